This is an optimization exercise on Yosys and OpenROAD, whose aim is small area, a short achievable clock period and few clock cycles per item, not a production implementation. The RTL was checked by simulation tests, not by an equivalence proof against the original design. The runs stand in the order in which they began. Some may have run side by side, so a run need not build on the results above it, and the first need not be the original design. The series may have gaps, and a smaller design here may also do less where the tests do not look.

### flow/design.v
module seal_sha256 (
    input  wire         clk,
    input  wire         rst,
    input  wire         in_valid,
    output wire         in_ready,
    input  wire [31:0]  in_data,
    input  wire         in_new,
    output wire         out_valid,
    output wire [255:0] digest
);
    localparam [255:0] IV = {32'h6a09e667, 32'hbb67ae85, 32'h3c6ef372, 32'ha54ff53a,
                             32'h510e527f, 32'h9b05688c, 32'h1f83d9ab, 32'h5be0cd19};
    reg  [5:0]   t;           
    reg          running;     
    reg          fin;         
    reg  [1:0]   pre;         
    reg          new0;        
    reg          fresh;       
    reg          newblk;      
    reg          out_valid_r;
    reg          in_ready_r;
    reg  [31:0]  a, b, c, d, e, f, g, hh;
    reg  [31:0]  kwh;         
    reg  [31:0]  w [0:15];    
    reg  [255:0] hreg;        
    assign in_ready  = in_ready_r;
    assign out_valid = out_valid_r;
    assign digest    = hreg;
    wire accept  = in_valid && in_ready_r;
    wire early   = (t >= 6'd1) && (t <= 6'd14);           
    wire fire    = running && (!early || accept);
    wire pf_acc  = accept && !(running && early);         
    wire start   = !running && (pre == 2'd2);
    wire new_eff = new0 || fresh;
    wire sched   = running && (t >= 6'd15) && (t <= 6'd62);  
    wire shift   = accept || sched;
    reg  [31:0]  k_t;
    always @(*) begin
        case (t)
            6'd0:  k_t = 32'h428a2f98; 6'd1:  k_t = 32'h71374491;
            6'd2:  k_t = 32'hb5c0fbcf; 6'd3:  k_t = 32'he9b5dba5;
            6'd4:  k_t = 32'h3956c25b; 6'd5:  k_t = 32'h59f111f1;
            6'd6:  k_t = 32'h923f82a4; 6'd7:  k_t = 32'hab1c5ed5;
            6'd8:  k_t = 32'hd807aa98; 6'd9:  k_t = 32'h12835b01;
            6'd10: k_t = 32'h243185be; 6'd11: k_t = 32'h550c7dc3;
            6'd12: k_t = 32'h72be5d74; 6'd13: k_t = 32'h80deb1fe;
            6'd14: k_t = 32'h9bdc06a7; 6'd15: k_t = 32'hc19bf174;
            6'd16: k_t = 32'he49b69c1; 6'd17: k_t = 32'hefbe4786;
            6'd18: k_t = 32'h0fc19dc6; 6'd19: k_t = 32'h240ca1cc;
            6'd20: k_t = 32'h2de92c6f; 6'd21: k_t = 32'h4a7484aa;
            6'd22: k_t = 32'h5cb0a9dc; 6'd23: k_t = 32'h76f988da;
            6'd24: k_t = 32'h983e5152; 6'd25: k_t = 32'ha831c66d;
            6'd26: k_t = 32'hb00327c8; 6'd27: k_t = 32'hbf597fc7;
            6'd28: k_t = 32'hc6e00bf3; 6'd29: k_t = 32'hd5a79147;
            6'd30: k_t = 32'h06ca6351; 6'd31: k_t = 32'h14292967;
            6'd32: k_t = 32'h27b70a85; 6'd33: k_t = 32'h2e1b2138;
            6'd34: k_t = 32'h4d2c6dfc; 6'd35: k_t = 32'h53380d13;
            6'd36: k_t = 32'h650a7354; 6'd37: k_t = 32'h766a0abb;
            6'd38: k_t = 32'h81c2c92e; 6'd39: k_t = 32'h92722c85;
            6'd40: k_t = 32'ha2bfe8a1; 6'd41: k_t = 32'ha81a664b;
            6'd42: k_t = 32'hc24b8b70; 6'd43: k_t = 32'hc76c51a3;
            6'd44: k_t = 32'hd192e819; 6'd45: k_t = 32'hd6990624;
            6'd46: k_t = 32'hf40e3585; 6'd47: k_t = 32'h106aa070;
            6'd48: k_t = 32'h19a4c116; 6'd49: k_t = 32'h1e376c08;
            6'd50: k_t = 32'h2748774c; 6'd51: k_t = 32'h34b0bcb5;
            6'd52: k_t = 32'h391c0cb3; 6'd53: k_t = 32'h4ed8aa4a;
            6'd54: k_t = 32'h5b9cca4f; 6'd55: k_t = 32'h682e6ff3;
            6'd56: k_t = 32'h748f82ee; 6'd57: k_t = 32'h78a5636f;
            6'd58: k_t = 32'h84c87814; 6'd59: k_t = 32'h8cc70208;
            6'd60: k_t = 32'h90befffa; 6'd61: k_t = 32'ha4506ceb;
            6'd62: k_t = 32'hbef9a3f7; default: k_t = 32'hc67178f2;
        endcase
    end
    wire [31:0] s1_e = {e[5:0], e[31:6]} ^ {e[10:0], e[31:11]} ^ {e[24:0], e[31:25]};
    wire [31:0] ch   = (e & f) ^ (~e & g);
    wire [31:0] s0_a = {a[1:0], a[31:2]} ^ {a[12:0], a[31:13]} ^ {a[21:0], a[31:22]};
    wire [31:0] maj  = (a & b) ^ (a & c) ^ (b & c);
    wire [31:0] e_new = d + kwh + ch + s1_e;
    wire [31:0] a_new = kwh + ch + maj + s1_e + s0_a;
    wire [31:0] ws0   = {w[1][6:0], w[1][31:7]} ^ {w[1][17:0], w[1][31:18]} ^ (w[1] >> 3);
    wire [31:0] ws1   = {w[14][16:0], w[14][31:17]} ^ {w[14][18:0], w[14][31:19]} ^ (w[14] >> 10);
    wire [31:0] w_new = ws1 + w[9] + ws0 + w[0];
    wire [255:0] base = newblk ? IV : hreg;
    wire [255:0] st   = {a, b, c, d, e, f, g, hh};
    wire [255:0] sum  = {base[255:224] + a,  base[223:192] + b,  base[191:160] + c,  base[159:128] + d,
                         base[127:96]  + e,  base[95:64]   + f,  base[63:32]    + g,  base[31:0]     + hh};
    wire [31:0] kp = start ? (new_eff ? IV[31:0] : (fin ? base[31:0] : hh)) : g;
    wire [31:0] kq = (start && fin && !new_eff) ? hh : 32'd0;
    wire [31:0] kw = start ? w[14] : w[15];
    wire [31:0] kwh_new = kp + kq + k_t + kw;
    wire       running_n = start || (running && !(t == 6'd0));
    wire [5:0] t_n       = (start || (fire && t != 6'd0)) ? t + 6'd1 : t;
    wire [1:0] pre_n     = start ? 2'd0 : (pf_acc ? pre + 2'd1 : pre);
    wire       early_n   = (t_n >= 6'd1) && (t_n <= 6'd14);
    wire       ready_n   = running_n ? (early_n || ((t_n == 6'd63 || t_n == 6'd0) && pre_n != 2'd2))
                                     : (pre_n != 2'd2);
    integer i;
    always @(posedge clk) begin
        if (rst) begin
            t           <= 6'd0;
            running     <= 1'b0;
            fin         <= 1'b0;
            pre         <= 2'd0;
            fresh       <= 1'b1;
            out_valid_r <= 1'b0;
            in_ready_r  <= 1'b1;
        end else begin
            t           <= t_n;
            running     <= running_n;
            fin         <= running && (t == 6'd0);
            pre         <= pre_n;
            out_valid_r <= fin;
            in_ready_r  <= ready_n;
            if (start)
                fresh <= 1'b0;
        end
        if (pf_acc && pre == 2'd0)
            new0 <= in_new;
        if (start)
            newblk <= new_eff;
        if (fire || start)
            kwh <= kwh_new;
        if (shift) begin
            for (i = 0; i < 15; i = i + 1)
                w[i] <= w[i + 1];
            w[15] <= accept ? in_data : w_new;
        end
        if (fin)
            hreg <= sum;
        if (fire) begin
            hh <= g;
            g  <= f;
            f  <= e;
            e  <= e_new;
            d  <= c;
            c  <= b;
            b  <= a;
            a  <= a_new;
        end else if (start && new_eff) begin
            {a, b, c, d, e, f, g, hh} <= IV;
        end else if (fin) begin
            {a, b, c, d, e, f, g, hh} <= sum;
        end
    end
endmodule
### flow/run.sh
#!/bin/bash
# synth_recipe.tcl (not shown) runs the flow's synth.tcl, then flattens the netlist and writes it again
# the make line also repeats each setting of config.mk as NAME=value (left out here)
make -C /OpenROAD-flow-scripts/flow DESIGN_CONFIG=/design/flow/config.mk WORK_HOME=/design/flow/orfs CLKGATE_MAP_FILE= SYNTH_SCRIPT=/design/flow/synth_recipe.tcl finish
### flow/config.mk
export PLATFORM = sky130hd
export DESIGN_NAME = seal_sha256
export DESIGN_NICKNAME = seal_sha256
export VERILOG_FILES = /design/flow/design.v
export SDC_FILE = /design/flow/constraint.sdc
export NUM_CORES = 4
export LEC_CHECK = 0
export CAP_MARGIN = 20
export CORE_MARGIN = 2
export CORE_UTILIZATION = 30
export PLACE_DENSITY = 0.5
export SLEW_MARGIN = 20
### flow/constraint.sdc
create_clock -name core_clock -period 10.0 [get_ports {clk}]
set_input_delay 2.0000 -clock core_clock [delete_from_list [all_inputs] [get_ports {clk}]]
set_output_delay 2.0000 -clock core_clock [all_outputs]
set_load 0.01 [all_outputs]
==> results of run 1 <==
## stage by stage
stage / worst slack (ns) / utilization (%) / instance area (um^2)
after CTS: 3.01 / 34.9 / 80400
after global placement: 3.03 / 33.0 / 75900
final: 3.10 / 34.9 / 80400
after floorplan: 0.537 / - / 69500
after detailed placement: 3.05 / 33.0 / 75900
after global routing: 2.60 / 34.9 / 80400
## logic make-up after synthesis
| group | share of synthesized area, % |
|---|---|
| muxes | 1.40 |
| xor gates and xnor gates | 7.39 |
| DFF | 47.0 |
| and+or+nand+nor | 9.39 |
| buffers and inverters | 4.20 |
| adders and majority gates | 15.8 |
| AOI/OAI and AO/OA | 14.8 |
## routing by layer
| layer | global-route usage [%] | part of all wire [%] | wire length, um |
|---|---|---|---|
| met1 | 28.7 | 44 | 113000 |
| met2 | 34.1 | 46 | 118000 |
| met3 | 3.16 | 5.8 | 14900 |
| met4 | 9.46 | 4.8 | 12300 |
| met5 | 0 | 0 | 0 |
## worst paths after layout
check | startpoint | endpoint | slack (ns) | cells after the start
worst min-delay path | w[10][21] | w[9][21] | 0.41 | 0
worst max-delay path | running | kwh[31] | 3.10 | 22
worst min register to register | w[10][21] | w[9][21] | 0.41 | 0
worst max register to register | running | kwh[31] | 3.10 | 22
## Yosys cell counts (98+ instances only)
cell         n
a21o_1     153
a21oi_1    378
a22o_1      98
clkbuf_1   207
edfxtp_1  1058
fa_1       286
ha_1       396
inv_1      494
nand2_1    329
nor2_1     319
nor2b_1    149
o21ai_0    269
o22a_1     113
or2_2      149
xnor2_1    426
xor2_1     158
## layout make-up
type                       instances  share of cell area [%]
antenna                            2                 0.00622
multi-input combinational       4232                    42.3
inverter                         499                    2.33
clock buffer                     163                    4.30
tap                             3026                    4.71
timing repair buffer             370                    4.47
clock inverter                    81                    1.25
sequential                      1103                    40.6
==> key figures, run 1 <==
STA
  – Maximum clock frequency: 0.145 GHz
  – Final Cycle Share: 69.0%
  – Fin. max-slew vios: 0
  – Fin. Hold Viols: 0
  – Clk_skew: 0.0451 ns
  – Post-layout minimum cycle time: 6.90 ns
  – Fin Hold WS: 0.407 ns
  – Measured slew at the worst slew-check pin: 1.13 ns
  – Setup TNS: 0 ns
  – Setup Viol. Count Final: 0
  – Slew margin rel.: 24.5%
  – RSZ-0062 raised after global routing: no

Die
  – Area of the die: 235,000 um^2
  – I/O Pins: 294
  – Core area: 230,000 um^2
  – Starting density of the core: 30.2%
  – Die Y: 485 um
  – DIE WIDTH: 485 um
  – Row count: 176

Worst setup path
  – Startpoint types: register
  – Crit-path max cell delay: 0.65 ns
  – Crit path buffers/inverters: 5
  – Critical Path AT: 7.44 ns
  – CP max FO: 32
  – Crit-path leading delay family: compound AO/OA/AOI/OAI gates
  – CP cell instances: inv_1 > nand2_1 > buf_4 > inv_2 > nand2_1 > o21ai_0 > fa_1 > inv_1 > fa_1 > inv_1 > ha_1 > fa_1 > a211oi_1 > o21ai_0 > a32o_1 > a221oi_1 > o22ai_1 > a21oi_1 > o31ai_1 > a211o_1 > a21oi_1 > xnor2_1
  – Element type at the critical path end: register
  – CP max stage cell: nand2_1
  – WS Path Type: register to register
  – Worst EP required: 10.54 ns

Drt
  – Number of detailed-route iterations in the first pass: 7
  – ANT nets after route: 0
  – Post-DR wirelength/cell: 27.2 um
  – DR DRC count: 0
  – Iteration-0 DRC Markers: 4,863
  – Final WL: 258,000 um
  – Vias per inst: 5.29
  – Via count: 50,100

Placed design
  – Placer congestion estimate: 0.927
  – Dpl cells: 9,230
  – Buffers on Ports: 293
  – HPWL after DPL: 192,000 um

Cells and area
  – Most frequent cells in the layout: edfxtp_1, inv_1, xnor2_1
  – Area Overhead vs Synth: 15.7%
  – Layout cell share with drive strength beyond 1: 7.85%
  – Fin cells: 9,476
  – Most flop-heavy register: w
  – Multi-input gate area: 34,000 um^2
  – Commonest non-fill, non-tap cell in the layout: edfxtp_1
  – # fillers: 22,800
  – Register Area: 32,700 um^2
  – Top Registers: w: 512 flops, hreg: 256 flops
  – Final Net Count: 7,057
  – Max reg flops: 512

Synth
  – Syn Area/Cell: 11.4 um^2
  – Top-area cell type share of the netlist area: 45.7%
  – Mapped Area: 69,500 um^2
  – Yosys cell types: 99
  – Leading area contributor after synthesis: edfxtp_1
  – Synth async-reset ratio: 0%
  – Synth top area cells: edfxtp_1, fa_1, ha_1, xnor2_1, a21oi_1
  – EDFF count, synth: 1,058
  – Post-synthesis sequential area ratio: 47.0%
  – Post-synthesis instance total: 6,091
  – Seq cells post-synth: 1,103
  – Synth warn: 2
  – Synth Flop Type: edfxtp_1
  – Mapped Nets: 6,809

Clock network
  – CTS resizes: 0
  – Clk buf depth: 3
  – CTS root buffer: clkbuf_16
  – Post-CTS Setup Bufs: 0
  – Worst-Skew Late Latency: 0.82 ns
  – Clock-pin slew on the worst setup and hold paths: 0.07 ns
  – Cts bufs inserted: 133
  – # H-tree levels: 4
  – CTS tree: done
  – Hold Buf Count CTS: 0
  – Number of clock sinks: 1,103

GRT
  – Antenna violations before repair: 2
  – Vias in the first global route: 49,200
  – Gr usage total: 21.4%
  – Largest net degree at the start of global routing: 141
  – Grt total ovfl: 0
  – First-pass GRT wire length: 364,000 um

Flow run
  – Max Cap Viol: 0

Outcome
  – Status: timing/DRC/antenna clean

Min path
  – Worst Hold Class: register to register
Testbench counts, summed over its fixed seeds: cycles 33,312, blocks 512.
Power of run 1 is not shown: the default activity estimate is doubtful for this run.
==> run 2, diff against run 1 <==
==> flow/design.v (replaced) <==
module seal_sha256 (
    input  wire         clk,
    input  wire         rst,
    input  wire         in_valid,
    output wire         in_ready,
    input  wire [31:0]  in_data,
    input  wire         in_new,
    output wire         out_valid,
    output wire [255:0] digest
);
    localparam [255:0] IV = {32'h6a09e667, 32'hbb67ae85, 32'h3c6ef372, 32'ha54ff53a,
                             32'h510e527f, 32'h9b05688c, 32'h1f83d9ab, 32'h5be0cd19};
    reg  [5:0]   t;           
    reg          running;     
    reg          cfin;        
    reg          pre;         
    reg          new0;        
    reg          fresh;       
    reg  [3:0]   rot;         
    reg          in_ready_r;
    wire accept = in_valid && in_ready_r;
    wire early  = running && (t >= 6'd1) && (t <= 6'd14);    
    wire fire   = running && (!early || accept);
    wire start  = !running && pre && accept;                  
    wire take0  = accept && !pre && !early;                   
    wire new_eff = new0 || fresh;
    wire last   = running && (t == 6'd0);                     
    wire       running_n = start || (running && !last);
    wire [5:0] t_n       = (start || (fire && !last)) ? t + 6'd1 : t;
    wire       pre_n     = start ? 1'b0 : (take0 ? 1'b1 : pre);
    wire [3:0] rot_n     = (accept || (running && !early)) ? 4'd0 : rot + 4'd1;
    wire       early_n   = running_n && (t_n >= 6'd1) && (t_n <= 6'd14);
    wire       ready_n   = running_n ? (early_n ? (rot_n == 4'd0) : (t_n == 6'd0 && !pre_n))
                                     : (!pre_n || rot_n == 4'd0);
    reg          d_fire, d_start, d_ldiv, d_sfin, d_fin, d_fadd, d_take, d_sched, d_new;
    reg  [1:0]   d_fidx;
    reg  [31:0]  d_k;
    reg  [31:0]  in_reg;
    reg          out_valid_r;
    reg  [31:0]  k_n;
    always @(*) begin
        case (t)
            6'd0:  k_n = 32'h428a2f98; 6'd1:  k_n = 32'h71374491;
            6'd2:  k_n = 32'hb5c0fbcf; 6'd3:  k_n = 32'he9b5dba5;
            6'd4:  k_n = 32'h3956c25b; 6'd5:  k_n = 32'h59f111f1;
            6'd6:  k_n = 32'h923f82a4; 6'd7:  k_n = 32'hab1c5ed5;
            6'd8:  k_n = 32'hd807aa98; 6'd9:  k_n = 32'h12835b01;
            6'd10: k_n = 32'h243185be; 6'd11: k_n = 32'h550c7dc3;
            6'd12: k_n = 32'h72be5d74; 6'd13: k_n = 32'h80deb1fe;
            6'd14: k_n = 32'h9bdc06a7; 6'd15: k_n = 32'hc19bf174;
            6'd16: k_n = 32'he49b69c1; 6'd17: k_n = 32'hefbe4786;
            6'd18: k_n = 32'h0fc19dc6; 6'd19: k_n = 32'h240ca1cc;
            6'd20: k_n = 32'h2de92c6f; 6'd21: k_n = 32'h4a7484aa;
            6'd22: k_n = 32'h5cb0a9dc; 6'd23: k_n = 32'h76f988da;
            6'd24: k_n = 32'h983e5152; 6'd25: k_n = 32'ha831c66d;
            6'd26: k_n = 32'hb00327c8; 6'd27: k_n = 32'hbf597fc7;
            6'd28: k_n = 32'hc6e00bf3; 6'd29: k_n = 32'hd5a79147;
            6'd30: k_n = 32'h06ca6351; 6'd31: k_n = 32'h14292967;
            6'd32: k_n = 32'h27b70a85; 6'd33: k_n = 32'h2e1b2138;
            6'd34: k_n = 32'h4d2c6dfc; 6'd35: k_n = 32'h53380d13;
            6'd36: k_n = 32'h650a7354; 6'd37: k_n = 32'h766a0abb;
            6'd38: k_n = 32'h81c2c92e; 6'd39: k_n = 32'h92722c85;
            6'd40: k_n = 32'ha2bfe8a1; 6'd41: k_n = 32'ha81a664b;
            6'd42: k_n = 32'hc24b8b70; 6'd43: k_n = 32'hc76c51a3;
            6'd44: k_n = 32'hd192e819; 6'd45: k_n = 32'hd6990624;
            6'd46: k_n = 32'hf40e3585; 6'd47: k_n = 32'h106aa070;
            6'd48: k_n = 32'h19a4c116; 6'd49: k_n = 32'h1e376c08;
            6'd50: k_n = 32'h2748774c; 6'd51: k_n = 32'h34b0bcb5;
            6'd52: k_n = 32'h391c0cb3; 6'd53: k_n = 32'h4ed8aa4a;
            6'd54: k_n = 32'h5b9cca4f; 6'd55: k_n = 32'h682e6ff3;
            6'd56: k_n = 32'h748f82ee; 6'd57: k_n = 32'h78a5636f;
            6'd58: k_n = 32'h84c87814; 6'd59: k_n = 32'h8cc70208;
            6'd60: k_n = 32'h90befffa; 6'd61: k_n = 32'ha4506ceb;
            6'd62: k_n = 32'hbef9a3f7; default: k_n = 32'hc67178f2;
        endcase
    end
    always @(posedge clk) begin
        if (rst) begin
            t           <= 6'd0;
            running     <= 1'b0;
            cfin        <= 1'b0;
            pre         <= 1'b0;
            fresh       <= 1'b1;
            rot         <= 4'd0;
            in_ready_r  <= 1'b1;
            d_fire      <= 1'b0;
            d_start     <= 1'b0;
            d_ldiv      <= 1'b0;
            d_fin       <= 1'b0;
            d_fadd      <= 1'b0;
            out_valid_r <= 1'b0;
        end else begin
            t           <= t_n;
            running     <= running_n;
            cfin        <= last;
            pre         <= pre_n;
            rot         <= rot_n;
            in_ready_r  <= ready_n;
            if (start)
                fresh <= 1'b0;
            d_fire      <= fire;
            d_start     <= start;
            d_ldiv      <= start && new_eff;
            d_fin       <= cfin;
            d_fadd      <= (running && (t == 6'd62 || t == 6'd63 || t == 6'd0)) || cfin;
            out_valid_r <= d_fin;
        end
        if (take0)
            new0 <= in_new;
        d_sfin  <= cfin;
        d_new   <= new_eff;
        d_take  <= accept;
        d_sched <= running && !early;
        d_fidx  <= cfin ? 2'd0 : (t[1:0] == 2'd2 ? 2'd3 : (t[1:0] == 2'd3 ? 2'd2 : 2'd1));
        d_k     <= k_n;
        in_reg  <= in_data;
    end
    reg  [31:0]  a, b, c, d, e, f, g, hh;
    reg  [31:0]  kwh;         
    reg  [31:0]  w [0:15];    
    reg  [31:0]  hA [0:3];    
    reg  [31:0]  hE [0:3];    
    reg          newblk;      
    assign in_ready  = in_ready_r;
    assign out_valid = out_valid_r;
    assign digest    = {hA[0], hA[1], hA[2], hA[3], hE[0], hE[1], hE[2], hE[3]};
    wire [31:0] s1_e = {e[5:0], e[31:6]} ^ {e[10:0], e[31:11]} ^ {e[24:0], e[31:25]};
    wire [31:0] ch   = (e & f) ^ (~e & g);
    wire [31:0] s0_a = {a[1:0], a[31:2]} ^ {a[12:0], a[31:13]} ^ {a[21:0], a[31:22]};
    wire [31:0] maj  = (a & b) ^ (a & c) ^ (b & c);
    wire [31:0] e_new = d + kwh + ch + s1_e;
    wire [31:0] a_new = kwh + ch + maj + s1_e + s0_a;
    wire [31:0] ws0   = {w[1][6:0], w[1][31:7]} ^ {w[1][17:0], w[1][31:18]} ^ (w[1] >> 3);
    wire [31:0] ws1   = {w[14][16:0], w[14][31:17]} ^ {w[14][18:0], w[14][31:19]} ^ (w[14] >> 10);
    wire [31:0] w_new = ws1 + w[9] + ws0 + w[0];
    reg  [31:0] ivA, ivE;
    always @(*) begin
        case (d_fidx)
            2'd3:    begin ivA = IV[159:128]; ivE = IV[31:0];  end
            2'd2:    begin ivA = IV[191:160]; ivE = IV[63:32]; end
            2'd1:    begin ivA = IV[223:192]; ivE = IV[95:64]; end
            default: begin ivA = IV[255:224]; ivE = IV[127:96]; end
        endcase
    end
    wire [31:0] sumA = (newblk ? ivA : hA[3]) + a;
    wire [31:0] sumE = (newblk ? ivE : hE[3]) + e;
    wire [31:0] kp = d_start ? (d_new ? IV[31:0] : (d_sfin ? hE[2] : hh)) : g;
    wire [31:0] kwh_new = kp + d_k + w[15];
    integer i;
    always @(posedge clk) begin
        if (d_start)
            newblk <= d_new;
        if (d_fire || d_start)
            kwh <= kwh_new;
        for (i = 0; i < 15; i = i + 1)
            w[i] <= w[i + 1];
        w[15] <= d_take ? in_reg : (d_sched ? w_new : w[0]);
        if (d_fadd) begin
            hA[0] <= sumA; hA[1] <= hA[0]; hA[2] <= hA[1]; hA[3] <= hA[2];
            hE[0] <= sumE; hE[1] <= hE[0]; hE[2] <= hE[1]; hE[3] <= hE[2];
        end
        if (d_fire) begin
            hh <= g;
            g  <= f;
            f  <= e;
            e  <= e_new;
            d  <= c;
            c  <= b;
            b  <= a;
            a  <= a_new;
        end else if (d_ldiv) begin
            {a, b, c, d, e, f, g, hh} <= IV;
        end else if (d_fin) begin
            {a, b, c, d, e, f, g, hh} <= {sumA, hA[0], hA[1], hA[2], sumE, hE[0], hE[1], hE[2]};
        end
    end
endmodule
--- a/flow/config.mk
+++ b/flow/config.mk
@@ -10,3 +10,4 @@
 export CORE_UTILIZATION = 30
 export PLACE_DENSITY = 0.5
+export SETUP_SLACK_MARGIN = 5
 export SLEW_MARGIN = 20
==> key figures, run 2 <==
Outcome
  – Status: timing/DRC/antenna clean

Synth
  – Seq cells post-synth: 1,149
  – Synth warn: 4
  – Most frequent cells after synthesis: dfxtp_1, inv_1, edfxtp_1
  – Top-count cell post-synth: dfxtp_1
  – Top-area cell type share of the netlist area: 29.7%
  – Yosys cell types: 95
  – Synth Flop Type: dfxtp_1
  – Post-synthesis sequential area ratio: 51.6%
  – Mapped Nets: 5,275
  – Leading area contributor after synthesis: edfxtp_1
  – Mapped Area: 55,200 um^2
  – Synth top area cells: edfxtp_1, dfxtp_1, fa_1, ha_1, xnor2_1
  – Synth async-reset ratio: 0%
  – EDFF count, synth: 546
  – Post-synthesis instance total: 4,769
  – Syn Area/Cell: 11.6 um^2

Placed design
  – Buffers on Ports: 293
  – Dpl cells: 7,347
  – Area after DPL: 60,700 um^2
  – Placer congestion estimate: 0.936
  – HPWL after DPL: 146,000 um

Cells and area
  – Multi-input gate area: 24,200 um^2
  – Max reg flops: 512
  – Commonest non-fill, non-tap cell in the layout: dfxtp_1
  – Final Net Count: 5,574
  – Most frequent cells in the layout: dfxtp_1, inv_1, edfxtp_1
  – Area Overhead vs Synth: 19.9%
  – # fillers: 18,100
  – Top Registers: w: 512 flops, hA: 128 flops, hE: 128 flops
  – Post-route cell area: 66,200 um^2
  – Layout cell share with drive strength beyond 1: 9.09%
  – Most flop-heavy register: w
  – Fin cells: 7,645
  – Register Area: 28,500 um^2

STA
  – Final Cycle Share: 51.3%
  – Setup TNS: 0 ns
  – Slew margin rel.: 25.7%
  – Maximum clock frequency: 0.195 GHz
  – Fin. Hold Viols: 0
  – Clk_skew: 0.0435 ns
  – Fin. max-slew vios: 0
  – Measured slew at the worst slew-check pin: 1.11 ns
  – RSZ-0062 raised after global routing: yes
  – Setup Viol. Count Final: 0
  – Post-layout minimum cycle time: 5.13 ns

Clock network
  – Worst-Skew Late Latency: 0.80 ns
  – CTS tree: done
  – Clock-pin slew on the worst setup and hold paths: 0.06 ns
  – Clk buf depth: 3
  – Number of clock sinks: 1,149
  – Hold Buf Count CTS: 0
  – # H-tree levels: 4
  – CTS root buffer: clkbuf_16
  – Cts bufs inserted: 132

GRT
  – Gr usage total: 20.2%
  – Antenna violations before repair: 14
  – First-pass GRT wire length: 271,000 um
  – Vias in the first global route: 37,200
  – Grt total ovfl: 0
  – Largest net degree at the start of global routing: 108

Drt
  – Post-DR wirelength/cell: 25.1 um
  – Iteration-0 DRC Markers: 3,424
  – Number of detailed-route iterations in the first pass: 5
  – Final WL: 192,000 um
  – Vias per inst: 4.93
  – Via count: 37,700
  – ANT nets after route: 0
  – DR DRC count: 0

Die
  – Core area: 183,000 um^2
  – Area of the die: 187,000 um^2
  – Starting density of the core: 30.2%
  – DIE WIDTH: 433 um
  – I/O Pins: 294
  – Die Y: 433 um
  – Row count: 157

Worst setup path
  – CP max FO: 5
  – Startpoint types: register
  – Critical Path AT: 5.65 ns
  – R2R Setup Slk: 4.87 ns
  – WS Path Type: register to register
  – Worst EP required: 10.52 ns
  – Element type at the critical path end: register

Min path
  – Worst Hold Class: register to register

Flow run
  – Max Cap Viol: 0
[run 2: cell count changes in the layout (fill, tap and decap cells not counted), moves of 42 or more]
cell | previous run | this run
a21o_1 | 153 | 89
a21oi_1 | 376 | 238
dfxtp_1 | 44 | 594
edfxtp_1 | 1058 | 546
ha_1 | 396 | 218
inv_1 | 493 | 551
nand2_1 | 327 | 195
nor2_1 | 318 | 218
nor2b_1 | 149 | 32
o21ai_0 | 269 | 227
or2_2 | 149 | 15
xnor2_1 | 424 | 298
xor2_1 | 157 | 98
[run 2: final cells by class]
class                   count  share of cell area, %
diodes                      2                0.00756
clock buffers             176                   5.60
repair buffers            392                   5.64
inverters                 556                   3.16
well taps                2464                   4.66
clock inverters            69                   1.39
flip-flops and latches   1149                   43.0
multi-input cells        2837                   36.5
[run 2: worst paths after layout]
| path | cells past startpoint | end | startpoint |
|---|---|---|---|
| hold / removal | 0 | w[6][24] | w[7][24] |
| setup reg to reg | 17 | a[28] | e[26] |
| hold reg to reg | 0 | w[6][24] | w[7][24] |
| setup / recovery | 17 | a[28] | e[26] |
[run 2: worst max-delay path, stage by stage, from the launching register on]
cell      delay (ns)
edfxtp_1        0.50
xnor2_2         0.29
xor2_2          0.30
fa_1            0.46
fa_1            0.49
inv_1           0.05
fa_1            0.45
ha_2            0.23
buf_6           0.12
a211oi_2        0.24
nor2_2          0.09
o41a_4          0.39
a41oi_4         0.30
o21ai_4         0.15
a2111o_1        0.40
a21oi_2         0.16
xnor2_1         0.08
a22o_1          0.17
[run 2: metal layers]
layer	vias to the layer above	part of all wire, %	track usage, %
li1	17200	-	-
met3	234	5.3	3.24
met4	0	3.2	6.33
met5	-	0	0
met1	19100	44	27.3
met2	1174	48	32.9
[run 2: repair_timing]
item | in CTS | in global routing
resized for setup | 52 | 49
pin swaps | 13 | 22
setup buffers | 32 | 19
endpoints found under the setup margin | 79 | 40
[run 2: through the flow]
step | hold slack [ns] | util (%) | worst slack [ns]
final | 0.313 | 36.2 | 4.87
after global routing | 0.315 | 36.2 | 4.73
after CTS | 0.307 | 36.0 | 4.95
after detailed placement | 0.312 | 33.2 | 3.98
after global placement | 0.310 | 33.2 | 4.04
after floorplan | 0.310 | - | 5.27
[run 2: cell families (layout without fill, tap and decap cells)]
group,Yosys count,in the layout,synth area share [%]
buffers and inverters,783,1193,5.40
adders and majority gates,501,501,14.6
other,0,2,0
xor gates and xnor gates,410,410,6.51
DFF,1149,1149,51.6
AOI/OAI and AO/OA,1134,1134,14.1
and+or+nand+nor,696,696,5.87
muxes,96,96,1.93
Testbench counts for the RTL of run 2, summed over its fixed seeds: cycles 33,312, blocks 512.
Power of run 2 is left out: the tool's default activity adds up to more than one toggle a clock period on the data nets, which glitch-free logic cannot reach.
==> run 3, diff against run 2 <==
--- a/flow/design.v
+++ b/flow/design.v
@@ -129,6 +129,16 @@
     wire [31:0] s0_a = {a[1:0], a[31:2]} ^ {a[12:0], a[31:13]} ^ {a[21:0], a[31:22]};
     wire [31:0] maj  = (a & b) ^ (a & c) ^ (b & c);
-    wire [31:0] e_new = d + kwh + ch + s1_e;
-    wire [31:0] a_new = kwh + ch + maj + s1_e + s0_a;
+    wire [31:0] ex_s = d ^ kwh ^ ch;
+    wire [31:0] ex_c = (d & kwh) | (d & ch) | (kwh & ch);
+    wire [31:0] ey_s = ex_s ^ {ex_c[30:0], 1'b0} ^ s1_e;
+    wire [31:0] ey_c = (ex_s & {ex_c[30:0], 1'b0}) | (ex_s & s1_e) | ({ex_c[30:0], 1'b0} & s1_e);
+    wire [31:0] e_new = ey_s + {ey_c[30:0], 1'b0};
+    wire [31:0] ax_s = kwh ^ ch ^ maj;
+    wire [31:0] ax_c = (kwh & ch) | (kwh & maj) | (ch & maj);
+    wire [31:0] ay_s = ax_s ^ {ax_c[30:0], 1'b0} ^ s1_e;
+    wire [31:0] ay_c = (ax_s & {ax_c[30:0], 1'b0}) | (ax_s & s1_e) | ({ax_c[30:0], 1'b0} & s1_e);
+    wire [31:0] az_s = ay_s ^ {ay_c[30:0], 1'b0} ^ s0_a;
+    wire [31:0] az_c = (ay_s & {ay_c[30:0], 1'b0}) | (ay_s & s0_a) | ({ay_c[30:0], 1'b0} & s0_a);
+    wire [31:0] a_new = az_s + {az_c[30:0], 1'b0};
     wire [31:0] ws0   = {w[1][6:0], w[1][31:7]} ^ {w[1][17:0], w[1][31:18]} ^ (w[1] >> 3);
     wire [31:0] ws1   = {w[14][16:0], w[14][31:17]} ^ {w[14][18:0], w[14][31:19]} ^ (w[14] >> 10);
--- a/flow/config.mk
+++ b/flow/config.mk
@@ -8,6 +8,6 @@
 export CAP_MARGIN = 20
 export CORE_MARGIN = 2
-export CORE_UTILIZATION = 30
-export PLACE_DENSITY = 0.5
+export CORE_UTILIZATION = 60
+export PLACE_DENSITY = 0.75
 export SETUP_SLACK_MARGIN = 5
 export SLEW_MARGIN = 20
==> key figures, run 3 <==
STA
  – Final Cycle Share: 49.1%
  – Fin. max-slew vios: 0
  – Setup TNS: 0 ns
  – Post-layout minimum cycle time: 4.91 ns
  – Setup Viol. Count Final: 0
  – Clk_skew: 0.0616 ns
  – Measured slew at the worst slew-check pin: 1.16 ns
  – Maximum clock frequency: 0.204 GHz
  – Fin. Hold Viols: 0
  – Slew margin rel.: 22.1%
  – RSZ-0062 raised after global routing: yes

Clock network
  – Cts bufs inserted: 112
  – Number of clock sinks: 1,149
  – # H-tree levels: 3
  – Hold Buf Count CTS: 0
  – CTS root buffer: clkbuf_16
  – CTS tree: done
  – Worst-Skew Late Latency: 0.75 ns
  – Clk buf depth: 3
  – Clock-pin slew on the worst setup and hold paths: 0.07 ns

Synth
  – Syn Area/Cell: 11.5 um^2
  – Main combinational cell family by area after synthesis: adder cells
  – Post-synthesis sequential area ratio: 52.1%
  – Complex-gate fraction of the synthesized area: 14.0%
  – Mapped Area: 54,600 um^2
  – Seq cells post-synth: 1,149
  – EDFF count, synth: 546
  – Top-area cell type share of the netlist area: 30.0%
  – Synth warn: 4
  – Synth async-reset ratio: 0%
  – Synth Flop Type: dfxtp_1
  – Mapped Nets: 5,245
  – Simple-gate share of the synthesized area: 5.97%
  – XOR/XNOR Fraction of Synth Area: 6.72%
  – Yosys cell types: 80
  – Adder and majority gate portion of the synthesized area: 14.1%
  – Post-synthesis instance total: 4,743
  – Most frequent cells after synthesis: dfxtp_1, edfxtp_1, inv_1
  – Top-count cell post-synth: dfxtp_1
  – Synth top area cells: edfxtp_1, dfxtp_1, fa_1, xnor2_1, ha_1
  – Leading area contributor after synthesis: edfxtp_1
  – Mux contribution to synthesized area: 1.92%

Cells and area
  – Final Net Count: 5,543
  – Layout cell share with drive strength beyond 1: 8.37%
  – Top Registers: w: 512 flops, hA: 128 flops, hE: 128 flops
  – Most flop-heavy register: w
  – Area Overhead vs Synth: 16.0%
  – Max reg flops: 512
  – Most frequent cells in the layout: dfxtp_1, edfxtp_1, inv_1
  – Fin cells: 6,319
  – Commonest non-fill, non-tap cell in the layout: dfxtp_1

Drt
  – Vias per inst: 6.14
  – Post-DR wirelength/cell: 26.3 um
  – Number of detailed-route iterations in the first pass: 6
  – Iteration-0 DRC Markers: 5,314
  – DR DRC count: 0
  – Final WL: 166,000 um
  – Via count: 38,800
  – ANT nets after route: 0

Worst setup path
  – Crit-path max cell delay: 0.69 ns
  – CP startpoint: a[15]
  – CP max stage cell: edfxtp_1
  – CP cell instances: a21o_1 > o21ai_1 > fa_1 > inv_1 > fa_1 > fa_1 > ha_1 > a21o_1 > a21oi_1 > nor2_1 > nor2_1 > o22ai_1 > a21oi_2 > o21ai_2 > a21boi_1 > xor2_1 > a21oi_1
  – Critical Path AT: 5.32 ns
  – WP depth: 17
  – Element type at the critical path end: register
  – Worst EP required: 10.42 ns
  – Crit path buffers/inverters: 1
  – Most frequent CP cell: fa_1
  – Crit Reg-Reg Startpoint: a[15]
  – Startpoint types: register
  – WS Path Type: register to register
  – Crit-path leading delay family: adder cells
  – CP max FO: 7
  – Register-to-Register Path Depth: 17

GRT
  – Vias in the first global route: 36,800
  – First-pass GRT wire length: 242,000 um
  – Gr usage total: 35.2%
  – Largest net degree at the start of global routing: 146
  – Antenna violations before repair: 10
  – Grt total ovfl: 0

Placed design
  – Buffers on Ports: 293
  – HPWL after DPL: 123,000 um
  – Dpl cells: 6,026
  – Placer congestion estimate: 1.00

Die
  – Core area: 90,100 um^2
  – I/O Pins: 294
  – Row count: 110
  – Starting density of the core: 60.6%
  – Area of the die: 93,500 um^2
  – Die Y: 306 um
  – DIE WIDTH: 306 um

Min path
  – Worst hold start: w[10][30]
  – WHS Path Cells: 0
  – Worst Hold Class: register to register

Flow run
  – Max Cap Viol: 0

Outcome
  – Status: timing/DRC/antenna clean
run 3: cell types whose count changed in the layout (fill, tap and decap cells not counted), sizes merged, moves of 18 or more:
cell,delta
clkbuf,-38
inv,-34
xnor2,+18
maj3,-30
o21ai,+34
a21o,+28
run 3: cells by family after synthesis:
family                     Yosys count
AOI/OAI and AO/OA                 1150
xor gates and xnor gates           419
adders and majority gates          467
buffers and inverters              749
DFF                               1149
muxes                               96
and+or+nand+nor                    713
run 3: worst reg2reg max path, cell delays in order, from the launching register on:
cell and delay, ns:
edfxtp_1 0.69, a21o_1 0.20, o21ai_1 0.15, fa_1 0.55
inv_1 0.05, fa_1 0.52, fa_1 0.42, ha_1 0.38
a21o_1 0.20, a21oi_1 0.14, nor2_1 0.06, nor2_1 0.20
o22ai_1 0.15, a21oi_2 0.29, o21ai_2 0.14, a21boi_1 0.18
xor2_1 0.18, a21oi_1 0.08
run 3: timing repair:
item	in CTS	in global routing
setup endpoints to repair	43	50
pin swaps	5	25
setup buffers	22	55
gates resized for setup	39	73
cloned	0	0
run 3: through the flow:
stage | cell area [um^2] | hold WS, ns | worst slack (ns) | util [%]
3_3_place_gp | 58500 | 0.310 | 4.36 | 64.9
5_1_grt | 63300 | 0.307 | 4.94 | 70.3
3_5_place_dp | 58500 | 0.312 | 4.34 | 64.9
2_1_floorplan | 54600 | 0.310 | 5.05 | -
4_1_cts | 62700 | 0.292 | 5.00 | 69.5
6_report | 63400 | 0.296 | 5.09 | 70.3
run 3: path summary, 6_finish.rpt:
check | to | slack, ns
max | a[30] | 5.09
min | w[9][30] | 0.30
max reg2reg | a[30] | 5.09
min reg2reg | w[9][30] | 0.30
run 3: layout make-up:
class                   instances  area (um^2)
diodes                          7         17.5
clock buffers                 139         3040
clock inverters                70          797
fillers                      6600        26800
inverters                     526         1980
multi-input cells            2845        23700
flip-flops and latches       1149        28500
well taps                    1176         1470
repair buffers                407         3850
run 3: routing by layer:
layer	part of all wire (%)	global-route usage, %	wire length, um
met5	0.0078	0	13
met4	3.0	9.94	5000
met3	12	9.32	20500
met2	42	50.4	70300
met1	42	52.8	70100
Testbench counts for the RTL of run 3, summed over its fixed seeds: cycles 33,312, blocks 512.
Power of run 3 is left out for the same reason.
==> run 4, diff against run 3 <==
--- a/flow/design.v
+++ b/flow/design.v
@@ -33,8 +33,7 @@
     wire       ready_n   = running_n ? (early_n ? (rot_n == 4'd0) : (t_n == 6'd0 && !pre_n))
                                      : (!pre_n || rot_n == 4'd0);
-    reg          d_fire, d_start, d_ldiv, d_sfin, d_fin, d_fadd, d_take, d_sched, d_new;
+    reg          d_fire, d_start, d_ldiv, d_sfin, d_fin, d_fadd, d_new;
     reg  [1:0]   d_fidx;
     reg  [31:0]  d_k;
-    reg  [31:0]  in_reg;
     reg          out_valid_r;
     reg  [31:0]  k_n;
@@ -110,11 +109,8 @@
         d_sfin  <= cfin;
         d_new   <= new_eff;
-        d_take  <= accept;
-        d_sched <= running && !early;
         d_fidx  <= cfin ? 2'd0 : (t[1:0] == 2'd2 ? 2'd3 : (t[1:0] == 2'd3 ? 2'd2 : 2'd1));
         d_k     <= k_n;
-        in_reg  <= in_data;
     end
-    reg  [31:0]  a, b, c, d, e, f, g, hh;
+    reg  [31:0]  a, b, c, d, e, f, g;    
     reg  [31:0]  kwh;         
     reg  [31:0]  w [0:15];    
@@ -155,6 +151,6 @@
     wire [31:0] sumA = (newblk ? ivA : hA[3]) + a;
     wire [31:0] sumE = (newblk ? ivE : hE[3]) + e;
-    wire [31:0] kp = d_start ? (d_new ? IV[31:0] : (d_sfin ? hE[2] : hh)) : g;
-    wire [31:0] kwh_new = kp + d_k + w[15];
+    wire [31:0] kp = d_start ? (d_new ? IV[31:0] : (d_sfin ? hE[2] : hE[3])) : g;
+    wire [31:0] kwh_new = kp + d_k + w[14];
     integer i;
     always @(posedge clk) begin
@@ -165,5 +161,5 @@
         for (i = 0; i < 15; i = i + 1)
             w[i] <= w[i + 1];
-        w[15] <= d_take ? in_reg : (d_sched ? w_new : w[0]);
+        w[15] <= accept ? in_data : ((running && !early) ? w_new : w[0]);
         if (d_fadd) begin
             hA[0] <= sumA; hA[1] <= hA[0]; hA[2] <= hA[1]; hA[3] <= hA[2];
@@ -171,5 +167,4 @@
         end
         if (d_fire) begin
-            hh <= g;
             g  <= f;
             f  <= e;
@@ -180,7 +175,7 @@
             a  <= a_new;
         end else if (d_ldiv) begin
-            {a, b, c, d, e, f, g, hh} <= IV;
+            {a, b, c, d, e, f, g} <= IV[255:32];
         end else if (d_fin) begin
-            {a, b, c, d, e, f, g, hh} <= {sumA, hA[0], hA[1], hA[2], sumE, hE[0], hE[1], hE[2]};
+            {a, b, c, d, e, f, g} <= {sumA, hA[0], hA[1], hA[2], sumE, hE[0], hE[1]};
         end
     end
==> flow/flow/run.sh (new file) <==
#!/bin/bash
# The standard layout, with each port buffered by the smallest buffer
# (sky130_fd_sc_hd__buf_1) instead of the one buffer_ports picks by default.
set -euo pipefail
export BUFFER_PORTS_ARGS="-buffer_cell sky130_fd_sc_hd__buf_1"
bash standard.sh > standard_flow.log 2>&1
==> flow/standard.sh (new file) <==
#!/bin/bash
# synth_recipe.tcl (not shown) runs the flow's synth.tcl, then flattens the netlist and writes it again
# the make line also repeats each setting of config.mk as NAME=value (left out here)
make -C /OpenROAD-flow-scripts/flow DESIGN_CONFIG=/design/flow/config.mk WORK_HOME=/design/flow/orfs CLKGATE_MAP_FILE= SYNTH_SCRIPT=/design/flow/synth_recipe.tcl "${@:-finish}"
removed: flow/run.sh
==> key figures, run 4 <==
Outcome
  – Status: timing/DRC/antenna clean

Synth
  – Synth top area cells: edfxtp_1, dfxtp_1, fa_1, xnor2_1, ha_1
  – Mapped Area: 52,600 um^2
  – Syn Area/Cell: 11.3 um^2
  – Post-synthesis instance total: 4,654
  – Top-count cell post-synth: dfxtp_1
  – Yosys cell types: 77
  – Mapped Nets: 5,156
  – Synth async-reset ratio: 0%
  – Synth Flop Type: dfxtp_1
  – Post-synthesis sequential area ratio: 51.0%
  – Leading area contributor after synthesis: edfxtp_1
  – EDFF count, synth: 514
  – Synth warn: 4
  – Most frequent cells after synthesis: dfxtp_1, edfxtp_1, inv_1
  – Seq cells post-synth: 1,083
  – Top-area cell type share of the netlist area: 29.3%

STA
  – Clk_skew: 0.0493 ns
  – Final Cycle Share: 49.4%
  – Setup Viol. Count Final: 0
  – Maximum clock frequency: 0.202 GHz
  – Fin. max-slew vios: 0
  – Post-layout minimum cycle time: 4.94 ns
  – Fin. Hold Viols: 0
  – Slew margin rel.: 25.0%
  – RSZ-0062 raised after global routing: yes
  – Setup TNS: 0 ns
  – Measured slew at the worst slew-check pin: 1.12 ns

Clock network
  – CTS root buffer: clkbuf_16
  – Cts bufs inserted: 105
  – Number of clock sinks: 1,083
  – Clk buf depth: 3
  – CTS tree: done
  – Hold Buf Count CTS: 0
  – Worst-Skew Late Latency: 0.73 ns
  – Clock-pin slew on the worst setup and hold paths: 0.07 ns
  – # H-tree levels: 3

Worst setup path
  – Crit-path max cell delay: 0.61 ns
  – Crit Reg-Reg Startpoint: newblk
  – Reg-to-Reg End: e[30]
  – Crit path buffers/inverters: 1
  – CP max FO: 34
  – CP max stage cell: nand2b_1
  – WP depth: 15
  – R2R Setup Slk: 5.06 ns
  – Critical Path AT: 5.39 ns
  – Register-to-Register Path Depth: 15
  – Most frequent CP cell: o21ai_1
  – Worst EP required: 10.45 ns
  – Startpoint types: register
  – CP startpoint: newblk
  – Crit-path leading delay family: compound AO/OA/AOI/OAI gates
  – Element type at the critical path end: register
  – WS Path Type: register to register
  – CP endpoint: e[30]
  – CP cell instances: buf_4 > nand2b_1 > o21ai_0 > ha_1 > fa_1 > a211oi_1 > o21ba_4 > o32ai_2 > a211o_1 > a21o_1 > a221o_1 > a311oi_2 > xnor2_1 > o21ai_1 > o21ai_1

Die
  – Area of the die: 90,100 um^2
  – Row count: 108
  – Starting density of the core: 60.6%
  – I/O Pins: 294
  – DIE WIDTH: 300 um
  – Die Y: 300 um
  – Core area: 86,900 um^2

Placed design
  – HPWL after DPL: 123,000 um
  – Placer congestion estimate: 0.964
  – Dpl cells: 5,923
  – Buffers on Ports: 293
  – Area after DPL: 54,700 um^2

Drt
  – Final WL: 166,000 um
  – Iteration-0 DRC Markers: 3,620
  – ANT nets after route: 0
  – Via count: 37,200
  – Number of detailed-route iterations in the first pass: 8
  – Post-DR wirelength/cell: 26.8 um
  – Vias per inst: 6.01
  – DR DRC count: 0

Cells and area
  – Area Overhead vs Synth: 12.8%
  – Max reg flops: 512
  – Top Registers: w: 512 flops, hA: 128 flops, hE: 128 flops
  – Layout cell share with drive strength beyond 1: 8.07%
  – Multi-input gate area: 23,400 um^2
  – Commonest non-fill, non-tap cell in the layout: dfxtp_1
  – Final Net Count: 5,443
  – Most frequent cells in the layout: dfxtp_1, edfxtp_1, inv_1
  – Fin cells: 6,187
  – Post-route cell area: 59,400 um^2
  – # fillers: 6,353
  – Register Area: 26,900 um^2
  – Most flop-heavy register: w

Min path
  – Worst Hold Class: register to register

GRT
  – Grt total ovfl: 0
  – Antenna violations before repair: 8
  – First-pass GRT wire length: 241,000 um
  – Largest net degree at the start of global routing: 130
  – Gr usage total: 36.7%
  – Vias in the first global route: 37,000

Flow run
  – Max Cap Viol: 0
## run 4: changes by cell type after synthesis, sizes merged, moves of 8 or more
cell,change
a21oi,+15
a22o,-10
dfxtp,-34
edfxtp,-32
inv,-11
mux2,-9
mux2i,-16
nor2,+23
nor3,-9
o211ai,-14
o221ai,+8
o22a,-13
xor2,+13
## run 4: worst min-delay path by stage
stage          startpoint   endpoint  depth (start not counted)
6_report         w[13][7]   w[12][7]                          0
5_1_grt         w[11][10]  w[10][10]                          0
4_1_cts          w[13][7]   w[12][7]                          0
3_5_place_dp     w[15][8]   w[14][8]                          0
3_3_place_gp     w[5][13]   w[4][13]                          0
2_1_floorplan    w[11][0]   w[10][0]                          0
## run 4: logic make-up after synthesis
| group | share of synthesized area (%) |
|---|---|
| buf+inv | 5.27 |
| compound gates | 14.3 |
| simple gates | 6.41 |
| fa+ha+maj | 14.7 |
| xor+xnor | 7.09 |
| mux | 1.36 |
| flops | 51.0 |
## run 4: layout make-up
class,instances,share of cell area [%]
diodes,1,0.00422
multi-input cells,2832,39.5
well taps,1155,2.43
clock buffers,133,4.93
clock inverters,64,1.33
repair buffers,402,3.28
flip-flops and latches,1083,45.2
inverters,517,3.28
## run 4: through the flow
| step | utilization, % | hold WS [ns] | setup slack, ns |
|---|---|---|---|
| final | 68.3 | 0.315 | 5.06 |
| after floorplan | - | 0.310 | 5.14 |
| after global routing | 68.3 | 0.326 | 4.87 |
| after global placement | 63.0 | 0.310 | 4.41 |
| after CTS | 67.7 | 0.313 | 5.00 |
| after detailed placement | 63.0 | 0.312 | 4.39 |
## run 4: repair_timing
item	in CTS	in global routing
pin swaps	9	13
resized for setup	48	52
setup buffers	26	40
endpoints found under the setup margin	46	38
## run 4: layer usage
metal | share of wire, % | track usage [%] | vias up
met5 | 0.025 | 0 | -
met4 | 6.2 | 19.3 | 6
met3 | 8.1 | 5.33 | 390
met2 | 47 | 59.2 | 1916
met1 | 39 | 48.4 | 18300
li1 | - | - | 16600
Testbench counts for the RTL of run 4, summed over its fixed seeds: cycles 33,312, blocks 512.
Power of run 4 is not shown: the default activity estimate is doubtful for this run.
==> run 5, diff against run 4 <==
--- a/flow/config.mk
+++ b/flow/config.mk
@@ -9,4 +9,7 @@
 export CORE_MARGIN = 2
 export CORE_UTILIZATION = 60
+export CTS_BUF_LIST = sky130_fd_sc_hd__clkbuf_8
+export CTS_CLUSTER_DIAMETER = 40
+export CTS_CLUSTER_SIZE = 16
 export PLACE_DENSITY = 0.75
 export SETUP_SLACK_MARGIN = 5
==> key figures, run 5 <==
Min path
  – Worst Hold Class: register to register

Synth
  – Seq cells post-synth: 1,083
  – Synth Flop Type: dfxtp_1
  – XOR/XNOR Fraction of Synth Area: 7.09%
  – Yosys cell types: 77
  – Simple-gate share of the synthesized area: 6.41%
  – Leading area contributor after synthesis: edfxtp_1
  – Complex-gate fraction of the synthesized area: 14.3%
  – Post-synthesis sequential area ratio: 51.0%
  – Main combinational cell family by area after synthesis: adder cells
  – Post-synthesis instance total: 4,654
  – Top-count cell post-synth: dfxtp_1
  – EDFF count, synth: 514
  – Synth top area cells: edfxtp_1, dfxtp_1, fa_1, xnor2_1, ha_1
  – Synth async-reset ratio: 0%
  – Mapped Area: 52,600 um^2
  – Mux contribution to synthesized area: 1.36%
  – Mapped Nets: 5,156
  – Top-area cell type share of the netlist area: 29.3%
  – Syn Area/Cell: 11.3 um^2
  – Adder and majority gate portion of the synthesized area: 14.7%
  – Most frequent cells after synthesis: dfxtp_1, edfxtp_1, inv_1
  – Synth warn: 4

STA
  – Fin. max-slew vios: 0
  – Setup TNS: 0 ns
  – Clk_skew: 0.0686 ns
  – Fin. Hold Viols: 0
  – Final Cycle Share: 49.6%
  – RSZ-0062 raised after global routing: yes
  – Slew margin rel.: 29.7%
  – Setup Viol. Count Final: 0
  – Measured slew at the worst slew-check pin: 1.05 ns
  – Maximum clock frequency: 0.202 GHz
  – Post-layout minimum cycle time: 4.96 ns

Drt
  – Top sig layer: met4
  – Post-DR wirelength/cell: 26.3 um
  – Met3 Routed Length: 13,000 um
  – Iteration-0 DRC Markers: 3,812
  – Via count: 37,300
  – Number of detailed-route iterations in the first pass: 7
  – ANT nets after route: 0
  – Met2 routed WL: 76,500 um
  – Final WL: 164,000 um
  – Wire length on met1: 65,000 um
  – Vias per inst: 5.97
  – DR DRC count: 0

GRT
  – Gr usage total: 36.4%
  – Largest net degree at the start of global routing: 130
  – First-pass GRT wire length: 238,000 um
  – Vias in the first global route: 36,400
  – Antenna violations before repair: 7
  – Grt total ovfl: 0

Clock network
  – # H-tree levels: 4
  – Number of clock sinks: 1,083
  – Cts bufs inserted: 139
  – Worst-Skew Late Latency: 0.88 ns
  – CTS tree: done
  – Clock-pin slew on the worst setup and hold paths: 0.09 ns
  – Clk buf depth: 3
  – CTS root buffer: clkbuf_8

Die
  – Core area: 86,900 um^2
  – Row count: 108
  – I/O Pins: 294
  – Starting density of the core: 60.6%
  – DIE WIDTH: 300 um
  – Die Y: 300 um
  – Area of the die: 90,100 um^2

Placed design
  – HPWL after DPL: 123,000 um
  – Area after DPL: 54,700 um^2
  – Placer congestion estimate: 0.964
  – Buffers on Ports: 293

Worst setup path
  – CP max FO: 3
  – Critical Path AT: 5.56 ns
  – Worst EP required: 10.60 ns
  – Startpoint types: register
  – Element type at the critical path end: register
  – WS Path Type: register to register

Cells and area
  – Top Registers: w: 512 flops, hA: 128 flops, hE: 128 flops
  – Most flop-heavy register: w
  – Layout cell share with drive strength beyond 1: 9.15%
  – Area Overhead vs Synth: 11.5%
  – Final Net Count: 5,478
  – Most frequent cells in the layout: dfxtp_1, inv_1, edfxtp_1
  – Final Util: 67.5%
  – Max reg flops: 512
  – # fillers: 6,516
  – Post-route cell area: 58,700 um^2
  – Commonest non-fill, non-tap cell in the layout: dfxtp_1

Flow run
  – Max Cap Viol: 0

Outcome
  – Status: timing/DRC/antenna clean
run 5: what timing repair did:
item	4_1_cts	5_1_grt
setup buffers	23	44
gates resized for setup	50	65
pin swaps	10	17
hold buffers	0	0
endpoints found under the setup margin	45	41
run 5: cells by family after synthesis:
group                      count (synthesis)
AOI/OAI and AO/OA                       1136
xor gates and xnor gates                 426
buffers and inverters                    739
muxes                                     68
and+or+nand+nor                          735
DFF                                     1083
adders and majority gates                467
run 5: final timing paths:
path                              start  endpoint  slack [ns]  cells past startpoint
worst max register to register     e[1]     a[31]        5.04                     17
worst min-delay path            w[8][3]   w[7][3]        0.30                      0
worst max-delay path               e[1]     a[31]        5.04                     17
worst min register to register  w[8][3]   w[7][3]        0.30                      0
run 5: through the flow:
stage	hold slack [ns]	worst slack, ns	std cells
3_5_place_dp	0.312	4.39	5923
4_1_cts	0.293	4.95	6192
2_1_floorplan	0.310	5.14	4654
3_3_place_gp	0.310	4.41	5923
5_1_grt	0.302	4.94	6238
6_report	0.296	5.04	6241
run 5: final cells by class:
type                       instances  area, um^2  area share (%)
sequential                      1083       26900            45.8
multi-input combinational       2832       23500            40.0
clock buffer                     144        1980            3.38
timing repair buffer             403        1950            3.33
inverter                         517        1940            3.31
tap                             1155        1450            2.46
clock inverter                   102         980            1.67
antenna                            5        12.5          0.0213
run 5: critical path: stages (launching register included):
cell       delay, ns
edfxtp_1        0.43
mux2i_4         0.30
fa_1            0.47
fa_1            0.52
inv_1           0.05
fa_1            0.51
ha_2            0.21
inv_1           0.06
fa_2            0.37
nor2b_4         0.15
o2111ai_2       0.15
nand3_2         0.14
nand2_2         0.10
a211o_1         0.35
a211o_1         0.34
o31ai_2         0.29
xnor2_1         0.09
a22o_1          0.17
run 5: metal layers:
layer / up-vias / track usage, %
li1: 16700 / -
met1: 18300 / 48.2
met2: 1883 / 58.4
met3: 389 / 5.84
met4: 0 / 18.8
met5: - / 0
Power of run 5 is not shown: the default activity estimate is doubtful for this run.
==> run 6, diff against run 5 <==
==> flow/flow/run.sh (replaced) <==
#!/bin/bash
# The standard layout, with two changes to how it is made:
#  - each port is buffered by the smallest buffer (sky130_fd_sc_hd__buf_1)
#    instead of the one buffer_ports picks by default;
#  - timing repair aims for a setup slack of 5.5 ns at the 10 ns clock.
set -euo pipefail
export BUFFER_PORTS_ARGS="-buffer_cell sky130_fd_sc_hd__buf_1"
export SETUP_SLACK_MARGIN=5.5
bash standard.sh > standard_flow.log 2>&1
--- a/flow/config.mk
+++ b/flow/config.mk
@@ -13,4 +13,3 @@
 export CTS_CLUSTER_SIZE = 16
 export PLACE_DENSITY = 0.75
-export SETUP_SLACK_MARGIN = 5
 export SLEW_MARGIN = 20
==> key figures, run 6 <==
Outcome
  – Status: timing/DRC/antenna clean

Cells and area
  – Most frequent cells in the layout: dfxtp_1, edfxtp_1, inv_1
  – Post-route cell area: 60,500 um^2
  – Top Registers: w: 512 flops, hA: 128 flops, hE: 128 flops
  – Commonest non-fill, non-tap cell in the layout: dfxtp_1
  – Area Overhead vs Synth: 14.9%
  – Most flop-heavy register: w
  – Final Net Count: 5,562
  – Layout cell share with drive strength beyond 1: 13.6%
  – Max reg flops: 512

Synth
  – Seq cells post-synth: 1,083
  – Synth async-reset ratio: 0%
  – Top-count cell post-synth: dfxtp_1
  – Yosys cell types: 77
  – Synth Flop Type: dfxtp_1
  – Post-synthesis sequential area ratio: 51.0%
  – EDFF count, synth: 514
  – Post-synthesis instance total: 4,654
  – Most frequent cells after synthesis: dfxtp_1, edfxtp_1, inv_1
  – Syn Area/Cell: 11.3 um^2
  – Leading area contributor after synthesis: edfxtp_1
  – Synth top area cells: edfxtp_1, dfxtp_1, fa_1, xnor2_1, ha_1
  – Top-area cell type share of the netlist area: 29.3%
  – Mapped Nets: 5,156
  – Synth warn: 4
  – Mapped Area: 52,600 um^2

Drt
  – Post-DR wirelength/cell: 28.8 um
  – Final WL: 182,000 um
  – Via count: 39,400
  – ANT nets after route: 0
  – Vias per inst: 6.23
  – DR DRC count: 0
  – Number of detailed-route iterations in the first pass: 8
  – Iteration-0 DRC Markers: 4,656

STA
  – Measured slew at the worst slew-check pin: 1.19 ns
  – RSZ-0062 raised after global routing: yes
  – Setup Viol. Count Final: 0
  – Setup TNS: 0 ns
  – Fin. Hold Viols: 0
  – Post-layout minimum cycle time: 4.87 ns
  – Fin Hold WS: 0.299 ns
  – Slew margin rel.: 20.4%
  – Fin. max-slew vios: 0
  – Maximum clock frequency: 0.205 GHz
  – Clk_skew: 0.0558 ns
  – Final Cycle Share: 48.7%

Worst setup path
  – Crit-path leading delay family: adder cells
  – WS Path Type: register to register
  – R2R Setup Slk: 5.13 ns
  – Element type at the critical path end: register
  – CP cell instances: mux2i_2 > fa_1 > fa_1 > inv_1 > fa_1 > ha_4 > o21a_1 > o21ai_2 > o31ai_4 > o21ai_2 > or3_4 > a31oi_4 > a221oi_4 > o21bai_1 > xor2_1 > a22o_1
  – Crit-path max cell delay: 0.53 ns
  – Startpoint types: register
  – CP max stage cell: fa_1
  – CP max FO: 5
  – Most frequent CP cell: fa_1
  – Crit path buffers/inverters: 1
  – Worst EP required: 10.62 ns
  – Critical Path AT: 5.49 ns

Die
  – Core area: 86,900 um^2
  – DIE WIDTH: 300 um
  – Area of the die: 90,100 um^2
  – I/O Pins: 294
  – Starting density of the core: 60.6%
  – Row count: 108
  – Die Y: 300 um

Clock network
  – CTS root buffer: clkbuf_8
  – Clock-pin slew on the worst setup and hold paths: 0.09 ns
  – Hold Buf Count CTS: 0
  – Clk buf depth: 3
  – Cts bufs inserted: 135
  – # H-tree levels: 4
  – Number of clock sinks: 1,083
  – CTS tree: done
  – Worst-Skew Late Latency: 0.89 ns

GRT
  – Largest net degree at the start of global routing: 159
  – Antenna violations before repair: 5
  – Vias in the first global route: 38,200
  – First-pass GRT wire length: 255,000 um
  – Gr usage total: 39.4%
  – Grt total ovfl: 0

Placed design
  – HPWL after DPL: 132,000 um
  – Placer congestion estimate: 1.01
  – Area after DPL: 54,800 um^2
  – Buffers on Ports: 293

Min path
  – Worst Hold Class: register to register

Flow run
  – Max Cap Viol: 0
[run 6: cell counts after synthesis]
No cell type changed its count.
[run 6: layout make-up]
class	instances	area, um^2
Sequential cell	1083	27000
Timing Repair Buffer	491	2720
Antenna cell	2	5.00
Clock buffer	139	1910
Tap cell	1155	1450
Inverter	517	1950
Multi-Input combinational cell	2832	24400
Fill cell	6142	26400
Clock inverter	106	1070
[run 6: worst reg2reg max path, stage by stage, from the launching register on]
cell and delay (ns):
edfxtp_1 0.44, mux2i_2 0.35, fa_1 0.52, fa_1 0.53, inv_1 0.05, fa_1 0.49, ha_4 0.34, o21a_1 0.16
o21ai_2 0.07, o31ai_4 0.32, o21ai_2 0.12, or3_4 0.43, a31oi_4 0.25, a221oi_4 0.12, o21bai_1 0.19, xor2_1 0.09
a22o_1 0.18
[run 6: repair_timing]
item	4_1_cts	5_1_grt
gates cloned	0	2
pin swaps	50	76
gates resized for setup	167	180
setup buffers	79	79
setup endpoints to repair	109	65
[run 6: logic make-up after synthesis]
logic type                 share of synthesized area [%]
AOI/OAI and AO/OA                                   14.3
xor gates and xnor gates                            7.09
adders and majority gates                           14.7
buffers and inverters                               5.27
DFF                                                 51.0
muxes                                               1.36
and+or+nand+nor                                     6.41
[run 6: layer usage]
metal,global-route usage (%),share of wire (%),vias up
met5,0,0.0071,-
met2,60.6,45,2554
met1,51.9,38,19400
met3,9.43,11,572
met4,21.2,6.4,2
li1,-,-,16900
[run 6: stage by stage]
stage | util, % | cells | setup slack, ns
floorplan | - | 4654 | 5.32
detailed placement | 63.1 | 5918 | 4.49
global route | 69.6 | 6324 | 5.03
finish | 69.6 | 6325 | 5.13
CTS | 67.9 | 6242 | 5.18
global placement | 63.1 | 5918 | 4.64
[run 6: worst paths after layout]
path	startpoint	cells past startpoint	end
max	e[6]	16	a[28]
min	w[12][13]	0	w[11][13]
max reg2reg	e[6]	16	a[28]
min reg2reg	w[12][13]	0	w[11][13]
Power of run 6 is left out: the tool's default activity adds up to more than one toggle a clock period on the data nets, which glitch-free logic cannot reach.
==> run 7, diff against run 6 <==
==> flow/flow/run.sh (replaced) <==
#!/bin/bash
# The standard layout, with two changes to how it is made:
#  - each port is buffered by the smallest buffer (sky130_fd_sc_hd__buf_1)
#    instead of the one buffer_ports picks by default;
#  - timing repair aims for a setup slack of 5.25 ns at the 10 ns clock.
set -euo pipefail
export BUFFER_PORTS_ARGS="-buffer_cell sky130_fd_sc_hd__buf_1"
export SETUP_SLACK_MARGIN=5.25
bash standard.sh > standard_flow.log 2>&1
==> key figures, run 7 <==
Synth
  – Synth top area cells: edfxtp_1, dfxtp_1, fa_1, xnor2_1, ha_1
  – Mux contribution to synthesized area: 1.36%
  – Simple-gate share of the synthesized area: 6.41%
  – Main combinational cell family by area after synthesis: adder cells
  – Top-area cell type share of the netlist area: 29.3%
  – Adder and majority gate portion of the synthesized area: 14.7%
  – Synth async-reset ratio: 0%
  – Syn Area/Cell: 11.3 um^2
  – XOR/XNOR Fraction of Synth Area: 7.09%
  – Yosys cell types: 77
  – Complex-gate fraction of the synthesized area: 14.3%
  – Leading area contributor after synthesis: edfxtp_1
  – Post-synthesis instance total: 4,654
  – Seq cells post-synth: 1,083
  – Most frequent cells after synthesis: dfxtp_1, edfxtp_1, inv_1
  – Synth Flop Type: dfxtp_1
  – EDFF count, synth: 514
  – Mapped Nets: 5,156
  – Synth warn: 4
  – Post-synthesis sequential area ratio: 51.0%
  – Mapped Area: 52,600 um^2
  – Top-count cell post-synth: dfxtp_1

Clock network
  – Clock-pin slew on the worst setup and hold paths: 0.09 ns
  – CTS tree: done
  – # H-tree levels: 4
  – Hold Buf Count CTS: 0
  – CTS root buffer: clkbuf_8
  – Number of clock sinks: 1,083
  – Clk buf depth: 3
  – Worst-Skew Late Latency: 0.89 ns
  – Cts bufs inserted: 136

Worst setup path
  – Worst EP required: 10.60 ns
  – Crit Reg-Reg Startpoint: e[1]
  – Most frequent CP cell: fa_1
  – Startpoint types: register
  – CP startpoint: e[1]
  – WS Path Type: register to register
  – CP max FO: 3
  – CP max stage cell: fa_1
  – Element type at the critical path end: register
  – Crit-path max cell delay: 0.53 ns
  – CP cell instances: mux2i_4 > fa_1 > fa_1 > inv_1 > fa_1 > ha_2 > inv_2 > fa_2 > nor2b_4 > o2111ai_2 > nand3_2 > nand2_4 > a211o_1 > buf_6 > a21oi_4 > nand4_1 > a41oi_2 > xnor2_1 > a2bb2oi_1
  – Critical Path AT: 5.43 ns
  – R2R Setup Slk: 5.17 ns

STA
  – Measured slew at the worst slew-check pin: 1.17 ns
  – RSZ-0062 raised after global routing: yes
  – Post-layout minimum cycle time: 4.83 ns
  – Maximum clock frequency: 0.207 GHz
  – Fin. max-slew vios: 0
  – Fin. Hold Viols: 0
  – Final Cycle Share: 48.3%
  – Setup Viol. Count Final: 0
  – Clk_skew: 0.0659 ns
  – Setup TNS: 0 ns
  – Slew margin rel.: 21.9%

GRT
  – Antenna violations before repair: 5
  – Gr usage total: 36.1%
  – Vias in the first global route: 36,700
  – First-pass GRT wire length: 237,000 um
  – Largest net degree at the start of global routing: 148
  – Grt total ovfl: 0

Cells and area
  – Most flop-heavy register: w
  – Final Net Count: 5,506
  – Max reg flops: 512
  – Most frequent cells in the layout: dfxtp_1, inv_1, edfxtp_1
  – Commonest non-fill, non-tap cell in the layout: dfxtp_1
  – Area Overhead vs Synth: 12.8%
  – Layout cell share with drive strength beyond 1: 10.5%
  – Top Registers: w: 512 flops, hA: 128 flops, hE: 128 flops

Die
  – Row count: 108
  – Starting density of the core: 60.6%
  – I/O Pins: 294
  – DIE WIDTH: 300 um
  – Area of the die: 90,100 um^2
  – Core area: 86,900 um^2
  – Die Y: 300 um

Outcome
  – Status: timing/DRC/antenna clean

Placed design
  – Buffers on Ports: 293
  – HPWL after DPL: 120,000 um
  – Placer congestion estimate: 1.00

Drt
  – Number of detailed-route iterations in the first pass: 5
  – Via count: 37,600
  – Vias per inst: 6.00
  – Iteration-0 DRC Markers: 4,252
  – DR DRC count: 0
  – Final WL: 163,000 um
  – ANT nets after route: 0
  – Post-DR wirelength/cell: 26.0 um

Flow run
  – Max Cap Viol: 0

Min path
  – Worst Hold Class: register to register
  – Worst hold start: w[15][3]
==> run 7: cell counts after synthesis <==
Identical to the previous run, type by type.
==> run 7: cells by family (layout without fill, tap and decap cells) <==
family / Yosys count / after routing
and+or+nand+nor: 735 / 735
adders and majority gates: 467 / 467
muxes: 68 / 68
xor gates and xnor gates: 426 / 426
other: 0 / 4
AOI/OAI and AO/OA: 1136 / 1136
buffers and inverters: 739 / 1195
DFF: 1083 / 1083
==> run 7: per-stage QoR <==
stage	util (%)	cells	worst slack [ns]	hold WS [ns]	area [um^2]
floorplan	-	4654	5.25	0.310	52700
global placement	62.9	5915	4.54	0.309	54700
detailed placement	62.9	5915	4.38	0.312	54700
CTS	67.7	6234	5.14	0.294	58800
global route	68.3	6266	5.04	0.304	59400
finish	68.3	6269	5.17	0.296	59400
==> run 7: final cells by class <==
type	count	area (um^2)
Timing Repair Buffer	434	2210
Tap cell	1155	1450
Sequential cell	1083	26900
Inverter	517	1950
Clock buffer	146	2010
Fill cell	6528	27500
Antenna cell	4	10.0
Clock inverter	98	1140
Multi-Input combinational cell	2832	23700
==> run 7: worst paths after layout <==
check | cells after the start | to
max reg2reg | 19 | a[29]
max | 19 | a[29]
min reg2reg | 0 | w[14][3]
min | 0 | w[14][3]
==> run 7: layer usage <==
metal	vias to the layer above	routed length [um]	global-route usage, %
met5	-	0	0
met4	0	9820	18.7
met3	417	13200	5.71
met2	1923	75300	57.4
met1	18500	64900	48.2
li1	16800	-	-
==> run 7: critical path, delay by kind of cell, from the launching register on <==
kind,cells,cell delay [ns]
flip-flops,1,0.44
adder cells (fa/ha/maj),5,2.10
XOR/XNOR,1,0.16
multiplexers,1,0.30
buffers and inverters,3,0.23
AO/OA/AOI/OAI,5,0.85
AND/OR/NAND/NOR,4,0.50
==> run 7: what timing repair did <==
action	4_1_cts	5_1_grt
pin swaps	33	45
endpoints found under the setup margin	84	41
setup buffers	75	31
hold endpoints to repair	0	0
gates resized for setup	105	73
Power of run 7 is not shown: the default activity estimate is doubtful for this run.
==> run 8, diff against run 7 <==
--- a/flow/config.mk
+++ b/flow/config.mk
@@ -10,6 +10,6 @@
 export CORE_UTILIZATION = 60
 export CTS_BUF_LIST = sky130_fd_sc_hd__clkbuf_8
-export CTS_CLUSTER_DIAMETER = 40
-export CTS_CLUSTER_SIZE = 16
+export CTS_CLUSTER_DIAMETER = 50
+export CTS_CLUSTER_SIZE = 20
 export PLACE_DENSITY = 0.75
 export SLEW_MARGIN = 20
==> key figures, run 8 <==
Cells and area
  – Max reg flops: 512
  – Most flop-heavy register: w
  – Register Area: 26,900 um^2
  – Final Net Count: 5,472
  – Layout cell share with drive strength beyond 1: 9.80%
  – Area Overhead vs Synth: 11.5%
  – Multi-input gate area: 23,800 um^2
  – Commonest non-fill, non-tap cell in the layout: dfxtp_1
  – Fin cells: 6,209
  – Final Util: 67.6%
  – Most frequent cells in the layout: dfxtp_1, inv_1, edfxtp_1
  – Top Registers: w: 512 flops, hA: 128 flops, hE: 128 flops
  – # fillers: 6,611

GRT
  – Largest net degree at the start of global routing: 148
  – Antenna violations before repair: 4
  – Grt total ovfl: 0
  – Global routing's busiest layer: met2
  – GR Util met3: 5.48%
  – Vias in the first global route: 36,300
  – Met2 Track Usage GR: 56.8%
  – First-pass GRT wire length: 235,000 um
  – Gr usage total: 35.6%
  – Met1 Usage GRT: 47.8%

Synth
  – Leading area contributor after synthesis: edfxtp_1
  – Seq cells post-synth: 1,083
  – Most frequent cells after synthesis: dfxtp_1, edfxtp_1, inv_1
  – Synth top area cells: edfxtp_1, dfxtp_1, fa_1, xnor2_1, ha_1
  – Synth warn: 4
  – Synth async-reset ratio: 0%
  – Top-area cell type share of the netlist area: 29.3%
  – EDFF count, synth: 514
  – Synth Flop Type: dfxtp_1
  – Mapped Area: 52,600 um^2
  – Top-count cell post-synth: dfxtp_1
  – Post-synthesis instance total: 4,654
  – Yosys cell types: 77
  – Mapped Nets: 5,156
  – Syn Area/Cell: 11.3 um^2
  – Post-synthesis sequential area ratio: 51.0%

Clock network
  – Clk buf depth: 3
  – Cts bufs inserted: 104
  – CTS tree: done
  – Number of clock sinks: 1,083
  – CTS root buffer: clkbuf_8
  – Worst-Skew Late Latency: 0.85 ns
  – # H-tree levels: 3
  – Hold Buf Count CTS: 0
  – Clock-pin slew on the worst setup and hold paths: 0.11 ns

Worst setup path
  – Startpoint types: register
  – Crit-path max cell delay: 0.65 ns
  – Crit Reg-Reg Startpoint: newblk
  – CP max stage cell: a211oi_1
  – WS Path Type: register to register
  – CP cell instances: buf_12 > nand2_1 > o21ai_0 > ha_1 > o21a_1 > a21oi_2 > a211oi_1 > o211ai_1 > buf_4 > a211oi_1 > o21ai_0 > o21ai_0 > xor2_1 > nor2_1 > a21oi_1
  – CP max FO: 72
  – Element type at the critical path end: register
  – Most frequent CP cell: o21ai_0
  – Crit path buffers/inverters: 2
  – Crit-path leading delay family: compound AO/OA/AOI/OAI gates
  – CP startpoint: newblk
  – R2R Setup Slk: 5.24 ns
  – Worst EP required: 10.66 ns
  – Critical Path AT: 5.41 ns

STA
  – Maximum clock frequency: 0.210 GHz
  – Setup TNS: 0 ns
  – Fin. max-slew vios: 0
  – Post-layout minimum cycle time: 4.76 ns
  – RSZ-0062 raised after global routing: yes
  – Measured slew at the worst slew-check pin: 1.18 ns
  – Clk_skew: 0.0862 ns
  – Setup Viol. Count Final: 0
  – Fin. Hold Viols: 0
  – Slew margin rel.: 21.5%
  – Final Cycle Share: 47.6%

Drt
  – Vias per inst: 6.01
  – Number of detailed-route iterations in the first pass: 6
  – Iteration-0 DRC Markers: 3,840
  – Via count: 37,300
  – Final WL: 162,000 um
  – DR DRC count: 0
  – ANT nets after route: 0
  – Post-DR wirelength/cell: 26.0 um

Placed design
  – HPWL after DPL: 120,000 um
  – Dpl cells: 5,915
  – Placer congestion estimate: 1.00
  – Buffers on Ports: 293

Die
  – DIE WIDTH: 300 um
  – Area of the die: 90,100 um^2
  – I/O Pins: 294
  – Die Y: 300 um
  – Starting density of the core: 60.6%
  – Row count: 108
  – Core area: 86,900 um^2

Min path
  – Worst Hold Class: register to register
  – Worst hold start: w[2][30]

Flow run
  – Max Cap Viol: 0

Outcome
  – Status: timing/DRC/antenna clean
[run 8: worst paths after layout]
| check | endpoint | cells after the start |
|---|---|---|
| setup / recovery | a[30] | 15 |
| hold / removal | w[1][30] | 0 |
| setup reg to reg | a[30] | 15 |
| hold reg to reg | w[1][30] | 0 |
[run 8: cell families (layout without fill, tap and decap cells)]
group / count (synthesis) / in the layout / synth area share (%)
simple gates: 735 / 735 / 6.41
mux: 68 / 68 / 1.36
xor+xnor: 426 / 426 / 7.09
buf+inv: 739 / 1138 / 5.27
flops: 1083 / 1083 / 51.0
fa+ha+maj: 467 / 467 / 14.7
compound gates: 1136 / 1136 / 14.3
other cells: 0 / 1 / 0
[run 8: what timing repair did]
action,CTS,global route
setup endpoints to repair,85,37
gates resized for setup,105,82
pin swaps,32,38
setup buffers,73,31
gates cloned,0,0
[run 8: per-stage QoR]
step	area, um^2	worst slack [ns]	hold slack, ns
after global routing	58700	5.09	0.279
after floorplan	52700	5.25	0.310
after global placement	54700	4.54	0.309
final	58700	5.24	0.296
after CTS	58100	5.19	0.285
after detailed placement	54700	4.38	0.312
[run 8: cell type report]
class,count,share of cell area (%)
clock inverters,84,1.77
multi-input cells,2832,40.5
repair buffers,432,3.70
flip-flops and latches,1083,45.8
clock buffers,105,2.46
diodes,1,0.00426
inverters,517,3.31
well taps,1155,2.46
[run 8: routing by layer]
metal	share of wire (%)	vias to the layer above
met1	40	18400
met5	0	-
li1	-	16700
met3	7.8	429
met4	6.1	0
met2	46	1787
Power of run 8 is not shown: the default activity estimate is doubtful for this run.
==> run 9, diff against run 8 <==
--- a/flow/design.v
+++ b/flow/design.v
@@ -34,5 +34,5 @@
                                      : (!pre_n || rot_n == 4'd0);
     reg          d_fire, d_start, d_ldiv, d_sfin, d_fin, d_fadd, d_new;
-    reg  [1:0]   d_fidx;
+    reg          d_ivh;       
     reg  [31:0]  d_k;
     reg          out_valid_r;
@@ -109,5 +109,5 @@
         d_sfin  <= cfin;
         d_new   <= new_eff;
-        d_fidx  <= cfin ? 2'd0 : (t[1:0] == 2'd2 ? 2'd3 : (t[1:0] == 2'd3 ? 2'd2 : 2'd1));
+        d_ivh   <= d_ldiv;
         d_k     <= k_n;
     end
@@ -117,5 +117,4 @@
     reg  [31:0]  hA [0:3];    
     reg  [31:0]  hE [0:3];    
-    reg          newblk;      
     assign in_ready  = in_ready_r;
     assign out_valid = out_valid_r;
@@ -140,21 +139,10 @@
     wire [31:0] ws1   = {w[14][16:0], w[14][31:17]} ^ {w[14][18:0], w[14][31:19]} ^ (w[14] >> 10);
     wire [31:0] w_new = ws1 + w[9] + ws0 + w[0];
-    reg  [31:0] ivA, ivE;
-    always @(*) begin
-        case (d_fidx)
-            2'd3:    begin ivA = IV[159:128]; ivE = IV[31:0];  end
-            2'd2:    begin ivA = IV[191:160]; ivE = IV[63:32]; end
-            2'd1:    begin ivA = IV[223:192]; ivE = IV[95:64]; end
-            default: begin ivA = IV[255:224]; ivE = IV[127:96]; end
-        endcase
-    end
-    wire [31:0] sumA = (newblk ? ivA : hA[3]) + a;
-    wire [31:0] sumE = (newblk ? ivE : hE[3]) + e;
+    wire [31:0] sumA = hA[3] + a;
+    wire [31:0] sumE = hE[3] + e;
     wire [31:0] kp = d_start ? (d_new ? IV[31:0] : (d_sfin ? hE[2] : hE[3])) : g;
     wire [31:0] kwh_new = kp + d_k + w[14];
     integer i;
     always @(posedge clk) begin
-        if (d_start)
-            newblk <= d_new;
         if (d_fire || d_start)
             kwh <= kwh_new;
@@ -165,4 +153,6 @@
             hA[0] <= sumA; hA[1] <= hA[0]; hA[2] <= hA[1]; hA[3] <= hA[2];
             hE[0] <= sumE; hE[1] <= hE[0]; hE[2] <= hE[1]; hE[3] <= hE[2];
+        end else if (d_ivh) begin
+            {hA[0], hA[1], hA[2], hA[3], hE[0], hE[1], hE[2], hE[3]} <= IV;
         end
         if (d_fire) begin
--- a/flow/config.mk
+++ b/flow/config.mk
@@ -10,6 +10,6 @@
 export CORE_UTILIZATION = 60
 export CTS_BUF_LIST = sky130_fd_sc_hd__clkbuf_8
-export CTS_CLUSTER_DIAMETER = 50
-export CTS_CLUSTER_SIZE = 20
+export CTS_CLUSTER_DIAMETER = 40
+export CTS_CLUSTER_SIZE = 16
 export PLACE_DENSITY = 0.75
 export SLEW_MARGIN = 20
==> key figures, run 9 <==
Outcome
  – Status: timing/DRC/antenna clean

Cells and area
  – Register Area: 26,800 um^2
  – Commonest non-fill, non-tap cell in the layout: dfxtp_1
  – Fin cells: 6,380
  – Final Net Count: 5,595
  – Multi-input gate area: 24,900 um^2
  – Most flop-heavy register: w
  – Top Registers: w: 512 flops, hA: 128 flops, hE: 128 flops
  – Max reg flops: 512
  – Area Overhead vs Synth: 12.8%
  – # fillers: 6,681
  – Most frequent cells in the layout: dfxtp_1, edfxtp_1, inv_1
  – Layout cell share with drive strength beyond 1: 11.2%

Synth
  – Post-synthesis instance total: 4,743
  – Syn Area/Cell: 11.3 um^2
  – Main combinational cell family by area after synthesis: adder cells
  – Mapped Nets: 5,238
  – Leading area contributor after synthesis: edfxtp_1
  – Mux contribution to synthesized area: 1.63%
  – Synth warn: 4
  – Complex-gate fraction of the synthesized area: 13.2%
  – Post-synthesis sequential area ratio: 50.0%
  – Simple-gate share of the synthesized area: 8.84%
  – Synth async-reset ratio: 0%
  – XOR/XNOR Fraction of Synth Area: 7.02%
  – Adder and majority gate portion of the synthesized area: 14.3%
  – EDFF count, synth: 513
  – Most frequent cells after synthesis: dfxtp_1, edfxtp_1, inv_1
  – Synth top area cells: edfxtp_1, dfxtp_1, fa_1, xnor2_1, ha_1
  – Yosys cell types: 85
  – Seq cells post-synth: 1,081
  – Mapped Area: 53,500 um^2
  – Top-count cell post-synth: dfxtp_1
  – Top-area cell type share of the netlist area: 28.8%
  – Synth Flop Type: dfxtp_1

STA
  – Setup TNS: 0 ns
  – Fin Hold WS: 0.294 ns
  – Slew margin rel.: 27.0%
  – Final Cycle Share: 48.0%
  – Measured slew at the worst slew-check pin: 1.09 ns
  – PnR worst setup slack: 5.20 ns
  – Post-layout minimum cycle time: 4.80 ns
  – RSZ-0062 raised after global routing: yes
  – Fin. max-slew vios: 0
  – Clk_skew: 0.0508 ns
  – Maximum clock frequency: 0.208 GHz
  – Fin. Hold Viols: 0
  – Setup Viol. Count Final: 0

GRT
  – Largest net degree at the start of global routing: 96
  – Vias in the first global route: 36,800
  – First-pass GRT wire length: 236,000 um
  – Gr usage total: 35.0%
  – Grt total ovfl: 0
  – Antenna violations before repair: 8

Die
  – I/O Pins: 294
  – Row count: 109
  – Starting density of the core: 60.6%
  – Area of the die: 91,600 um^2
  – DIE WIDTH: 303 um
  – Die Y: 303 um
  – Core area: 88,400 um^2

Drt
  – Vias per inst: 5.99
  – ANT nets after route: 0
  – Iteration-0 DRC Markers: 4,697
  – Via count: 38,200
  – Final WL: 162,000 um
  – Post-DR wirelength/cell: 25.4 um
  – DR DRC count: 0
  – Number of detailed-route iterations in the first pass: 6

Worst setup path
  – Element type at the critical path end: register
  – Worst EP required: 10.52 ns
  – CP max FO: 5
  – Startpoint types: register
  – Critical Path AT: 5.32 ns
  – WS Path Type: register to register

Clock network
  – Clk buf depth: 3
  – Cts bufs inserted: 143
  – Clock-pin slew on the worst setup and hold paths: 0.10 ns
  – CTS tree: done
  – Number of clock sinks: 1,081
  – # H-tree levels: 4
  – Worst-Skew Late Latency: 0.86 ns
  – CTS root buffer: clkbuf_8
  – Hold Buf Count CTS: 0

Placed design
  – Buffers on Ports: 293
  – Pre-CTS setup slack: 4.47 ns
  – Dpl cells: 6,000
  – HPWL after DPL: 118,000 um
  – Placer congestion estimate: 0.974

Flow run
  – Max Cap Viol: 0

Min path
  – Worst Hold Class: register to register
run 9: changes by cell type after synthesis, sizes merged, moves of 22 or more:
cell	before	now
a21oi	255	233
and2	10	131
inv	510	474
nand2	203	227
nand2b	37	147
nor2	259	207
o21ai	280	191
run 9: kinds of logic (layout without fill, tap and decap cells):
family	Yosys count	after routing
flip-flops	1081	1081
AND/OR/NAND/NOR	944	944
adder cells (fa/ha/maj)	460	460
XOR/XNOR	429	429
other	0	3
buffers and inverters	713	1182
multiplexers	79	79
AO/OA/AOI/OAI	1037	1037
run 9: layout make-up:
| class | count | share of cell area, % |
|---|---|---|
| Antenna cell | 3 | 0.0124 |
| Tap cell | 1165 | 2.41 |
| Sequential cell | 1081 | 44.4 |
| Timing Repair Buffer | 449 | 3.82 |
| Inverter | 476 | 2.97 |
| Multi-Input combinational cell | 2949 | 41.2 |
| Clock inverter | 106 | 1.75 |
| Clock buffer | 151 | 3.44 |
run 9: worst max-delay path, stage by stage, from the launching register on:
cell	delay, ns
edfxtp_1	0.48
mux2i_4	0.26
fa_1	0.55
inv_1	0.06
fa_1	0.50
fa_1	0.56
ha_4	0.22
a21o_1	0.19
a31oi_4	0.16
o221ai_2	0.14
a21o_1	0.22
and3_4	0.19
a221oi_4	0.23
a21oi_2	0.13
a221o_1	0.35
xnor2_1	0.16
a22oi_1	0.10
run 9: repair_timing:
item                                    4_1_cts  5_1_grt
pin swaps                                    19       66
endpoints found under the setup margin       49       39
setup buffers                                83       37
gates resized for setup                      78      100
run 9: path summary, 6_finish.rpt:
path                            startpoint       end  slack (ns)  cells after the start
worst max register to register       e[15]     a[30]        5.20                     16
worst max-delay path                 e[15]     a[30]        5.20                     16
worst min-delay path              w[11][5]  w[10][5]        0.29                      0
worst min register to register    w[11][5]  w[10][5]        0.29                      0
run 9: routing by layer:
metal / up-vias / wire [um] / track usage (%)
met1: 18700 / 67800 / 51.3
met4: 0 / 5050 / 11.3
li1: 17100 / - / -
met5: - / 0 / 0
met2: 2085 / 69900 / 51.1
met3: 326 / 19100 / 8.92
run 9: through the flow:
stage	util, %	cell area, um^2
after floorplan	-	53500
after global placement	62.8	55500
after detailed placement	62.8	55500
after CTS	67.4	59600
after global routing	68.3	60400
final	68.3	60400
Testbench counts for the RTL of run 9, summed over its fixed seeds: cycles 33,312, blocks 512.
Power of run 9 is left out: the tool's default activity adds up to more than one toggle a clock period on the data nets, which glitch-free logic cannot reach.
==> run 10, diff against run 9 <==
--- a/flow/config.mk
+++ b/flow/config.mk
@@ -10,6 +10,6 @@
 export CORE_UTILIZATION = 60
 export CTS_BUF_LIST = sky130_fd_sc_hd__clkbuf_8
-export CTS_CLUSTER_DIAMETER = 40
-export CTS_CLUSTER_SIZE = 16
+export CTS_CLUSTER_DIAMETER = 50
+export CTS_CLUSTER_SIZE = 20
 export PLACE_DENSITY = 0.75
 export SLEW_MARGIN = 20
==> key figures, run 10 <==
Min path
  – Endpoint, Worst Hold: w[5][15]
  – Worst hold start: w[6][15]
  – WHS Path Cells: 0
  – Worst Hold Class: register to register

GRT
  – Gr usage total: 34.6%
  – Met2 Track Usage GR: 51.0%
  – Global routing's busiest layer: met1
  – Grt total ovfl: 0
  – Antenna violations before repair: 8
  – Vias in the first global route: 36,300
  – GR Util met3: 7.78%
  – First-pass GRT wire length: 234,000 um
  – Largest net degree at the start of global routing: 96
  – Met1 Usage GRT: 51.7%

STA
  – Post-layout minimum cycle time: 4.77 ns
  – Setup TNS: 0 ns
  – Final Cycle Share: 47.7%
  – Fin. max-slew vios: 0
  – Clk_skew: 0.0629 ns
  – Maximum clock frequency: 0.210 GHz
  – Slew margin rel.: 27.2%
  – RSZ-0062 raised after global routing: yes
  – Fin Hold WS: 0.322 ns
  – Setup Viol. Count Final: 0
  – Fin. Hold Viols: 0
  – Measured slew at the worst slew-check pin: 1.09 ns

Worst setup path
  – Worst EP required: 10.50 ns
  – R2R Setup Slk: 5.23 ns
  – WS Path Type: register to register
  – Element type at the critical path end: register
  – Critical Path AT: 5.27 ns
  – CP max FO: 5
  – Reg-to-Reg End: a[30]
  – Crit Reg-Reg Startpoint: g[7]
  – Startpoint types: register
  – Register-to-Register Path Depth: 17

Cells and area
  – Top Registers: w: 512 flops, hA: 128 flops, hE: 128 flops
  – Post-route cell area: 59,600 um^2
  – Final Net Count: 5,543
  – Layout cell share with drive strength beyond 1: 9.97%
  – Area Overhead vs Synth: 11.4%
  – Most frequent cells in the layout: dfxtp_1, edfxtp_1, inv_1
  – Commonest non-fill, non-tap cell in the layout: dfxtp_1
  – Fin cells: 6,291
  – Most flop-heavy register: w
  – Max reg flops: 512
  – # fillers: 6,743

Placed design
  – Placer congestion estimate: 0.974
  – HPWL after DPL: 118,000 um
  – Area after DPL: 55,500 um^2
  – Dpl cells: 6,000
  – Buffers on Ports: 293

Synth
  – EDFF count, synth: 513
  – Synth async-reset ratio: 0%
  – Mux contribution to synthesized area: 1.63%
  – Yosys cell types: 85
  – Top-area cell type share of the netlist area: 28.8%
  – XOR/XNOR Fraction of Synth Area: 7.02%
  – Complex-gate fraction of the synthesized area: 13.2%
  – Synth Flop Type: dfxtp_1
  – Adder and majority gate portion of the synthesized area: 14.3%
  – Post-synthesis instance total: 4,743
  – Synth top area cells: edfxtp_1, dfxtp_1, fa_1, xnor2_1, ha_1
  – Synth warn: 4
  – Seq cells post-synth: 1,081
  – Main combinational cell family by area after synthesis: adder cells
  – Most frequent cells after synthesis: dfxtp_1, edfxtp_1, inv_1
  – Leading area contributor after synthesis: edfxtp_1
  – Simple-gate share of the synthesized area: 8.84%
  – Syn Area/Cell: 11.3 um^2
  – Top-count cell post-synth: dfxtp_1
  – Mapped Area: 53,500 um^2
  – Post-synthesis sequential area ratio: 50.0%
  – Mapped Nets: 5,238

Clock network
  – Worst-Skew Late Latency: 0.82 ns
  – Clk buf depth: 3
  – CTS tree: done
  – Clock-pin slew on the worst setup and hold paths: 0.12 ns
  – CTS root buffer: clkbuf_8
  – Number of clock sinks: 1,081
  – Cts bufs inserted: 102
  – # H-tree levels: 3

Drt
  – Post-DR wirelength/cell: 25.5 um
  – Via count: 38,200
  – ANT nets after route: 0
  – DR DRC count: 0
  – Final WL: 160,000 um
  – Vias per inst: 6.07
  – Number of detailed-route iterations in the first pass: 6
  – Iteration-0 DRC Markers: 4,590

Die
  – Area of the die: 91,600 um^2
  – Die Y: 303 um
  – DIE WIDTH: 303 um
  – Starting density of the core: 60.6%
  – Core area: 88,400 um^2
  – I/O Pins: 294
  – Row count: 109

Flow run
  – Max Cap Viol: 0

Outcome
  – Status: timing/DRC/antenna clean
run 10: through the flow:
stage / util [%] / setup slack, ns
global route: 67.5 / 5.13
detailed placement: 62.8 / 4.47
global placement: 62.8 / 4.55
floorplan: - / 5.28
CTS: 66.5 / 5.12
finish: 67.5 / 5.23
run 10: routing by layer:
| metal | up-vias | wire [um] |
|---|---|---|
| met5 | - | 147 |
| met4 | 2 | 4710 |
| met3 | 288 | 18300 |
| met2 | 2175 | 69600 |
| met1 | 18800 | 67700 |
| li1 | 16900 | - |
run 10: how the worst max path moves through the flow:
| stage | startpoint | end | slack (ns) | cells past startpoint |
|---|---|---|---|---|
| after floorplan | a[1] | a[31] | 5.28 | 20 |
| after global placement | a[1] | a[29] | 4.55 | 18 |
| after detailed placement | a[1] | a[29] | 4.47 | 19 |
| after CTS | a[1] | a[31] | 5.12 | 19 |
| after global routing | e[7] | a[30] | 5.13 | 17 |
| final | g[7] | a[30] | 5.23 | 17 |
run 10: cell type report:
cell class / instances / area (um^2) / area share [%]
flip-flops and latches: 1081 / 26800 / 45.0
multi-input cells: 2949 / 24900 / 41.8
repair buffers: 438 / 2210 / 3.70
inverters: 476 / 1790 / 3.00
well taps: 1165 / 1460 / 2.44
clock buffers: 105 / 1450 / 2.42
clock inverters: 75 / 962 / 1.61
diodes: 2 / 5.00 / 0.00839
run 10: critical path, stage by stage (launching register included):
cell	delay, ns
edfxtp_1	0.45
mux2i_2	0.28
fa_1	0.50
fa_1	0.52
inv_1	0.05
fa_1	0.48
ha_4	0.29
a21o_1	0.21
nor3_2	0.18
nand3_2	0.15
nand3_1	0.13
o211ai_1	0.10
buf_4	0.19
a221oi_4	0.28
a21oi_2	0.13
a221o_1	0.32
xnor2_1	0.14
a22oi_1	0.10
run 10: what timing repair did:
item / in CTS / in global routing
pin swaps: 13 / 57
resized for setup: 71 / 111
hold buffers: 0 / 0
setup endpoints to repair: 49 / 39
setup buffers: 77 / 32
run 10: logic make-up after synthesis:
family | count (synthesis)
buffers and inverters | 713
flip-flops | 1081
AO/OA/AOI/OAI | 1037
multiplexers | 79
AND/OR/NAND/NOR | 944
XOR/XNOR | 429
adder cells (fa/ha/maj) | 460
Power of run 10 is left out for the same reason.
==> run 11, diff against run 10 <==
==> flow/flow/run.sh (replaced) <==
#!/bin/bash
# The standard layout, with two changes to how it is made:
#  - each port is buffered by the smallest buffer (sky130_fd_sc_hd__buf_1)
#    instead of the one buffer_ports picks by default;
#  - timing repair aims for a setup slack of 5.5 ns at the 10 ns clock.
set -euo pipefail
export BUFFER_PORTS_ARGS="-buffer_cell sky130_fd_sc_hd__buf_1"
export SETUP_SLACK_MARGIN=5.5
bash standard.sh > standard_flow.log 2>&1
==> key figures, run 11 <==
Outcome
  – Status: timing/DRC/antenna clean

Die
  – Starting density of the core: 60.6%
  – Area of the die: 91,600 um^2
  – I/O Pins: 294
  – Row count: 109
  – Die Y: 303 um
  – Core area: 88,400 um^2
  – DIE WIDTH: 303 um

Worst setup path
  – Register-to-Register Path Depth: 15
  – CP cell instances: a21o_1 > o21ai_1 > fa_1 > fa_1 > inv_1 > fa_1 > ha_1 > a21o_1 > a31oi_1 > o211ai_1 > a221oi_2 > a21oi_2 > a221o_1 > xnor2_1 > a22oi_1
  – CP endpoint: a[30]
  – R2R Setup Slk: 5.22 ns
  – CP startpoint: a[11]
  – Worst EP required: 10.53 ns
  – Most frequent CP cell: fa_1
  – Crit Reg-Reg Startpoint: a[11]
  – Reg-to-Reg End: a[30]
  – Crit-path max cell delay: 0.52 ns
  – Startpoint types: register
  – Element type at the critical path end: register
  – CP max FO: 6
  – WS Path Type: register to register
  – Critical Path AT: 5.31 ns
  – CP max stage cell: fa_1

Drt
  – Vias per inst: 6.04
  – Final WL: 163,000 um
  – ANT nets after route: 0
  – Number of detailed-route iterations in the first pass: 6
  – Iteration-0 DRC Markers: 4,393
  – Post-DR wirelength/cell: 25.7 um
  – DR DRC count: 0
  – Via count: 38,300

GRT
  – Met2 Track Usage GR: 51.8%
  – Antenna violations before repair: 12
  – Gr usage total: 35.0%
  – Grt total ovfl: 0
  – GR Util met3: 7.78%
  – Vias in the first global route: 36,900
  – Global routing's busiest layer: met2
  – Met1 Usage GRT: 51.6%
  – First-pass GRT wire length: 236,000 um
  – Largest net degree at the start of global routing: 95

Clock network
  – Hold Buf Count CTS: 0
  – Clk buf depth: 3
  – Cts bufs inserted: 103
  – CTS root buffer: clkbuf_8
  – CTS tree: done
  – Worst-Skew Late Latency: 0.83 ns
  – Number of clock sinks: 1,081
  – # H-tree levels: 3
  – Clock-pin slew on the worst setup and hold paths: 0.12 ns

Synth
  – Most frequent cells after synthesis: dfxtp_1, edfxtp_1, inv_1
  – Seq cells post-synth: 1,081
  – Mapped Nets: 5,238
  – Syn Area/Cell: 11.3 um^2
  – Yosys cell types: 85
  – Top-area cell type share of the netlist area: 28.8%
  – Synth Flop Type: dfxtp_1
  – Synth async-reset ratio: 0%
  – Synth top area cells: edfxtp_1, dfxtp_1, fa_1, xnor2_1, ha_1
  – Post-synthesis sequential area ratio: 50.0%
  – Mapped Area: 53,500 um^2
  – Leading area contributor after synthesis: edfxtp_1
  – Top-count cell post-synth: dfxtp_1
  – Synth warn: 4
  – Post-synthesis instance total: 4,743
  – EDFF count, synth: 513

Cells and area
  – Layout cell share with drive strength beyond 1: 11.8%
  – Top Registers: w: 512 flops, hA: 128 flops, hE: 128 flops
  – # fillers: 6,717
  – Max reg flops: 512
  – Final Net Count: 5,576
  – Area Overhead vs Synth: 12.6%
  – Commonest non-fill, non-tap cell in the layout: dfxtp_1
  – Most flop-heavy register: w
  – Most frequent cells in the layout: dfxtp_1, edfxtp_1, inv_1

Min path
  – Worst Hold Class: register to register
  – WHS Path Cells: 0

STA
  – Clk_skew: 0.0667 ns
  – Maximum clock frequency: 0.209 GHz
  – Setup Viol. Count Final: 0
  – Fin. Hold Viols: 0
  – Final Cycle Share: 47.8%
  – Post-layout minimum cycle time: 4.78 ns
  – Slew margin rel.: 22.4%
  – RSZ-0062 raised after global routing: yes
  – Fin. max-slew vios: 0
  – Measured slew at the worst slew-check pin: 1.16 ns
  – Setup TNS: 0 ns

Placed design
  – Placer congestion estimate: 0.986
  – HPWL after DPL: 120,000 um
  – Buffers on Ports: 293

Flow run
  – Max Cap Viol: 0
## run 11: cell counts after synthesis
Identical to the previous run, type by type.
## run 11: area by class of cell
type / count / area, um^2 / share of cell area (%)
antenna: 10 / 25.0 / 0.0415
clock buffer: 105 / 1450 / 2.40
clock inverter: 80 / 1020 / 1.69
inverter: 476 / 1790 / 2.97
multi-input combinational: 2949 / 25100 / 41.7
sequential: 1081 / 26900 / 44.6
tap: 1165 / 1460 / 2.42
timing repair buffer: 470 / 2490 / 4.14
## run 11: worst min path at each step
| stage | from | end | slack, ns |
|---|---|---|---|
| floorplan | w[11][0] | w[10][0] | 0.31 |
| detailed placement | w[15][24] | w[14][24] | 0.31 |
| finish | w[13][9] | w[12][9] | 0.30 |
| CTS | w[13][9] | w[12][9] | 0.30 |
| global route | w[15][21] | w[14][21] | 0.30 |
| global placement | w[13][25] | w[12][25] | 0.31 |
## run 11: metrics by stage
step | instances | hold WS, ns | setup WS [ns] | util, % | cell area, um^2
finish | 6336 | 0.296 | 5.22 | 68.2 | 60300
detailed placement | 6001 | 0.312 | 4.53 | 62.9 | 55600
CTS | 6273 | 0.300 | 5.29 | 67.0 | 59200
global route | 6333 | 0.303 | 5.06 | 68.2 | 60200
floorplan | 4743 | 0.310 | 5.46 | - | 53700
global placement | 6001 | 0.310 | 4.75 | 62.9 | 55600
## run 11: worst max-delay path: cells and delay by family, from the launching register on
kind / cells / cell delay (ns)
AOI/OAI and AO/OA: 9 / 2.01
xor gates and xnor gates: 1 / 0.14
adders and majority gates: 4 / 1.84
buffers and inverters: 1 / 0.05
DFF: 1 / 0.45
## run 11: cell families after synthesis
family	count (synthesis)	share of synthesized area (%)
simple gates	944	8.84
buf+inv	713	5.01
fa+ha+maj	460	14.3
compound gates	1037	13.2
xor+xnor	429	7.02
flops	1081	50.0
mux	79	1.63
## run 11: layer usage
metal,routed length [um],vias to the layer above
met5,47,-
met1,69000,18900
met2,70800,2063
met3,17800,313
li1,-,17000
met4,5190,6
## run 11: timing repair
action | CTS | global route
gates cloned | 0 | 1
pin swaps | 39 | 55
endpoints found under the setup margin | 72 | 57
endpoints found under the hold margin | 0 | 0
resized for setup | 127 | 136
setup buffers | 87 | 52
Power of run 11 is left out for the same reason.

static timing again, ports no longer ideal:
How much do the figures lean on ideal ports? The routed layouts below were timed once more, with nothing changed but the port constraints.
Step 1: set_driving_cell puts a clkbuf_16 on clk and a buf_2 on each other input, an assumption about the parent block.
Step 2 adds t to the input delays and takes it off the output delays; t is the mean of the earliest and latest rising clock arrival at the registers after step 1. Input paths then give back, and output paths get back, about the clock's delay inside the block.
a / b / c = no drivers / after step 1 / after step 2; a / b = the first two.
| run | shift t [ns] | setup WS [ns] | worst hold slack (ns) | slew at the worst register clock pin (ns) | cell pins on the clock port's net |
|---|---|---|---|---|---|
| run 1 | 0.898 | 3.100 / 3.100 / 2.895 | 0.407 / 0.407 / 0.407 | 0.07 / 0.07 | 1 |
| run 2 | 0.864 | 4.872 / 4.872 / 4.872 | 0.313 / 0.313 / 0.313 | 0.07 / 0.07 | 1 |
| run 3 | 0.786 | 5.091 / 5.091 / 5.091 | 0.296 / 0.296 / 0.296 | 0.07 / 0.07 | 1 |
| run 4 | 0.780 | 5.059 / 5.059 / 5.059 | 0.315 / 0.315 / 0.315 | 0.07 / 0.07 | 1 |
| run 5 | 0.917 | 5.039 / 5.039 / 5.039 | 0.296 / 0.296 / 0.296 | 0.11 / 0.11 | 1 |
| run 6 | 0.943 | 5.131 / 5.131 / 5.131 | 0.299 / 0.299 / 0.299 | 0.11 / 0.11 | 1 |
| run 7 | 0.927 | 5.170 / 5.170 / 5.170 | 0.296 / 0.296 / 0.296 | 0.10 / 0.10 | 1 |
| run 8 | 0.880 | 5.242 / 5.242 / 5.242 | 0.296 / 0.296 / 0.296 | 0.12 / 0.12 | 1 |
| run 9 | 0.906 | 5.203 / 5.203 / 5.203 | 0.294 / 0.294 / 0.294 | 0.10 / 0.10 | 1 |
| run 10 | 0.863 | 5.232 / 5.232 / 5.232 | 0.322 / 0.322 / 0.322 | 0.12 / 0.12 | 1 |
| run 11 | 0.873 | 5.220 / 5.220 / 5.220 | 0.296 / 0.296 / 0.296 | 0.12 / 0.12 | 1 |
After both steps setup and hold are still met in every run listed. For run 1, which loses most, drivers alone change the setup slack by 0.000 ns; drivers and shift together by -0.205 ns.
